From an optimization exercise on the open Yosys and OpenROAD flow, aimed at small area, a short achievable clock period and few clock cycles per item; shortcuts taken in it are not production practice.
RTL that was checked went through simulation tests only; none was proved equivalent to the original.
The runs stand in the order in which they began. Some may have run side by side, so a run need not build on the results above it, and the first need not be the original design.
The series may have gaps, and a smaller design here may also do less where the tests do not look.
The RTL of run 1 was laid out without a check of its function.

===== flow/run.sh =====
#!/bin/bash
# synth_recipe.tcl (not shown) runs the flow's synth.tcl, then flattens the netlist and writes it again
# the make line also repeats each setting of config.mk as NAME=value (left out here)
make -C /OpenROAD-flow-scripts/flow DESIGN_CONFIG=/design/flow/config.mk WORK_HOME=/design/flow/orfs CLKGATE_MAP_FILE= SYNTH_SCRIPT=/design/flow/synth_recipe.tcl finish

===== flow/config.mk =====
export PLATFORM = sky130hd
export DESIGN_NAME = fab_tile_alu
export DESIGN_NICKNAME = fab_tile_alu
export VERILOG_FILES = /design/flow/design.v
export SDC_FILE = /design/flow/constraint.sdc
export NUM_CORES = 4
export LEC_CHECK = 0
export CAP_MARGIN = 20
export CORE_MARGIN = 2
export CORE_UTILIZATION = 25
export PLACE_DENSITY = 0.45
export SETUP_SLACK_MARGIN = 0.8
export SLEW_MARGIN = 20

===== flow/constraint.sdc =====
create_clock -name core_clock -period 22.0 [get_ports {clk}]
set_input_delay 4.4000 -clock core_clock [delete_from_list [all_inputs] [get_ports {clk}]]
set_output_delay 4.4000 -clock core_clock [all_outputs]
set_load 0.01 [all_outputs]

===== flow/design.v =====
module fab_align (
    input  wire [23:0] v,
    input  wire        fill,
    input  wire [5:0]  sa,
    output wire [47:0] u
);
    wire [47:0] s0 = {v, {24{fill}}};
    wire [47:0] s1 = sa[5] ? {{32{s0[47]}}, s0[47:32]} : s0;
    wire [47:0] s2 = sa[4] ? {{16{s1[47]}}, s1[47:16]} : s1;
    wire [47:0] s3 = sa[3] ? {{8{s2[47]}},  s2[47:8]}  : s2;
    wire [47:0] s4 = sa[2] ? {{4{s3[47]}},  s3[47:4]}  : s3;
    wire [47:0] s5 = sa[1] ? {{2{s4[47]}},  s4[47:2]}  : s4;
    assign      u  = sa[0] ? {s5[47], s5[47:1]}        : s5;
endmodule
module fab_round (
    input  wire [47:0] u,
    output wire [46:0] a
);
    wire [23:0] inc = u[24:1] + 24'd1;
    assign a = u[0] ? {{23{inc[23]}}, inc} : u[47:1];
endmodule
module fab_sat24 #(
    parameter W = 49
) (
    input  wire [W-1:0] v,
    output wire [23:0]  y,
    output wire         sat
);
    wire hi_ok = (v[W-1:23] == {(W-23){1'b0}});
    wire lo_ok = (v[W-1:23] == {(W-23){1'b1}});
    assign sat = ~(hi_ok | lo_ok);
    assign y   = sat ? {v[W-1], {23{~v[W-1]}}} : v[23:0];
endmodule
module fab_tile_alu (
    input  wire        clk,
    input  wire        rst,
    input  wire        in_valid,
    output wire        in_ready,
    input  wire [3:0]  kind,
    input  wire [3:0]  used,
    input  wire [23:0] x0,
    input  wire [23:0] x1,
    input  wire [23:0] x2,
    input  wire [23:0] x3,
    input  wire [4:0]  pt0,
    input  wire [4:0]  pt1,
    input  wire [4:0]  pt2,
    input  wire [4:0]  pt3,
    input  wire [4:0]  out_pt,
    input  wire [28:0] prm0,
    input  wire [28:0] prm1,
    input  wire [28:0] prm2,
    input  wire [23:0] y_prev,
    output reg         out_valid,
    output reg  [23:0] y,
    output reg         sat,
    output reg         pin
);
    localparam NSTEP = 5;               
    localparam NITER = 25 / NSTEP;      
    wire kSUM = (kind == 4'h1);
    wire kGAIN = (kind == 4'h2);
    wire kMUL = (kind == 4'h3);
    wire kLIM = (kind == 4'h6);
    wire kMM  = (kind == 4'h7);
    wire kSEL = (kind == 4'h8);
    wire kCMP = (kind == 4'h9);
    wire kREC = (kind == 4'hB);
    wire [23:0] xw0 = used[0] ? x0 : 24'd0;
    wire [23:0] xw1 = used[1] ? x1 : 24'd0;
    wire [23:0] xw2 = used[2] ? x2 : 24'd0;
    wire [23:0] xw3 = used[3] ? x3 : 24'd0;
    wire [23:0] P0  = prm0[23:0];
    wire [4:0]  pc  = prm0[28:24];
    wire lim_lo_p = kLIM & ~used[1];
    wire lim_hi_p = kLIM & ~used[2];
    wire rec_bad = ~used[0] | x0[23] | (x0 == 24'd0);
    wire rec_go  = kREC & ~rec_bad;
    wire [6:0] e1    = {2'b0, out_pt} + {2'b0, pt0} - {2'b0, pc} + 7'd1;
    wire       e1_hi = ~e1[6] & (e1[5:0] > 6'd24);
    wire [5:0] sa_rec = e1_hi ? (6'd48 - e1[5:0]) : (6'd24 - e1[5:0]);
    wire [5:0] sa_q0 = 6'd23 - {1'b0, out_pt} + {1'b0, pt0};
    wire [5:0] sa_q1 = 6'd23 - {1'b0, out_pt} + {1'b0, pt1};
    wire [5:0] sa_q2 = 6'd23 - {1'b0, out_pt} + {1'b0, pt2};
    wire [5:0] sa_q3 = 6'd23 - {1'b0, out_pt} + {1'b0, pt3};
    wire [5:0] sa_c1 = 6'd23 - {1'b0, pt0} + {1'b0, pt1};
    wire [23:0] n_s0 = kREC ? (P0 ^ {24{P0[23]}}) : xw0;
    wire [23:0] n_s1 = (kGAIN | lim_lo_p) ? P0 : (kREC ? xw0 : xw1);
    wire [23:0] n_s2 = kCMP ? P0 : (lim_hi_p ? prm1[23:0] : xw2);
    wire [23:0] n_s3 = (kLIM | kCMP) ? y_prev : xw3;
    wire [5:0]  n_sa0 = kREC ? sa_rec : (kCMP ? 6'd23 : sa_q0);
    wire [5:0]  n_sa1 = lim_lo_p ? 6'd23 : (kCMP ? sa_c1 : sa_q1);
    wire [5:0]  n_sa2 = (kCMP | lim_hi_p) ? 6'd23 : sa_q2;
    wire [5:0]  n_sa3 = (kLIM | kCMP) ? 6'd23 : sa_q3;
    wire [6:0]  n_spp = 7'd23 - {2'b0, out_pt} + {2'b0, pt0} + {2'b0, (kGAIN ? pc : pt1)};
    wire [7:0]  n_sg  = kSUM ? prm0[7:0] : (kCMP ? 8'b00_11_11_01 : 8'd0);
    reg         r_v;
    reg  [23:0] s0, s1, s2, s3;
    reg  [5:0]  sa0, sa1, sa2, sa3;
    reg  [6:0]  spp;
    reg  [7:0]  sg;
    reg  [3:0]  r_used;
    reg         r_mx, r_selp, r_fill, r_e1hi;
    reg         rSUM, rPROD, rLIM, rMM, rSEL, rCMP, rRECB, rREC;
    reg  [23:0] r_S;
    reg         busy;      
    reg         dv_set;    
    reg  [2:0]  dv_cnt;
    reg         rdy;
    assign in_ready = rdy;
    wire acc = in_valid & rdy;
    always @(posedge clk) begin
        begin
            s0 <= n_s0; s1 <= n_s1; s2 <= n_s2; s3 <= n_s3;
            sa0 <= n_sa0; sa1 <= n_sa1; sa2 <= n_sa2; sa3 <= n_sa3;
            spp <= n_spp; sg <= n_sg;
            r_used <= used; r_mx <= prm0[0];
            r_selp <= (xw2 != 24'd0);
            r_fill <= kREC & P0[23];
            r_e1hi <= e1_hi;
            rSUM <= kSUM; rPROD <= kGAIN | kMUL; rLIM <= kLIM; rMM <= kMM;
            rSEL <= kSEL; rCMP <= kCMP; rRECB <= kREC & rec_bad; rREC <= rec_go;
            r_S <= prm2[23:0];
        end
    end
    wire [47:0] u0, u1, u2, u3;
    wire [46:0] a0, a1, a2, a3;
    fab_align al0 (.v(s0), .fill(r_fill), .sa(sa0), .u(u0));
    fab_align al1 (.v(s1), .fill(1'b0),   .sa(sa1), .u(u1));
    fab_align al2 (.v(s2), .fill(1'b0),   .sa(sa2), .u(u2));
    fab_align al3 (.v(s3), .fill(1'b0),   .sa(sa3), .u(u3));
    fab_round rd0 (.u(u0), .a(a0));
    fab_round rd1 (.u(u1), .a(a1));
    fab_round rd2 (.u(u2), .a(a2));
    fab_round rd3 (.u(u3), .a(a3));
    function [48:0] term(input [46:0] a, input [1:0] c);
        case (c)
            2'b01:   term = {{2{a[46]}}, a};
            2'b11:   term = ~{{2{a[46]}}, a};
            default: term = 49'd0;
        endcase
    endfunction
    wire [48:0] sum = term(a0, sg[1:0]) + term(a1, sg[3:2]) + term(a2, sg[5:4]) + term(a3, sg[7:6])
                    + (sg[1:0] == 2'b11) + (sg[3:2] == 2'b11) + (sg[5:4] == 2'b11) + (sg[7:6] == 2'b11);
    wire signed [47:0] prod = $signed(s0) * $signed(s1);
    wire signed [71:0] psh  = $signed({prod, 24'd0}) >>> spp;
    wire        p_ovf = ~((psh[71:25] == {47{1'b0}}) | (psh[71:25] == {47{1'b1}}));
    wire [26:0] p_r   = {psh[25], psh[25:0]} + 27'd1;           
    wire [25:0] p_rr  = p_r[26:1];                                
    wire        p_sat = p_ovf | ~((p_rr[25:23] == 3'b000) | (p_rr[25:23] == 3'b111));
    wire [23:0] p_y   = p_sat ? {prod[47], {23{~prod[47]}}} : p_rr[23:0];
    wire gt10 = $signed(a1) > $signed(a0);
    wire gt32 = $signed(a3) > $signed(a2);
    wire selA = ~r_used[0] | (r_used[1] & (gt10 ~^ r_mx));
    wire selB = ~r_used[2] | (r_used[3] & (gt32 ~^ r_mx));
    wire [46:0] wA = selA ? a1 : a0;
    wire [46:0] wB = selB ? a3 : a2;
    wire uA = r_used[0] | r_used[1];
    wire uB = r_used[2] | r_used[3];
    wire gtBA = $signed(wB) > $signed(wA);
    wire selAB = ~uA | (uB & (gtBA ~^ r_mx));
    wire [46:0] mm = (uA | uB) ? (selAB ? wB : wA) : 47'd0;
    wire [46:0] sel_v = r_selp ? a1 : a0;
    wire [46:0] c1 = ($signed(a0) < $signed(a1)) ? a1 : a0;
    wire [46:0] c2 = ($signed(c1) > $signed(a2)) ? a2 : c1;
    wire [25:0] yp   = {{2{s3[23]}}, s3};
    wire [25:0] slo  = yp - {2'b0, r_S};
    wire [25:0] shi  = yp + {2'b0, r_S};
    wire        s_nz = (r_S != 24'd0);
    wire        c_lo = s_nz & ($signed(c2) < $signed(slo));
    wire        c_hi = s_nz & ($signed(c2) > $signed(shi));
    wire [46:0] c3 = c_lo ? {{21{slo[25]}}, slo} : (c_hi ? {{21{shi[25]}}, shi} : c2);
    wire        l_pin = (c2 != a0) | c_lo | c_hi;
    wire [48:0] dph = {{2{a0[46]}}, a0} - {{2{a1[46]}}, a1} + {{2{a2[46]}}, a2};
    wire        d_gt = ~sum[48] & (sum != 49'd0);
    wire        d_lt = dph[48];
    wire [23:0] cmp_y = d_gt ? 24'h7F_FFFF : (d_lt ? 24'h00_0000 : s3);
    reg  [48:0] wres;
    always @(*) begin
        if (rSUM)      wres = sum;
        else if (rLIM) wres = {{2{c3[46]}}, c3};
        else if (rMM)  wres = {{2{mm[46]}}, mm};
        else           wres = {{2{sel_v[46]}}, sel_v};
    end
    wire [23:0] w_y;
    wire        w_sat;
    fab_sat24 #(.W(49)) u_sat (.v(wres), .y(w_y), .sat(w_sat));
    reg  [23:0] o_y;
    reg         o_sat;
    always @(*) begin
        if (rSUM | rLIM | rMM | rSEL) begin
            o_y = w_y; o_sat = w_sat;
        end else if (rPROD) begin
            o_y = p_y; o_sat = p_sat;
        end else if (rCMP) begin
            o_y = cmp_y; o_sat = 1'b0;
        end else if (rRECB) begin
            o_y = 24'h7F_FFFF; o_sat = 1'b1;
        end else begin
            o_y = 24'd0; o_sat = 1'b0;
        end
    end
    wire [47:0] dv_w   = r_e1hi ? {u0[23:0], {24{r_fill}}} : u0;
    wire        dv_big = r_e1hi & (u0[47:24] != 24'd0);
    wire        dv_ovf = dv_big | (dv_w[47:25] >= s1[22:0]);
    reg  [22:0] dv_d;
    reg  [22:0] dv_r;
    reg  [24:0] dv_q;
    reg         dv_sgn;
    reg  [22:0] st_r [0:NSTEP];
    reg  [24:0] st_q [0:NSTEP];
    reg  [23:0] st_t;
    integer k;
    always @(*) begin
        st_r[0] = dv_r;
        st_q[0] = dv_q;
        for (k = 0; k < NSTEP; k = k + 1) begin
            st_t = {st_r[k], st_q[k][24]};
            if (st_t >= {1'b0, dv_d}) begin
                st_t = st_t - {1'b0, dv_d};
                st_q[k+1] = {st_q[k][23:0], 1'b1};
            end else begin
                st_q[k+1] = {st_q[k][23:0], 1'b0};
            end
            st_r[k+1] = st_t[22:0];
        end
    end
    wire [24:0] gm   = st_q[NSTEP];
    wire [25:0] g_t  = dv_sgn ? ~{2'b0, gm[24:1]} : {2'b0, gm[24:1]};
    wire [25:0] g_r  = g_t + {25'd0, gm[0] ^ dv_sgn};
    wire        g_sat = ~((g_r[25:23] == 3'b000) | (g_r[25:23] == 3'b111));
    wire [23:0] g_y   = g_sat ? {dv_sgn, {23{~dv_sgn}}} : g_r[23:0];
    always @(posedge clk) begin
        if (rst) begin
            r_v       <= 1'b0;
            busy      <= 1'b0;
            dv_set    <= 1'b0;
            rdy       <= 1'b1;
            out_valid <= 1'b0;
        end else begin
            r_v       <= acc;
            out_valid <= 1'b0;
            if (acc & rec_go) begin
                rdy    <= 1'b0;
                dv_set <= 1'b1;
            end
            if (r_v & ~rREC) begin
                y         <= o_y;
                sat       <= o_sat;
                pin       <= rLIM & l_pin;
                out_valid <= 1'b1;
            end
            if (dv_set) begin
                dv_set <= 1'b0;
                if (dv_ovf) begin
                    y         <= {r_fill, {23{~r_fill}}};
                    sat       <= 1'b1;
                    pin       <= 1'b0;
                    out_valid <= 1'b1;
                    rdy       <= 1'b1;
                end else begin
                    busy   <= 1'b1;
                    dv_cnt <= NITER - 1;
                    rdy    <= (NITER == 1);
                end
            end
            if (busy) begin
                dv_cnt <= dv_cnt - 3'd1;
                if (dv_cnt == 3'd1) rdy <= 1'b1;
                if (dv_cnt == 3'd0) begin
                    busy      <= 1'b0;
                    y         <= g_y;
                    sat       <= g_sat;
                    pin       <= 1'b0;
                    out_valid <= 1'b1;
                end
            end
        end
    end
    always @(posedge clk) begin
        if (dv_set) begin
            dv_d   <= s1[22:0];
            dv_r   <= dv_w[47:25];
            dv_q   <= dv_w[24:0];
            dv_sgn <= r_fill;
        end else begin
            dv_r <= st_r[NSTEP];
            dv_q <= st_q[NSTEP];
        end
    end
endmodule

==> results by group, run 1 <==
Yosys
  – Mapped Cells: 11,758
  – Library cells used by synthesis: 122
  – Flops & latches, synth: 281
  – Dominant synthesized flop cell: dfxtp_1
  – Post-synth ARST share: 0%
  – Synth Cell Area: 0.0895 sq mm
  – EDFF count, synth: 53
  – Synth Warn #: 3
  – Sequential element share of the synthesized area: 6.88%
  – Net Count, Synth: 13,567
  – Synthesized area per cell: 7.61 sq um

Timing
  – Crit share post-route: 90.1%
  – Minimum clock period: 19.83 ns
  – Fin. max-slew vios: 0
  – Clk_skew: 0.0896 ns
  – Slew @ Worst Pin: 1.28 ns
  – Final hold vios: 0
  – Max Freq: 0.0504 GHz
  – Final setup viols: 0
  – Fin Hold WS: 0.505 ns
  – Unrepaired setup endpoints after global routing: false
  – PnR worst setup slack: 2.17 ns
  – Post-route setup TNS: 0 ns
  – Slew margin rel.: 13.8%

Placement
  – Port buffer count: 260
  – Hpwl dp: 352,000 um
  – Dpl ws: 0.887 ns
  – GP Congestion: 0.995

Worst setup path
  – Most used cell along the critical path: a21o_1
  – CP endpoint kind: register
  – Critical Path RT: 22.37 ns
  – CP max-delay cell: nor2_2
  – Critical path type: register to register
  – CP bufs+invs: 7
  – CP Data Arrival Time: 20.20 ns
  – CP max stage delay: 0.75 ns
  – Worst setup SP type: register
  – R2r setup slk: 2.17 ns
  – Crit path max fanout: 51
  – Cell family with most CP delay: compound AO/OA/AOI/OAI gates

Final layout
  – Fillers: 39,194
  – Area delta synth->final: 12.4%
  – End-of-flow core utilization: 28.2%
  – Multi-input logic area: 0.0760 sq mm
  – Number of nets in the layout: 13,635
  – FF/Latch Area: 0.00620 sq mm
  – Layout cell share with drive strength beyond 1: 8.46%

Routing
  – Antenna Violating Nets Remaining: 0
  – Avg WL per Cell: 25.8 um
  – Vias/cell: 5.29
  – Initial DRC count: 8,665
  – DRC Markers: 0
  – Router iterations before antenna repair: 6
  – Routed vias: 88,002
  – Drt total wl: 429,000 um

Clocking
  – CTS clk-pin slew, worst paths: 0.06 ns
  – Hold buffer count at cts: 0
  – Number of H-tree levels: 2
  – Root buf cell: clkbuf_16
  – Clock latency (worst-skew pair): 0.72 ns
  – CTS max path bufs: 3
  – CTS Sinks: 281
  – Cts bufs inserted: 45
  – CTS tree: built

Die
  – Initial core utilization: 25.1%
  – Die Span Y: 602 um
  – Die Area: 0.363 sq mm
  – Chip width: 602 um
  – # rows: 219
  – Top-Level Pins: 271
  – Core area: 0.356 sq mm

Global routing
  – Antenna violations before repair: 51
  – Largest net degree at the start of global routing: 94
  – Total Routing Usage GR: 23.1%
  – Vias in the first global route: 84,824
  – First-pass GRT wire length: 616,000 um
  – Grt total ovfl: 0

Min path
  – Hold Path Class: register to register

Status
  – Status: no timing/DRC/antenna violations

Flow run
  – Max-Cap Viols: 0
worst reg2reg max path, delay by kind of cell, from the launching register on:
| kind | cells | cell delay [ns] |
|---|---|---|
| muxes | 4 | 1.78 |
| xor gates and xnor gates | 1 | 0.15 |
| adders and majority gates | 3 | 0.71 |
| DFF | 1 | 0.74 |
| AOI/OAI and AO/OA | 33 | 8.20 |
| buffers and inverters | 7 | 2.33 |
| and+or+nand+nor | 16 | 5.61 |
cells by family after synthesis:
family | after synthesis | synth area share [%]
AO/OA/AOI/OAI | 3035 | 22.1
XOR/XNOR | 617 | 6.08
adder cells (fa/ha/maj) | 1567 | 28.4
buffers and inverters | 1955 | 8.45
flip-flops | 281 | 6.88
multiplexers | 616 | 7.70
AND/OR/NAND/NOR | 3687 | 20.4
cell type report:
class	instances	share of cell area, %
multi-input cells	9522	75.6
repair buffers	740	6.19
flip-flops and latches	281	6.17
well taps	4751	5.91
inverters	1236	4.61
clock buffers	51	1.18
clock inverters	32	0.315
diodes	10	0.0249
cells in the final DEF (no fill, tap or decap), types with 388 or more instances in the layout:
master and n:
mux2i_1 392, inv_1 1220, o21ai_0 655, fa_1 769
ha_1 797, a21oi_1 799, nor2_1 851, buf_4 476
xnor2_1 388, and2_1 652, nand2_1 1072
sequential cells by signal (all words and copies together) (netlist names), 23 cells and up:
register / cells
dv_q: 25
r_S: 24
s0: 24
s1: 24
s2: 24
s3: 24
y: 24
dv_d: 23
dv_r: 23
cells in the mapped netlist (64+ instances only):
library cell	count	area share, %
a31oi_1	97	0.68
nor2b_1	120	0.84
a211oi_1	142	1.2
xor2_1	223	2.2
nand3_1	178	1.0
nand2_1	1073	4.5
inv_1	1220	5.1
o211ai_1	141	1.2
nor2_1	855	3.6
o21ai_0	675	3.8
mux2i_1	393	4.4
nand2b_1	110	0.77
clkbuf_1	569	2.4
xnor2_1	391	3.8
a21oi_1	810	4.5
buf_1	88	0.37
and2_1	652	4.6
nor3_1	173	0.97
dfxtp_1	228	5.1
o31ai_1	64	0.54
a21o_1	281	2.4
fa_1	769	17
mux2_2	183	2.3
nor4_1	66	0.46
o21a_1	98	0.82
ha_1	797	11
nand4_1	152	1.1
a221oi_1	65	0.64
metrics by stage:
stage / instance area, sq um / std cells
2_1_floorplan: 89500 / 11758
3_5_place_dp: 98900 / 16523
4_1_cts: 100000 / 16607
6_report: 101000 / 16623
3_3_place_gp: 98900 / 16522
5_1_grt: 101000 / 16618
worst paths after layout:
check          from        end  cells past startpoint
max reg2reg  sa0[3]      y[17]                     64
min            busy  dv_cnt[2]                      1
min reg2reg    busy  dv_cnt[2]                      1
max          sa0[3]      y[17]                     64
timing repair:
| action | CTS | global route |
|---|---|---|
| pin swaps | 0 | 10 |
| setup buffers | 1 | 4 |
| gates resized for setup | 2 | 35 |
| setup endpoints to repair | 3 | 27 |
per-layer routing:
layer  part of all wire, %  global-route usage (%)  routed length [um]
met1                    47                    33.0              200000
met4                   4.0                    7.85               17000
met5                 0.042                       0                 181
met2                    43                    35.2              183000
met3                   6.7                    3.28               28800
Power of run 1 is left out: the tool's default activity adds up to more than one toggle a clock period on the data nets, which glitch-free logic cannot reach.
==> run 2, diff against run 1 <==
--- a/flow/design.v
+++ b/flow/design.v
@@ -19,6 +19,32 @@
     wire [23:0] inc = u[24:1] + 24'd1;
     assign a = u[0] ? {{23{inc[23]}}, inc} : u[47:1];
 endmodule
+module fab_mul (
+    input  wire [23:0] a,
+    input  wire [23:0] b,
+    output wire [47:0] p
+);
+    wire [24:0] bx = {b, 1'b0};
+    wire [24:0] ax = {a[23], a};           
+    reg  [47:0] acc;
+    reg  [24:0] mag, pp;
+    reg         one, two, neg;
+    integer i;
+    always @(*) begin
+        acc = 48'd0;
+        for (i = 0; i < 12; i = i + 1)
+            acc = acc - (48'd1 << (24 + 2 * i));
+        for (i = 0; i < 12; i = i + 1) begin
+            one = bx[2*i+1] ^ bx[2*i];
+            two = (bx[2*i+2] & ~bx[2*i+1] & ~bx[2*i]) | (~bx[2*i+2] & bx[2*i+1] & bx[2*i]);
+            neg = bx[2*i+2];
+            mag = ({25{one}} & ax) | ({25{two}} & {ax[23:0], 1'b0});
+            pp  = mag ^ {25{neg}};
+            acc = acc + ({23'd0, ~pp[24], pp[23:0]} << (2 * i)) + ({47'd0, neg} << (2 * i));
+        end
+    end
+    assign p = acc;
+endmodule
 module fab_sat24 #(
     parameter W = 49
 ) (
@@ -56,8 +82,8 @@
     output reg         sat,
     output reg         pin
 );
-    localparam NSTEP = 5;               
-    localparam NITER = 25 / NSTEP;      
+    localparam NSTEP = 3;               
+    localparam NITER = 8;               
     wire kSUM = (kind == 4'h1);
     wire kGAIN = (kind == 4'h2);
     wire kMUL = (kind == 4'h3);
@@ -105,7 +131,7 @@
     reg  [23:0] r_S;
     reg         busy;      
     reg         dv_set;    
-    reg  [2:0]  dv_cnt;
+    reg  [3:0]  dv_cnt;
     reg         rdy;
     assign in_ready = rdy;
     wire acc = in_valid & rdy;
@@ -142,7 +168,8 @@
     endfunction
     wire [48:0] sum = term(a0, sg[1:0]) + term(a1, sg[3:2]) + term(a2, sg[5:4]) + term(a3, sg[7:6])
                     + (sg[1:0] == 2'b11) + (sg[3:2] == 2'b11) + (sg[5:4] == 2'b11) + (sg[7:6] == 2'b11);
-    wire signed [47:0] prod = $signed(s0) * $signed(s1);
+    wire [47:0] prod;
+    fab_mul u_mul (.a(s0), .b(s1), .p(prod));
     wire signed [71:0] psh  = $signed({prod, 24'd0}) >>> spp;
     wire        p_ovf = ~((psh[71:25] == {47{1'b0}}) | (psh[71:25] == {47{1'b1}}));
     wire [26:0] p_r   = {psh[25], psh[25:0]} + 27'd1;           
@@ -207,23 +234,27 @@
     reg  [22:0] dv_r;
     reg  [24:0] dv_q;
     reg         dv_sgn;
+    function [47:0] dstep(input [22:0] r, input [24:0] q, input [22:0] d);
+        reg [23:0] t;
+        begin
+            t = {r, q[24]};
+            if (t >= {1'b0, d}) begin
+                t = t - {1'b0, d};
+                dstep = {t[22:0], q[23:0], 1'b1};
+            end else begin
+                dstep = {t[22:0], q[23:0], 1'b0};
+            end
+        end
+    endfunction
+    wire [47:0] dv_s0 = dstep(dv_w[47:25], dv_w[24:0], s1[22:0]);
     reg  [22:0] st_r [0:NSTEP];
     reg  [24:0] st_q [0:NSTEP];
-    reg  [23:0] st_t;
     integer k;
     always @(*) begin
         st_r[0] = dv_r;
         st_q[0] = dv_q;
-        for (k = 0; k < NSTEP; k = k + 1) begin
-            st_t = {st_r[k], st_q[k][24]};
-            if (st_t >= {1'b0, dv_d}) begin
-                st_t = st_t - {1'b0, dv_d};
-                st_q[k+1] = {st_q[k][23:0], 1'b1};
-            end else begin
-                st_q[k+1] = {st_q[k][23:0], 1'b0};
-            end
-            st_r[k+1] = st_t[22:0];
-        end
+        for (k = 0; k < NSTEP; k = k + 1)
+            {st_r[k+1], st_q[k+1]} = dstep(st_r[k], st_q[k], dv_d);
     end
     wire [24:0] gm   = st_q[NSTEP];
     wire [25:0] g_t  = dv_sgn ? ~{2'b0, gm[24:1]} : {2'b0, gm[24:1]};
@@ -265,9 +296,9 @@
                 end
             end
             if (busy) begin
-                dv_cnt <= dv_cnt - 3'd1;
-                if (dv_cnt == 3'd1) rdy <= 1'b1;
-                if (dv_cnt == 3'd0) begin
+                dv_cnt <= dv_cnt - 4'd1;
+                if (dv_cnt == 4'd1) rdy <= 1'b1;
+                if (dv_cnt == 4'd0) begin
                     busy      <= 1'b0;
                     y         <= g_y;
                     sat       <= g_sat;
@@ -280,8 +311,8 @@
     always @(posedge clk) begin
         if (dv_set) begin
             dv_d   <= s1[22:0];
-            dv_r   <= dv_w[47:25];
-            dv_q   <= dv_w[24:0];
+            dv_r   <= dv_s0[47:25];
+            dv_q   <= dv_s0[24:0];
             dv_sgn <= r_fill;
         end else begin
             dv_r <= st_r[NSTEP];
--- a/flow/config.mk
+++ b/flow/config.mk
@@ -5,6 +5,7 @@
 export SDC_FILE = /design/flow/constraint.sdc
 export NUM_CORES = 4
 export LEC_CHECK = 0
+export ABC_AREA = 1
 export CAP_MARGIN = 20
 export CORE_MARGIN = 2
 export CORE_UTILIZATION = 25
==> results by group, run 2 <==
Clocking
  – CTS tree: built
  – Hold buffer count at cts: 0
  – Root buf cell: clkbuf_16
  – Clock latency (worst-skew pair): 0.66 ns
  – Cts bufs inserted: 40
  – Post-CTS Setup Repair Bufs: 0
  – CTS max path bufs: 3
  – CTS resizes: 0
  – Number of H-tree levels: 2
  – CTS Sinks: 282
  – CTS clk-pin slew, worst paths: 0.06 ns

Timing
  – Minimum clock period: 18.01 ns
  – Crit share post-route: 81.9%
  – Max Freq: 0.0555 GHz
  – Unrepaired setup endpoints after global routing: false
  – Post-route setup TNS: 0 ns
  – Fin. max-slew vios: 0
  – Slew margin rel.: 18.7%
  – Final setup viols: 0
  – Final hold vios: 0
  – Slew @ Worst Pin: 1.21 ns
  – Clk_skew: 0.0650 ns

Yosys
  – XOR/XNOR Fraction of Synth Area: 7.84%
  – Flops & latches, synth: 282
  – Top cell type's share of synthesized area: 16.1%
  – Post-synth top cells: nand2_1, o21ai_0, inv_1
  – Top-count cell post-synth: nand2_1
  – Library cells used by synthesis: 73
  – Mapped Cells: 12,098
  – Post-synthesis compound-gate area fraction: 21.7%
  – Sequential element share of the synthesized area: 8.26%
  – Adder-cell share of the synthesized area: 23.3%
  – Dominant synthesized flop cell: dfxtp_1
  – Area leader, netlist: nand2_1
  – Synthesized area per cell: 6.19 sq um
  – Net Count, Synth: 13,507
  – Synth top area cells: nand2_1, ha_1, fa_1
  – Post-synth ARST share: 0%
  – Synth Warn #: 4
  – EDFF count, synth: 54
  – Synth Cell Area: 0.0749 sq mm
  – Post-synthesis mux area share: 1.02%
  – Simple-Gate Fraction of Synth Area: 27.7%
  – Largest family of logic cells by synthesized area: simple AND/OR/NAND/NOR gates

Placement
  – Hpwl dp: 303,000 um
  – Post-Place Cell Area: 0.0816 sq mm
  – DP Cell Count: 15,855
  – Port buffer count: 260
  – GP Congestion: 0.972

Worst setup path
  – CP bufs+invs: 8
  – Critical Path RT: 22.39 ns
  – CP max-delay cell: dfxtp_1
  – CP max stage delay: 0.76 ns
  – Crit path max fanout: 56
  – Most used cell along the critical path: nand2_1
  – Critical path type: register to register
  – CP endpoint kind: register
  – Worst setup SP type: register
  – Cell family with most CP delay: simple AND/OR/NAND/NOR gates
  – CP Data Arrival Time: 18.40 ns

Global routing
  – Antenna violations before repair: 28
  – Vias in the first global route: 77,678
  – Total Routing Usage GR: 23.7%
  – Largest net degree at the start of global routing: 91
  – Grt total ovfl: 0
  – First-pass GRT wire length: 536,000 um

Routing
  – Initial DRC count: 8,539
  – Antenna Violating Nets Remaining: 0
  – Avg WL per Cell: 23.2 um
  – Routed vias: 82,268
  – Router iterations before antenna repair: 6
  – Vias/cell: 5.16
  – DRC Markers: 0
  – Drt total wl: 369,000 um

Final layout
  – Commonest non-fill, non-tap cells in the layout: nand2_1, o21ai_0, inv_1
  – Non-filler cells, final: 15,936
  – Area delta synth->final: 10.7%
  – Most common cell after layout, fill and taps aside: nand2_1
  – Largest Register: dv_q
  – Final Cell Area: 0.0829 sq mm
  – Largest register FFs: 25
  – Number of nets in the layout: 13,367
  – Layout cell share with drive strength beyond 1: 4.07%
  – End-of-flow core utilization: 27.9%

Flow run
  – Max-Cap Viols: 0

Status
  – Status: no timing/DRC/antenna violations

Die
  – Initial core utilization: 25.2%
  – Die Span Y: 551 um
  – Die Area: 0.304 sq mm
  – Core area: 0.297 sq mm
  – Top-Level Pins: 271
  – # rows: 200
  – Chip width: 551 um

Min path
  – Hold Path Class: register to register
[run 2: cell count changes after synthesis, sizes merged, moves of 182 or more]
| cell | delta |
|---|---|
| nand3 | +671 |
| o22ai | +238 |
| nor2 | -272 |
| mux2 | -182 |
| fa | -390 |
| xnor2 | -256 |
| a21o | -259 |
| and2 | -654 |
| xor2 | +310 |
| mux2i | -320 |
| o21ai | +721 |
| nand2 | +2167 |
[run 2: worst paths after layout]
| kind | startpoint | endpoint | slack, ns | cells past startpoint |
|---|---|---|---|---|
| hold / removal | busy | dv_cnt[0] | 0.49 | 1 |
| hold reg to reg | busy | dv_cnt[0] | 0.49 | 1 |
| setup reg to reg | s0[23] | y[12] | 3.99 | 77 |
| setup / recovery | s0[23] | y[12] | 3.99 | 77 |
[run 2: logic make-up (layout without fill, tap and decap cells)]
group | count (synthesis) | in the layout
buffers and inverters | 1987 | 1878
adders and majority gates | 1166 | 1166
muxes | 76 | 76
AOI/OAI and AO/OA | 2938 | 2938
DFF | 282 | 282
and+or+nand+nor | 4980 | 4980
other | 0 | 8
xor gates and xnor gates | 669 | 669
[run 2: area by class of cell]
cell class / count / area (sq um)
clock inverters: 21 / 170
flip-flops and latches: 282 / 6200
diodes: 8 / 20.0
repair buffers: 496 / 4360
multi-input cells: 9829 / 61200
clock buffers: 52 / 1140
inverters: 1309 / 4910
well taps: 3939 / 4930
fillers: 33958 / 214000
[run 2: through the flow]
stage	setup slack (ns)	hold WS (ns)
final	3.99	0.488
after global routing	2.94	0.521
after CTS	4.83	0.500
after detailed placement	4.88	0.526
after global placement	4.79	0.516
after floorplan	10.63	0.403
[run 2: metal layers]
layer	vias to the layer above	part of all wire [%]	global-route usage (%)
met5	-	0.0038	0
met4	2	3.8	8.09
met3	389	7.2	3.32
met2	2886	43	36.8
met1	38830	46	33.2
li1	40161	-	-
Testbench counts for the RTL of run 2, summed over its fixed seeds: cycles 8,682, items 6,400.
Power of run 2 is left out for the same reason.
==> run 3, diff against run 2 <==
==> flow/design.v (replaced) <==
module fab_align (
    input  wire [23:0] v,
    input  wire        fill,
    input  wire [5:0]  sa,
    output wire [47:0] u
);
    wire [47:0] s0 = {v, {24{fill}}};
    wire [47:0] s1 = sa[5] ? {{32{s0[47]}}, s0[47:32]} : s0;
    wire [47:0] s2 = sa[4] ? {{16{s1[47]}}, s1[47:16]} : s1;
    wire [47:0] s3 = sa[3] ? {{8{s2[47]}},  s2[47:8]}  : s2;
    wire [47:0] s4 = sa[2] ? {{4{s3[47]}},  s3[47:4]}  : s3;
    wire [47:0] s5 = sa[1] ? {{2{s4[47]}},  s4[47:2]}  : s4;
    assign      u  = sa[0] ? {s5[47], s5[47:1]}        : s5;
endmodule
module fab_round (
    input  wire [47:0] u,
    output wire [46:0] a
);
    wire [23:0] inc = u[24:1] + 24'd1;
    assign a = u[0] ? {{23{inc[23]}}, inc} : u[47:1];
endmodule
module fab_mul (
    input  wire [23:0] a,
    input  wire [23:0] b,
    output wire [47:0] p
);
    wire [24:0] bx = {b, 1'b0};
    wire [24:0] ax = {a[23], a};           
    reg  [47:0] acc;
    reg  [24:0] mag, pp;
    reg         one, two, neg;
    integer i;
    always @(*) begin
        acc = 48'd0;
        for (i = 0; i < 12; i = i + 1)
            acc = acc - (48'd1 << (24 + 2 * i));
        for (i = 0; i < 12; i = i + 1) begin
            one = bx[2*i+1] ^ bx[2*i];
            two = (bx[2*i+2] & ~bx[2*i+1] & ~bx[2*i]) | (~bx[2*i+2] & bx[2*i+1] & bx[2*i]);
            neg = bx[2*i+2];
            mag = ({25{one}} & ax) | ({25{two}} & {ax[23:0], 1'b0});
            pp  = mag ^ {25{neg}};
            acc = acc + ({23'd0, ~pp[24], pp[23:0]} << (2 * i)) + ({47'd0, neg} << (2 * i));
        end
    end
    assign p = acc;
endmodule
module fab_sat24 #(
    parameter W = 49
) (
    input  wire [W-1:0] v,
    output wire [23:0]  y,
    output wire         sat
);
    wire hi_ok = (v[W-1:23] == {(W-23){1'b0}});
    wire lo_ok = (v[W-1:23] == {(W-23){1'b1}});
    assign sat = ~(hi_ok | lo_ok);
    assign y   = sat ? {v[W-1], {23{~v[W-1]}}} : v[23:0];
endmodule
module fab_tile_alu (
    input  wire        clk,
    input  wire        rst,
    input  wire        in_valid,
    output wire        in_ready,
    input  wire [3:0]  kind,
    input  wire [3:0]  used,
    input  wire [23:0] x0,
    input  wire [23:0] x1,
    input  wire [23:0] x2,
    input  wire [23:0] x3,
    input  wire [4:0]  pt0,
    input  wire [4:0]  pt1,
    input  wire [4:0]  pt2,
    input  wire [4:0]  pt3,
    input  wire [4:0]  out_pt,
    input  wire [28:0] prm0,
    input  wire [28:0] prm1,
    input  wire [28:0] prm2,
    input  wire [23:0] y_prev,
    output reg         out_valid,
    output reg  [23:0] y,
    output reg         sat,
    output reg         pin
);
    localparam NSTEP = 2;                
    localparam NITER = 13;               
    localparam NBITS = NSTEP * NITER;    
    wire kSUM  = (kind == 4'h1);
    wire kGAIN = (kind == 4'h2);
    wire kMUL  = (kind == 4'h3);
    wire kLIM  = (kind == 4'h6);
    wire kMM   = (kind == 4'h7);
    wire kSEL  = (kind == 4'h8);
    wire kCMP  = (kind == 4'h9);
    wire kREC  = (kind == 4'hB);
    wire [23:0] xw0 = used[0] ? x0 : 24'd0;
    wire [23:0] xw1 = used[1] ? x1 : 24'd0;
    wire [23:0] xw2 = used[2] ? x2 : 24'd0;
    wire [23:0] xw3 = used[3] ? x3 : 24'd0;
    wire [23:0] P0  = prm0[23:0];
    wire lim_lo_p = kLIM & ~used[1];
    wire lim_hi_p = kLIM & ~used[2];
    wire rec_bad  = ~used[0] | x0[23] | (x0 == 24'd0);
    reg         r1_v;
    reg  [23:0] r1_s0, r1_s1, r1_s2, r1_s3;
    reg  [4:0]  r1_t0, r1_f0, r1_f1, r1_f2, r1_f3, r1_q, r1_pc;
    reg         r1_ex0, r1_ex1, r1_ex2, r1_ex3;
    reg  [7:0]  r1_sg;
    reg  [3:0]  r1_used;
    reg         r1_mx, r1_selp, r1_fill;
    reg         r1_SUM, r1_GAIN, r1_PROD, r1_LIM, r1_MM, r1_SEL, r1_CMP, r1_RECB, r1_REC;
    reg  [23:0] r1_S;
    reg         rdy;
    assign in_ready = rdy;
    wire acc = in_valid & rdy;
    always @(posedge clk) begin
        r1_s0 <= kREC ? (P0 ^ {24{P0[23]}}) : (kCMP ? xw1 : xw0);
        r1_s1 <= (kGAIN | lim_lo_p) ? P0 : ((kREC | kCMP) ? xw0 : xw1);
        r1_s2 <= kCMP ? P0 : (lim_hi_p ? prm1[23:0] : xw2);
        r1_s3 <= (kLIM | kCMP) ? y_prev : xw3;
        r1_t0 <= kCMP ? pt0 : out_pt;
        r1_f0 <= kCMP ? pt1 : pt0;
        r1_f1 <= pt1; r1_f2 <= pt2; r1_f3 <= pt3;
        r1_q  <= out_pt; r1_pc <= prm0[28:24];
        r1_ex0 <= 1'b0;
        r1_ex1 <= lim_lo_p | kCMP;
        r1_ex2 <= lim_hi_p | kCMP;
        r1_ex3 <= kLIM | kCMP;
        r1_sg  <= kSUM ? prm0[7:0] : 8'd0;
        r1_used <= used;
        r1_mx  <= prm0[0];
        r1_selp <= (xw2 != 24'd0);
        r1_fill <= kREC & P0[23];
        r1_SUM <= kSUM; r1_GAIN <= kGAIN; r1_PROD <= kGAIN | kMUL; r1_LIM <= kLIM;
        r1_MM <= kMM; r1_SEL <= kSEL; r1_CMP <= kCMP;
        r1_RECB <= kREC & rec_bad; r1_REC <= kREC & ~rec_bad;
        r1_S <= prm2[23:0];
    end
    function [5:0] sa_of(input [4:0] t, input [4:0] f, input ex);
        sa_of = ex ? 6'd23 : (6'd23 - {1'b0, t} + {1'b0, f});
    endfunction
    wire [6:0] e1     = {2'b0, r1_q} + {2'b0, r1_f0} - {2'b0, r1_pc} + 7'd1;
    wire       e1_hi  = ~e1[6] & (e1[5:0] > 6'd24);
    wire [5:0] sa_rec = e1_hi ? (6'd48 - e1[5:0]) : (6'd24 - e1[5:0]);
    wire [5:0] sa0 = r1_REC ? sa_rec : sa_of(r1_t0, r1_f0, r1_ex0);
    wire [5:0] sa1 = sa_of(r1_q, r1_f1, r1_ex1);
    wire [5:0] sa2 = sa_of(r1_q, r1_f2, r1_ex2);
    wire [5:0] sa3 = sa_of(r1_q, r1_f3, r1_ex3);
    wire [47:0] u0, u1, u2, u3;
    wire [46:0] a0, a1, a2, a3;
    fab_align al0 (.v(r1_s0), .fill(r1_fill), .sa(sa0), .u(u0));
    fab_align al1 (.v(r1_s1), .fill(1'b0),    .sa(sa1), .u(u1));
    fab_align al2 (.v(r1_s2), .fill(1'b0),    .sa(sa2), .u(u2));
    fab_align al3 (.v(r1_s3), .fill(1'b0),    .sa(sa3), .u(u3));
    fab_round rd0 (.u(u0), .a(a0));
    fab_round rd1 (.u(u1), .a(a1));
    fab_round rd2 (.u(u2), .a(a2));
    fab_round rd3 (.u(u3), .a(a3));
    wire [47:0] prod;
    fab_mul u_mul (.a(r1_s0), .b(r1_s1), .p(prod));
    wire [6:0]  spp = 7'd23 - {2'b0, r1_q} + {2'b0, r1_f0} + {2'b0, (r1_GAIN ? r1_pc : r1_f1)};
    wire [24:0] cm_a = {r1_s1[23], r1_s1} - {r1_s2[23], r1_s2};
    wire [24:0] cm_b = {r1_s1[23], r1_s1} + {r1_s2[23], r1_s2};
    wire [25:0] slo  = {{2{r1_s3[23]}}, r1_s3} - {2'b0, r1_S};
    wire [25:0] shi  = {{2{r1_s3[23]}}, r1_s3} + {2'b0, r1_S};
    reg         r2_v;
    reg  [46:0] r2_a0, r2_a1, r2_a2, r2_a3;
    reg  [47:0] r2_prod;
    reg  [6:0]  r2_spp;
    reg  [25:0] r2_shi;
    reg         r2_snz;
    reg  [7:0]  r2_sg;
    reg  [3:0]  r2_used;
    reg         r2_mx, r2_selp;
    reg         r2_SUM, r2_PROD, r2_LIM, r2_MM, r2_SEL, r2_CMP, r2_RECB;
    always @(posedge clk) begin
        r2_a0 <= a0;
        r2_a1 <= r1_CMP ? {{22{cm_a[24]}}, cm_a} : a1;
        r2_a2 <= r1_CMP ? {{22{cm_b[24]}}, cm_b} : a2;
        r2_a3 <= r1_LIM ? {{21{slo[25]}}, slo} : a3;
        r2_prod <= prod;
        r2_spp <= spp;
        r2_shi <= shi;
        r2_snz <= (r1_S != 24'd0);
        r2_sg <= r1_sg;
        r2_used <= r1_used;
        r2_mx <= r1_mx;
        r2_selp <= r1_selp;
        r2_SUM <= r1_SUM; r2_PROD <= r1_PROD; r2_LIM <= r1_LIM; r2_MM <= r1_MM;
        r2_SEL <= r1_SEL; r2_CMP <= r1_CMP; r2_RECB <= r1_RECB;
    end
    function [48:0] term(input [46:0] a, input [1:0] c);
        case (c)
            2'b01:   term = {{2{a[46]}}, a};
            2'b11:   term = ~{{2{a[46]}}, a};
            default: term = 49'd0;
        endcase
    endfunction
    wire [48:0] sum = term(r2_a0, r2_sg[1:0]) + term(r2_a1, r2_sg[3:2])
                    + term(r2_a2, r2_sg[5:4]) + term(r2_a3, r2_sg[7:6])
                    + (r2_sg[1:0] == 2'b11) + (r2_sg[3:2] == 2'b11)
                    + (r2_sg[5:4] == 2'b11) + (r2_sg[7:6] == 2'b11);
    wire L   = $signed(r2_a1) > $signed(r2_a0);
    wire H   = $signed(r2_a0) > $signed(r2_a2);
    wire M   = $signed(r2_a1) > $signed(r2_a2);
    wire E   = (r2_a0 == r2_a2);
    wire G32 = $signed(r2_a3) > $signed(r2_a2);
    wire selA = ~r2_used[0] | (r2_used[1] & (L ~^ r2_mx));
    wire selB = ~r2_used[2] | (r2_used[3] & (G32 ~^ r2_mx));
    wire [46:0] wA = selA ? r2_a1 : r2_a0;
    wire [46:0] wB = selB ? r2_a3 : r2_a2;
    wire uA = r2_used[0] | r2_used[1];
    wire uB = r2_used[2] | r2_used[3];
    wire gtBA  = $signed(wB) > $signed(wA);
    wire selAB = ~uA | (uB & (gtBA ~^ r2_mx));
    wire [46:0] mm = (uA | uB) ? (selAB ? wB : wA) : 47'd0;
    wire [46:0] sel_v = r2_selp ? r2_a1 : r2_a0;
    wire sel_hi = (~L & H) | (L & M);
    wire sel_lo = L & ~M;
    wire [46:0] c2 = sel_hi ? r2_a2 : (sel_lo ? r2_a1 : r2_a0);
    wire pin1 = (~L & H) | (L & (~M | ~E));
    wire c_lo = r2_snz & ($signed(c2) < $signed(r2_a3));
    wire c_hi = r2_snz & ($signed(c2) > $signed({{21{r2_shi[25]}}, r2_shi}));
    wire [46:0] c3 = c_lo ? r2_a3 : (c_hi ? {{21{r2_shi[25]}}, r2_shi} : c2);
    wire l_pin = pin1 | c_lo | c_hi;
    wire [23:0] cmp_y = L ? 24'h7F_FFFF : (H ? 24'h00_0000 : r2_a3[23:0]);
    wire signed [71:0] psh = $signed({r2_prod, 24'd0}) >>> r2_spp;
    wire        p_ovf = ~((psh[71:25] == {47{1'b0}}) | (psh[71:25] == {47{1'b1}}));
    wire [26:0] p_r   = {psh[25], psh[25:0]} + 27'd1;
    wire [25:0] p_rr  = p_r[26:1];
    wire        p_sat = p_ovf | ~((p_rr[25:23] == 3'b000) | (p_rr[25:23] == 3'b111));
    wire [23:0] p_y   = p_sat ? {r2_prod[47], {23{~r2_prod[47]}}} : p_rr[23:0];
    reg  [48:0] wres;
    always @(*) begin
        if (r2_SUM)      wres = sum;
        else if (r2_LIM) wres = {{2{c3[46]}}, c3};
        else if (r2_MM)  wres = {{2{mm[46]}}, mm};
        else             wres = {{2{sel_v[46]}}, sel_v};
    end
    wire [23:0] w_y;
    wire        w_sat;
    fab_sat24 #(.W(49)) u_sat (.v(wres), .y(w_y), .sat(w_sat));
    reg  [23:0] o_y;
    reg         o_sat;
    always @(*) begin
        if (r2_SUM | r2_LIM | r2_MM | r2_SEL) begin
            o_y = w_y; o_sat = w_sat;
        end else if (r2_PROD) begin
            o_y = p_y; o_sat = p_sat;
        end else if (r2_CMP) begin
            o_y = cmp_y; o_sat = 1'b0;
        end else if (r2_RECB) begin
            o_y = 24'h7F_FFFF; o_sat = 1'b1;
        end else begin
            o_y = 24'd0; o_sat = 1'b0;
        end
    end
    wire [47:0] dv_w   = e1_hi ? {u0[23:0], {24{r1_fill}}} : u0;
    wire        dv_bg  = e1_hi & (u0[47:24] != 24'd0);
    reg  [22:0] dv_d;
    reg  [22:0] dv_r;
    reg  [NBITS-1:0] dv_q;
    reg         dv_sgn, dv_big;
    reg         dv_it, dv_first, dv_fin;
    reg  [3:0]  dv_cnt;
    function [23+NBITS-1:0] dstep(input [22:0] r, input [NBITS-1:0] q, input [22:0] d);
        reg [23:0] t;
        begin
            t = {r, q[NBITS-1]};
            if (t >= {1'b0, d}) begin
                t = t - {1'b0, d};
                dstep = {t[22:0], q[NBITS-2:0], 1'b1};
            end else begin
                dstep = {t[22:0], q[NBITS-2:0], 1'b0};
            end
        end
    endfunction
    reg  [22:0]      st_r [0:NSTEP];
    reg  [NBITS-1:0] st_q [0:NSTEP];
    integer k;
    always @(*) begin
        st_r[0] = dv_r;
        st_q[0] = dv_q;
        for (k = 0; k < NSTEP; k = k + 1)
            {st_r[k+1], st_q[k+1]} = dstep(st_r[k], st_q[k], dv_d);
    end
    wire [22:0] dv_top = {dv_r[22-(NBITS-25):0], dv_q[NBITS-1:25]};
    wire        dv_ovf = dv_big | (dv_r[22:23-(NBITS-25)] != 0) | (dv_top >= dv_d);
    wire [24:0] gm   = dv_q[24:0];
    wire [25:0] g_t  = dv_sgn ? ~{2'b0, gm[24:1]} : {2'b0, gm[24:1]};
    wire [25:0] g_r  = g_t + {25'd0, gm[0] ^ dv_sgn};
    wire        g_sat = ~((g_r[25:23] == 3'b000) | (g_r[25:23] == 3'b111));
    wire [23:0] g_y   = g_sat ? {dv_sgn, {23{~dv_sgn}}} : g_r[23:0];
    wire dv_load = r1_v & r1_REC;
    always @(posedge clk) begin
        if (rst) begin
            r1_v      <= 1'b0;
            r2_v      <= 1'b0;
            rdy       <= 1'b1;
            dv_it     <= 1'b0;
            dv_fin    <= 1'b0;
            out_valid <= 1'b0;
        end else begin
            r1_v      <= acc;
            r2_v      <= r1_v & ~r1_REC;
            out_valid <= 1'b0;
            if (acc & kREC & ~rec_bad) rdy <= 1'b0;
            if (r2_v) begin
                y         <= o_y;
                sat       <= o_sat;
                pin       <= r2_LIM & l_pin;
                out_valid <= 1'b1;
            end
            dv_fin <= 1'b0;
            if (dv_fin) begin
                y         <= g_y;
                sat       <= g_sat;
                pin       <= 1'b0;
                out_valid <= 1'b1;
            end
            if (dv_it) begin
                dv_first <= 1'b0;
                dv_cnt   <= dv_cnt - 4'd1;
                if (dv_cnt == 4'd1) rdy <= 1'b1;
                if (dv_first & dv_ovf) begin
                    dv_it     <= 1'b0;
                    y         <= {dv_sgn, {23{~dv_sgn}}};
                    sat       <= 1'b1;
                    pin       <= 1'b0;
                    out_valid <= 1'b1;
                    rdy       <= 1'b1;
                end else if (dv_cnt == 4'd0) begin
                    dv_it  <= 1'b0;
                    dv_fin <= 1'b1;
                end
            end
            if (dv_load) begin
                dv_it    <= 1'b1;
                dv_first <= 1'b1;
                dv_cnt   <= NITER - 1;
                if (NITER == 1) rdy <= 1'b1;
            end
        end
    end
    always @(posedge clk) begin
        if (dv_load) begin
            dv_d   <= r1_s1[22:0];
            dv_r   <= dv_w[47:NBITS];
            dv_q   <= dv_w[NBITS-1:0];
            dv_sgn <= r1_fill;
            dv_big <= dv_bg;
        end else if (dv_it) begin
            dv_r <= st_r[NSTEP];
            dv_q <= st_q[NSTEP];
        end
    end
endmodule
==> results by group, run 3 <==
Status
  – Status: no timing/DRC/antenna violations

Placement
  – GP Congestion: 0.964
  – Port buffer count: 260
  – Hpwl dp: 298,000 um

Timing
  – Post-route setup TNS: 0 ns
  – Unrepaired setup endpoints after global routing: false
  – Clk_skew: 0.0410 ns
  – Minimum clock period: 12.47 ns
  – Final setup viols: 0
  – Final hold vios: 0
  – Max Freq: 0.0802 GHz
  – Slew @ Worst Pin: 1.22 ns
  – Crit share post-route: 56.7%
  – Slew margin rel.: 18.7%
  – Fin. max-slew vios: 0

Yosys
  – Synth Warn #: 4
  – Dominant synthesized flop cell: dfxtp_1
  – Synthesized area per cell: 6.56 sq um
  – Synth top area cells: nand2_1, dfxtp_1, ha_1
  – Area leader, netlist: nand2_1
  – Library cells used by synthesis: 81
  – Post-synth ARST share: 0%
  – Post-synth top cells: nand2_1, o21ai_0, inv_1
  – Synth Cell Area: 0.0792 sq mm
  – Mapped Cells: 12,086
  – Net Count, Synth: 13,423
  – Sequential element share of the synthesized area: 16.1%
  – Top cell type's share of synthesized area: 14.1%
  – Top-count cell post-synth: nand2_1
  – Flops & latches, synth: 584
  – EDFF count, synth: 104

Worst setup path
  – CP endpoint kind: register
  – Crit path max fanout: 64
  – Cell family with most CP delay: simple AND/OR/NAND/NOR gates
  – Worst setup SP type: register
  – CP bufs+invs: 7
  – Critical Path RT: 22.49 ns
  – Worst reg-to-reg path cell count: 46
  – Critical path type: register to register
  – CP Data Arrival Time: 12.96 ns
  – CP max stage delay: 0.69 ns
  – CP max-delay cell: buf_4
  – Worst R2R Start: r2_a0[46]
  – Crit Reg-Reg Endpoint: y[21]
  – R2r setup slk: 9.53 ns
  – Most used cell along the critical path: nand2_1

Die
  – Die Area: 0.322 sq mm
  – # rows: 206
  – Die Span Y: 567 um
  – Chip width: 567 um
  – Initial core utilization: 25.1%
  – Top-Level Pins: 271
  – Core area: 0.315 sq mm

Routing
  – Router iterations before antenna repair: 8
  – Avg WL per Cell: 22.9 um
  – Initial DRC count: 8,568
  – Routed vias: 82,328
  – DRC Markers: 0
  – Drt total wl: 371,000 um
  – Vias/cell: 5.09
  – Antenna Violating Nets Remaining: 0

Final layout
  – Area delta synth->final: 12.1%
  – Layout cell share with drive strength beyond 1: 4.63%
  – Number of nets in the layout: 13,290
  – Largest Register: r2_prod
  – Largest register FFs: 48
  – Commonest non-fill, non-tap cells in the layout: nand2_1, o21ai_0, inv_1
  – Most common cell after layout, fill and taps aside: nand2_1

Clocking
  – Post-CTS Setup Repair Bufs: 0
  – CTS tree: built
  – CTS Sinks: 584
  – CTS resizes: 0
  – CTS clk-pin slew, worst paths: 0.06 ns
  – Root buf cell: clkbuf_16
  – Clock latency (worst-skew pair): 0.76 ns
  – CTS max path bufs: 3
  – Number of H-tree levels: 3
  – Hold buffer count at cts: 0
  – Cts bufs inserted: 78

Min path
  – Hold Crit Depth: 0
  – Hold Startpoint: r1_used[2]
  – Hold Path End: r2_used[2]
  – Hold Path Class: register to register

Global routing
  – First-pass GRT wire length: 535,000 um
  – Largest net degree at the start of global routing: 73
  – Antenna violations before repair: 40
  – Vias in the first global route: 76,800
  – Total Routing Usage GR: 22.3%
  – Grt total ovfl: 0

Flow run
  – Max-Cap Viols: 0
[run 3: changes by cell type after synthesis, sizes merged, moves of 52 or more]
cell	change
nand3	-470
o21ai	+256
dfxtp	+252
nand2	-252
inv	+165
xor2	-90
o211ai	+68
xnor2	-55
mux2i	+52
[run 3: worst max-delay path by stage]
stage / start / end / slack (ns) / cells past startpoint
6_report: r2_a0[46] / y[21] / 9.53 / 46
2_1_floorplan: r1_s1[1] / r2_prod[47] / 14.66 / 42
4_1_cts: r2_a0[46] / y[21] / 10.06 / 47
3_5_place_dp: r2_a0[46] / y[21] / 10.11 / 47
5_1_grt: r2_a0[46] / y[22] / 9.07 / 46
3_3_place_gp: r2_a0[46] / y[21] / 10.08 / 47
[run 3: kinds of logic after synthesis]
group	share of synthesized area, %
and+or+nand+nor	22.4
AOI/OAI and AO/OA	23.1
buffers and inverters	10.5
adders and majority gates	20.5
DFF	16.1
xor gates and xnor gates	5.80
muxes	1.65
[run 3: worst register-to-register path, delay by kind of cell (launching register included)]
kind / cells / cell delay [ns]
AOI/OAI and AO/OA: 11 / 2.68
adders and majority gates: 2 / 0.66
buffers and inverters: 7 / 2.66
DFF: 1 / 0.40
and+or+nand+nor: 26 / 5.81
[run 3: final cells by class]
cell class,count,area (sq um)
diodes,8,20.0
clock buffers,103,2220
clock inverters,41,524
fillers,35722,226000
inverters,1478,5550
multi-input cells,9356,58500
flip-flops and latches,584,12700
well taps,4160,5200
repair buffers,455,4070
[run 3: metrics by stage]
step                area, sq um  utilization [%]  hold slack [ns]  cells  worst slack [ns]
floorplan                 79200                -            0.310  12086             14.66
global placement          86000             27.3            0.311  16031             10.08
detailed placement        86000             27.3            0.312  16031             10.11
CTS                       88700             28.2            0.325  16175             10.06
global route              88800             28.2            0.325  16181              9.07
finish                    88800             28.2            0.325  16185              9.53
[run 3: layer usage]
layer  wire (um)  up-vias  track usage, %
li1            -    40124               -
met1      177000    38939            32.6
met2      155000     2828            33.1
met3       27200      425            3.17
met4       12800       12            6.96
met5          79        -               0
Testbench counts for the RTL of run 3, summed over its fixed seeds: cycles 10,110, items 6,400.
Power of run 3 is left out for the same reason.
==> run 4, diff against run 3 <==
--- a/flow/design.v
+++ b/flow/design.v
@@ -22,28 +22,56 @@
 module fab_mul (
     input  wire [23:0] a,
     input  wire [23:0] b,
-    output wire [47:0] p
+    output wire [47:0] ps,
+    output wire [47:0] pc
 );
     wire [24:0] bx = {b, 1'b0};
-    wire [24:0] ax = {a[23], a};           
-    reg  [47:0] acc;
-    reg  [24:0] mag, pp;
-    reg         one, two, neg;
-    integer i;
-    always @(*) begin
-        acc = 48'd0;
-        for (i = 0; i < 12; i = i + 1)
-            acc = acc - (48'd1 << (24 + 2 * i));
-        for (i = 0; i < 12; i = i + 1) begin
-            one = bx[2*i+1] ^ bx[2*i];
-            two = (bx[2*i+2] & ~bx[2*i+1] & ~bx[2*i]) | (~bx[2*i+2] & bx[2*i+1] & bx[2*i]);
-            neg = bx[2*i+2];
-            mag = ({25{one}} & ax) | ({25{two}} & {ax[23:0], 1'b0});
-            pp  = mag ^ {25{neg}};
-            acc = acc + ({23'd0, ~pp[24], pp[23:0]} << (2 * i)) + ({47'd0, neg} << (2 * i));
+    wire [24:0] ax = {a[23], a};
+    wire [47:0] row [0:13];
+    genvar i;
+    generate
+        for (i = 0; i < 12; i = i + 1) begin : g_pp
+            wire one = bx[2*i+1] ^ bx[2*i];
+            wire two = (bx[2*i+2] & ~bx[2*i+1] & ~bx[2*i]) | (~bx[2*i+2] & bx[2*i+1] & bx[2*i]);
+            wire neg = bx[2*i+2];
+            wire [24:0] mag = ({25{one}} & ax) | ({25{two}} & {ax[23:0], 1'b0});
+            wire [24:0] pp  = mag ^ {25{neg}};
+            assign row[i] = {23'd0, ~pp[24], pp[23:0]} << (2 * i);
         end
-    end
-    assign p = acc;
+    endgenerate
+    function [47:0] negrow(input [24:0] bb);
+        integer j;
+        begin
+            negrow = 48'd0;
+            for (j = 0; j < 12; j = j + 1) negrow[2*j] = bb[2*j+2];
+        end
+    endfunction
+    function [47:0] sconst(input integer dummy);
+        integer j;
+        begin
+            sconst = 48'd0;
+            for (j = 0; j < 12; j = j + 1) sconst = sconst - (48'd1 << (24 + 2 * j));
+        end
+    endfunction
+    assign row[12] = negrow(bx);
+    assign row[13] = sconst(0);
+    function [95:0] csa(input [47:0] x, input [47:0] y, input [47:0] z);
+        csa = {((x & y) | (x & z) | (y & z)) << 1, x ^ y ^ z};
+    endfunction
+    wire [95:0] l1a = csa(row[0], row[1], row[2]);
+    wire [95:0] l1b = csa(row[3], row[4], row[5]);
+    wire [95:0] l1c = csa(row[6], row[7], row[8]);
+    wire [95:0] l1d = csa(row[9], row[10], row[11]);
+    wire [95:0] l2a = csa(l1a[47:0], l1a[95:48], l1b[47:0]);
+    wire [95:0] l2b = csa(l1b[95:48], l1c[47:0], l1c[95:48]);
+    wire [95:0] l2c = csa(l1d[47:0], l1d[95:48], row[12]);
+    wire [95:0] l3a = csa(l2a[47:0], l2a[95:48], l2b[47:0]);
+    wire [95:0] l3b = csa(l2b[95:48], l2c[47:0], l2c[95:48]);
+    wire [95:0] l4a = csa(l3a[47:0], l3a[95:48], l3b[47:0]);
+    wire [95:0] l5a = csa(l4a[47:0], l4a[95:48], l3b[95:48]);
+    wire [95:0] l6a = csa(l5a[47:0], l5a[95:48], row[13]);
+    assign ps = l6a[47:0];
+    assign pc = l6a[95:48];
 endmodule
 module fab_sat24 #(
     parameter W = 49
@@ -82,9 +110,9 @@
     output reg         sat,
     output reg         pin
 );
-    localparam NSTEP = 2;                
-    localparam NITER = 13;               
-    localparam NBITS = NSTEP * NITER;    
+    localparam NSTEP = 4;                
+    localparam NITER = 7;                
+    localparam NB    = 25;               
     wire kSUM  = (kind == 4'h1);
     wire kGAIN = (kind == 4'h2);
     wire kMUL  = (kind == 4'h3);
@@ -104,6 +132,8 @@
     reg         r1_v;
     reg  [23:0] r1_s0, r1_s1, r1_s2, r1_s3;
     reg  [4:0]  r1_t0, r1_f0, r1_f1, r1_f2, r1_f3, r1_q, r1_pc;
+    reg  [6:0]  r1_e1;
+    reg  [4:0]  r1_lz;
     reg         r1_ex0, r1_ex1, r1_ex2, r1_ex3;
     reg  [7:0]  r1_sg;
     reg  [3:0]  r1_used;
@@ -122,6 +152,8 @@
         r1_f0 <= kCMP ? pt1 : pt0;
         r1_f1 <= pt1; r1_f2 <= pt2; r1_f3 <= pt3;
         r1_q  <= out_pt; r1_pc <= prm0[28:24];
+        r1_e1 <= {2'b0, out_pt} + {2'b0, pt0} - {2'b0, prm0[28:24]} + 7'd1;
+        r1_lz <= lzc23(x0[22:0]);
         r1_ex0 <= 1'b0;
         r1_ex1 <= lim_lo_p | kCMP;
         r1_ex2 <= lim_hi_p | kCMP;
@@ -139,9 +171,20 @@
     function [5:0] sa_of(input [4:0] t, input [4:0] f, input ex);
         sa_of = ex ? 6'd23 : (6'd23 - {1'b0, t} + {1'b0, f});
     endfunction
-    wire [6:0] e1     = {2'b0, r1_q} + {2'b0, r1_f0} - {2'b0, r1_pc} + 7'd1;
-    wire       e1_hi  = ~e1[6] & (e1[5:0] > 6'd24);
-    wire [5:0] sa_rec = e1_hi ? (6'd48 - e1[5:0]) : (6'd24 - e1[5:0]);
+    function [4:0] lzc23(input [22:0] v);
+        integer j;
+        begin
+            lzc23 = 5'd22;
+            for (j = 0; j < 23; j = j + 1)
+                if (v[j]) lzc23 = 5'd22 - j[4:0];
+        end
+    endfunction
+    wire [4:0]  lz     = r1_lz;
+    wire [22:0] dn     = r1_s1[22:0] << lz;
+    wire [7:0]  e1     = {r1_e1[6], r1_e1} + {3'b0, lz};
+    wire        e1_48  = ~e1[7] & (e1[6:0] > 7'd48);
+    wire        e1_24  = ~e1[7] & (e1[6:0] > 7'd24) & ~e1_48;
+    wire [5:0]  sa_rec = e1_48 ? (6'd8 - e1[5:0]) : (e1_24 ? (6'd48 - e1[5:0]) : (6'd24 - e1[5:0]));
     wire [5:0] sa0 = r1_REC ? sa_rec : sa_of(r1_t0, r1_f0, r1_ex0);
     wire [5:0] sa1 = sa_of(r1_q, r1_f1, r1_ex1);
     wire [5:0] sa2 = sa_of(r1_q, r1_f2, r1_ex2);
@@ -156,8 +199,8 @@
     fab_round rd1 (.u(u1), .a(a1));
     fab_round rd2 (.u(u2), .a(a2));
     fab_round rd3 (.u(u3), .a(a3));
-    wire [47:0] prod;
-    fab_mul u_mul (.a(r1_s0), .b(r1_s1), .p(prod));
+    wire [47:0] prod_s, prod_c;
+    fab_mul u_mul (.a(r1_s0), .b(r1_s1), .ps(prod_s), .pc(prod_c));
     wire [6:0]  spp = 7'd23 - {2'b0, r1_q} + {2'b0, r1_f0} + {2'b0, (r1_GAIN ? r1_pc : r1_f1)};
     wire [24:0] cm_a = {r1_s1[23], r1_s1} - {r1_s2[23], r1_s2};
     wire [24:0] cm_b = {r1_s1[23], r1_s1} + {r1_s2[23], r1_s2};
@@ -165,7 +208,7 @@
     wire [25:0] shi  = {{2{r1_s3[23]}}, r1_s3} + {2'b0, r1_S};
     reg         r2_v;
     reg  [46:0] r2_a0, r2_a1, r2_a2, r2_a3;
-    reg  [47:0] r2_prod;
+    reg  [47:0] r2_ps, r2_pc;
     reg  [6:0]  r2_spp;
     reg  [25:0] r2_shi;
     reg         r2_snz;
@@ -178,7 +221,8 @@
         r2_a1 <= r1_CMP ? {{22{cm_a[24]}}, cm_a} : a1;
         r2_a2 <= r1_CMP ? {{22{cm_b[24]}}, cm_b} : a2;
         r2_a3 <= r1_LIM ? {{21{slo[25]}}, slo} : a3;
-        r2_prod <= prod;
+        r2_ps <= prod_s;
+        r2_pc <= prod_c;
         r2_spp <= spp;
         r2_shi <= shi;
         r2_snz <= (r1_S != 24'd0);
@@ -224,6 +268,7 @@
     wire [46:0] c3 = c_lo ? r2_a3 : (c_hi ? {{21{r2_shi[25]}}, r2_shi} : c2);
     wire l_pin = pin1 | c_lo | c_hi;
     wire [23:0] cmp_y = L ? 24'h7F_FFFF : (H ? 24'h00_0000 : r2_a3[23:0]);
+    wire [47:0] r2_prod = r2_ps + r2_pc;
     wire signed [71:0] psh = $signed({r2_prod, 24'd0}) >>> r2_spp;
     wire        p_ovf = ~((psh[71:25] == {47{1'b0}}) | (psh[71:25] == {47{1'b1}}));
     wire [26:0] p_r   = {psh[25], psh[25:0]} + 27'd1;
@@ -255,40 +300,64 @@
             o_y = 24'd0; o_sat = 1'b0;
         end
     end
-    wire [47:0] dv_w   = e1_hi ? {u0[23:0], {24{r1_fill}}} : u0;
-    wire        dv_bg  = e1_hi & (u0[47:24] != 24'd0);
+    wire [47:0] dv_w  = e1_48 ? {48{r1_fill}} : (e1_24 ? {u0[23:0], {24{r1_fill}}} : u0);
+    wire        dv_bg = (e1_24 & (u0[47:24] != 24'd0)) | (e1_48 & ((u0 != 48'd0) | r1_fill));
     reg  [22:0] dv_d;
-    reg  [22:0] dv_r;
-    reg  [NBITS-1:0] dv_q;
+    reg  [25:0] dv_ws, dv_wc;
+    reg  [NB-1:0] dv_qp, dv_qn;
+    reg  [1:0]  dv_dig;      
     reg         dv_sgn, dv_big;
-    reg         dv_it, dv_first, dv_fin;
+    reg         dv_it, dv_first;
     reg  [3:0]  dv_cnt;
-    function [23+NBITS-1:0] dstep(input [22:0] r, input [NBITS-1:0] q, input [22:0] d);
-        reg [23:0] t;
+    function [1:0] qsel(input [3:0] s, input [3:0] c);
+        reg [3:0] est;
         begin
-            t = {r, q[NBITS-1]};
-            if (t >= {1'b0, d}) begin
-                t = t - {1'b0, d};
-                dstep = {t[22:0], q[NBITS-2:0], 1'b1};
-            end else begin
-                dstep = {t[22:0], q[NBITS-2:0], 1'b0};
-            end
+            est  = s + c;
+            qsel = {~est[3], est[3] & ~(&est[2:0])};      
+        end
+    endfunction
+    function [2*26+2*NB+1:0] sstep(input [25:0] ws, input [25:0] wc, input [NB-1:0] qp,
+                           input [NB-1:0] qn, input qpos, input qneg, input [22:0] d);
+        reg [25:0] ys, yc, t, tp, tn;
+        reg [1:0]  cp, c0, cn, qn2;
+        begin
+            ys = {ws[24:0], qp[NB-1]};
+            yc = {wc[24:0], qpos};
+            tp = ~{3'b0, d};
+            tn = {3'b0, d};
+            t  = qpos ? tp : (qneg ? tn : 26'd0);
+            cp = qsel((ys[24:21] ^ yc[24:21] ^ tp[24:21]),
+                      ((ys[23:20] & yc[23:20]) | (ys[23:20] & tp[23:20]) | (yc[23:20] & tp[23:20])));
+            cn = qsel((ys[24:21] ^ yc[24:21] ^ tn[24:21]),
+                      ((ys[23:20] & yc[23:20]) | (ys[23:20] & tn[23:20]) | (yc[23:20] & tn[23:20])));
+            c0 = qsel((ys[24:21] ^ yc[24:21]), (ys[23:20] & yc[23:20]));
+            qn2 = qpos ? cp : (qneg ? cn : c0);
+            sstep = {ys ^ yc ^ t, ((ys & yc) | (ys & t) | (yc & t)) << 1,
+                     qp[NB-2:0], qpos, qn[NB-2:0], qneg, qn2};
         end
     endfunction
-    reg  [22:0]      st_r [0:NSTEP];
-    reg  [NBITS-1:0] st_q [0:NSTEP];
+    reg  [25:0] st_ws [0:NSTEP];
+    reg  [25:0] st_wc [0:NSTEP];
+    reg  [NB-1:0] st_qp [0:NSTEP];
+    reg  [NB-1:0] st_qn [0:NSTEP];
+    reg  [1:0]  st_d  [0:NSTEP];
     integer k;
     always @(*) begin
-        st_r[0] = dv_r;
-        st_q[0] = dv_q;
+        st_ws[0] = dv_ws; st_wc[0] = dv_wc; st_qp[0] = dv_qp; st_qn[0] = dv_qn;
+        st_d[0] = dv_dig;
         for (k = 0; k < NSTEP; k = k + 1)
-            {st_r[k+1], st_q[k+1]} = dstep(st_r[k], st_q[k], dv_d);
+            {st_ws[k+1], st_wc[k+1], st_qp[k+1], st_qn[k+1], st_d[k+1]} =
+                sstep(st_ws[k], st_wc[k], st_qp[k], st_qn[k], st_d[k][1], st_d[k][0], dv_d);
     end
-    wire [22:0] dv_top = {dv_r[22-(NBITS-25):0], dv_q[NBITS-1:25]};
-    wire        dv_ovf = dv_big | (dv_r[22:23-(NBITS-25)] != 0) | (dv_top >= dv_d);
-    wire [24:0] gm   = dv_q[24:0];
-    wire [25:0] g_t  = dv_sgn ? ~{2'b0, gm[24:1]} : {2'b0, gm[24:1]};
-    wire [25:0] g_r  = g_t + {25'd0, gm[0] ^ dv_sgn};
+    wire        dv_ovf = dv_big | (dv_ws[22:0] >= dv_d);
+    wire [25:0] dv_rem   = st_ws[1] + st_wc[1];
+    wire        wneg   = dv_rem[25];
+    wire [NB+1:0] fx   = {2'b0, dv_sgn ? st_qn[1] : st_qp[1]};
+    wire [NB+1:0] fy   = {2'b0, dv_sgn ? st_qp[1] : st_qn[1]};
+    wire [NB+1:0] fb1  = fx - fy;
+    wire [NB+1:0] fb2  = fx - fy + 1'b1;
+    wire [NB+1:0] fb   = (dv_sgn == wneg) ? fb2 : fb1;
+    wire [25:0] g_r    = fb[26:1];
     wire        g_sat = ~((g_r[25:23] == 3'b000) | (g_r[25:23] == 3'b111));
     wire [23:0] g_y   = g_sat ? {dv_sgn, {23{~dv_sgn}}} : g_r[23:0];
     wire dv_load = r1_v & r1_REC;
@@ -298,7 +367,6 @@
             r2_v      <= 1'b0;
             rdy       <= 1'b1;
             dv_it     <= 1'b0;
-            dv_fin    <= 1'b0;
             out_valid <= 1'b0;
         end else begin
             r1_v      <= acc;
@@ -311,17 +379,10 @@
                 pin       <= r2_LIM & l_pin;
                 out_valid <= 1'b1;
             end
-            dv_fin <= 1'b0;
-            if (dv_fin) begin
-                y         <= g_y;
-                sat       <= g_sat;
-                pin       <= 1'b0;
-                out_valid <= 1'b1;
-            end
             if (dv_it) begin
                 dv_first <= 1'b0;
                 dv_cnt   <= dv_cnt - 4'd1;
-                if (dv_cnt == 4'd1) rdy <= 1'b1;
+                if (dv_cnt == 4'd2) rdy <= 1'b1;
                 if (dv_first & dv_ovf) begin
                     dv_it     <= 1'b0;
                     y         <= {dv_sgn, {23{~dv_sgn}}};
@@ -330,28 +391,36 @@
                     out_valid <= 1'b1;
                     rdy       <= 1'b1;
                 end else if (dv_cnt == 4'd0) begin
-                    dv_it  <= 1'b0;
-                    dv_fin <= 1'b1;
+                    dv_it     <= 1'b0;
+                    y         <= g_y;
+                    sat       <= g_sat;
+                    pin       <= 1'b0;
+                    out_valid <= 1'b1;
                 end
             end
             if (dv_load) begin
                 dv_it    <= 1'b1;
                 dv_first <= 1'b1;
                 dv_cnt   <= NITER - 1;
-                if (NITER == 1) rdy <= 1'b1;
             end
         end
     end
     always @(posedge clk) begin
         if (dv_load) begin
-            dv_d   <= r1_s1[22:0];
-            dv_r   <= dv_w[47:NBITS];
-            dv_q   <= dv_w[NBITS-1:0];
+            dv_d   <= dn;
+            dv_ws  <= {{(NB-22){1'b0}}, dv_w[47:NB]};
+            dv_wc  <= 26'd0;
+            dv_qp  <= dv_w[NB-1:0];
+            dv_qn  <= {NB{1'b0}};
+            dv_dig <= 2'b10;         
             dv_sgn <= r1_fill;
             dv_big <= dv_bg;
         end else if (dv_it) begin
-            dv_r <= st_r[NSTEP];
-            dv_q <= st_q[NSTEP];
+            dv_ws <= st_ws[NSTEP];
+            dv_wc <= st_wc[NSTEP];
+            dv_qp <= st_qp[NSTEP];
+            dv_qn <= st_qn[NSTEP];
+            dv_dig <= st_d[NSTEP];
         end
     end
 endmodule
==> flow/flow/run.sh (new file) <==
#!/bin/bash
set -euo pipefail
bash standard.sh SETUP_SLACK_MARGIN=15 finish > standard_finish.log 2>&1
==> flow/standard.sh (new file) <==
#!/bin/bash
# synth_recipe.tcl (not shown) runs the flow's synth.tcl, then flattens the netlist and writes it again
# the make line also repeats each setting of config.mk as NAME=value (left out here)
make -C /OpenROAD-flow-scripts/flow DESIGN_CONFIG=/design/flow/config.mk WORK_HOME=/design/flow/orfs CLKGATE_MAP_FILE= SYNTH_SCRIPT=/design/flow/synth_recipe.tcl "${@:-finish}"
--- a/flow/config.mk
+++ b/flow/config.mk
@@ -6,9 +6,9 @@
 export NUM_CORES = 4
 export LEC_CHECK = 0
 export ABC_AREA = 1
-export CAP_MARGIN = 20
+export CAP_MARGIN = 40
 export CORE_MARGIN = 2
-export CORE_UTILIZATION = 25
-export PLACE_DENSITY = 0.45
+export CORE_UTILIZATION = 35
+export PLACE_DENSITY = 0.5
 export SETUP_SLACK_MARGIN = 0.8
-export SLEW_MARGIN = 20
+export SLEW_MARGIN = 40
removed: flow/run.sh
==> results by group, run 4 <==
Timing
  – Slew margin rel.: 25.5%
  – Post-route setup TNS: 0 ns
  – Unrepaired setup endpoints after global routing: true
  – Crit share post-route: 35.5%
  – Clk_skew: 0.0608 ns
  – Max Freq: 0.128 GHz
  – Final hold vios: 0
  – Final setup viols: 0
  – Slew @ Worst Pin: 1.11 ns
  – Minimum clock period: 7.80 ns
  – Fin. max-slew vios: 0

Yosys
  – Mapped Cells: 13,864
  – Largest family of logic cells by synthesized area: simple AND/OR/NAND/NOR gates
  – Adder-cell share of the synthesized area: 22.3%
  – EDFF count, synth: 104
  – Simple-Gate Fraction of Synth Area: 23.1%
  – Top cell type's share of synthesized area: 13.0%
  – Net Count, Synth: 15,460
  – Sequential element share of the synthesized area: 16.2%
  – XOR/XNOR Fraction of Synth Area: 4.91%
  – Synth Cell Area: 0.0914 sq mm
  – Dominant synthesized flop cell: dfxtp_1
  – Post-synthesis mux area share: 1.18%
  – Post-synth ARST share: 0%
  – Area leader, netlist: nand2_1
  – Synthesized area per cell: 6.59 sq um
  – Synth top area cells: nand2_1, dfxtp_1, ha_1
  – Top-count cell post-synth: nand2_1
  – Flops & latches, synth: 689
  – Synth Warn #: 7
  – Library cells used by synthesis: 81
  – Post-synth top cells: nand2_1, inv_1, o21ai_0
  – Post-synthesis compound-gate area fraction: 21.2%

Global routing
  – Grt total ovfl: 0
  – Vias in the first global route: 87,679
  – Antenna violations before repair: 42
  – First-pass GRT wire length: 599,000 um
  – Largest net degree at the start of global routing: 100
  – Total Routing Usage GR: 30.3%

Routing
  – Wire length on met2: 165,000 um
  – Met1 wire length: 194,000 um
  – Max Used Layer: met5
  – Routed vias: 95,911
  – Antenna Violating Nets Remaining: 0
  – Vias/cell: 5.52
  – Wire length on met3: 41,700 um
  – Drt total wl: 417,000 um
  – DRC Markers: 0
  – Router iterations before antenna repair: 7
  – Avg WL per Cell: 24.0 um
  – Initial DRC count: 10,876

Die
  – # rows: 187
  – Die Area: 0.265 sq mm
  – Chip width: 515 um
  – Core area: 0.260 sq mm
  – Die Span Y: 515 um
  – Initial core utilization: 35.2%
  – Top-Level Pins: 271

Min path
  – Hold Path End: r2_selp
  – Hold Crit Depth: 0
  – Hold Startpoint: r1_selp
  – Hold Path Class: register to register

Worst setup path
  – CP startpoint: r2_a2[28]
  – Worst R2R Start: r2_a2[28]
  – Critical Path RT: 22.52 ns
  – R2r setup slk: 14.20 ns
  – CP max stage delay: 0.56 ns
  – CP endpoint kind: register
  – CP max-delay cell: o21ai_0
  – Crit Reg-Reg Endpoint: y[6]
  – CP Data Arrival Time: 8.33 ns
  – Worst reg-to-reg path cell count: 41
  – Worst setup SP type: register
  – Cell family with most CP delay: simple AND/OR/NAND/NOR gates
  – Crit path max fanout: 46
  – CP bufs+invs: 7
  – Critical path type: register to register
  – Most used cell along the critical path: nand2_1

Clocking
  – Clock latency (worst-skew pair): 0.81 ns
  – Cts bufs inserted: 91
  – CTS Sinks: 689
  – CTS tree: built
  – Root buf cell: clkbuf_16
  – Number of H-tree levels: 3
  – CTS max path bufs: 3
  – CTS clk-pin slew, worst paths: 0.06 ns
  – Hold buffer count at cts: 0

Final layout
  – Commonest non-fill, non-tap cells in the layout: nand2_1, inv_1, o21ai_0
  – Area delta synth->final: 14.9%
  – End-of-flow core utilization: 40.4%
  – Largest Register: r2_ps
  – Largest register FFs: 48
  – Most common cell after layout, fill and taps aside: nand2_1
  – Number of nets in the layout: 15,483
  – Layout cell share with drive strength beyond 1: 8.72%

Status
  – Status: no timing/DRC/antenna violations

Placement
  – Port buffer count: 260
  – Hpwl dp: 325,000 um
  – GP Congestion: 1.00

Flow run
  – Max-Cap Viols: 0
[run 4: kinds of logic after synthesis]
logic type / count (synthesis)
AND/OR/NAND/NOR: 5071
adder cells (fa/ha/maj): 1353
XOR/XNOR: 512
flip-flops: 689
AO/OA/AOI/OAI: 3473
multiplexers: 107
buffers and inverters: 2659
[run 4: worst max path at each step]
stage / endpoint / slack (ns) / cells after the start
after floorplan: dv_ws[12] / 15.19 / 29
final: y[6] / 14.20 / 41
after global routing: y[6] / 14.01 / 55
after detailed placement: y[8] / 10.64 / 47
after CTS: y[6] / 14.40 / 49
after global placement: y[6] / 10.53 / 44
[run 4: area by class of cell]
class	count	area, sq um
Clock inverter	45	557
Fill cell	28029	155000
Inverter	1944	7450
Antenna cell	14	35.0
Timing Repair Buffer	627	6330
Clock buffer	122	2580
Multi-Input combinational cell	10528	68800
Timing Repair inverter	6	40.0
Tap cell	3402	4260
Sequential cell	689	15000
[run 4: worst reg2reg max path, delay by kind of cell (launching register included)]
| kind | cells | cell delay (ns) |
|---|---|---|
| AO/OA/AOI/OAI | 7 | 1.65 |
| adder cells (fa/ha/maj) | 2 | 0.66 |
| buffers and inverters | 7 | 1.46 |
| flip-flops | 1 | 0.46 |
| AND/OR/NAND/NOR | 25 | 3.27 |
[run 4: repair_timing]
action	CTS	global route
setup endpoints to repair	173	149
cloned	29	11
gates resized for setup	467	263
pin swaps	100	111
setup buffers	91	55
[run 4: per-layer routing]
layer | GRT usage [%] | vias up
met5 | 0 | -
met2 | 42.9 | 4082
met4 | 9.36 | 18
li1 | - | 46040
met3 | 7.01 | 668
met1 | 44.6 | 45103
[run 4: metrics by stage]
step                      std cells  worst slack [ns]  area (sq um)  hold WS (ns)
after global placement        17007             10.53         97100         0.311
after global routing          17364             14.01        105000         0.331
after CTS                     17297             14.40        103000         0.327
after detailed placement      17010             10.64         97200         0.315
after floorplan               13864             15.19         91400         0.310
final                         17377             14.20        105000         0.325
Testbench counts for the RTL of run 4, summed over its fixed seeds: cycles 8,136, items 6,400.
Power of run 4 is left out for the same reason.
==> run 5, diff against run 4 <==
--- a/flow/design.v
+++ b/flow/design.v
@@ -263,8 +263,9 @@
     wire sel_lo = L & ~M;
     wire [46:0] c2 = sel_hi ? r2_a2 : (sel_lo ? r2_a1 : r2_a0);
     wire pin1 = (~L & H) | (L & (~M | ~E));
-    wire c_lo = r2_snz & ($signed(c2) < $signed(r2_a3));
-    wire c_hi = r2_snz & ($signed(c2) > $signed({{21{r2_shi[25]}}, r2_shi}));
+    wire c2_fit = (c2[46:25] == {22{1'b0}}) | (c2[46:25] == {22{1'b1}});
+    wire c_lo = r2_snz & (c2_fit ? ($signed(c2[25:0]) < $signed(r2_a3[25:0])) : c2[46]);
+    wire c_hi = r2_snz & (c2_fit ? ($signed(c2[25:0]) > $signed(r2_shi)) : ~c2[46]);
     wire [46:0] c3 = c_lo ? r2_a3 : (c_hi ? {{21{r2_shi[25]}}, r2_shi} : c2);
     wire l_pin = pin1 | c_lo | c_hi;
     wire [23:0] cmp_y = L ? 24'h7F_FFFF : (H ? 24'h00_0000 : r2_a3[23:0]);
==> results by group, run 5 <==
Final layout
  – Area delta synth->final: 16.6%
  – Number of nets in the layout: 15,344
  – Most common cell after layout, fill and taps aside: nand2_1
  – Non-filler cells, final: 17,285
  – Commonest non-fill, non-tap cells in the layout: nand2_1, inv_1, o21ai_0
  – Layout cell share with drive strength beyond 1: 10.1%
  – Largest register FFs: 48
  – Largest Register: r2_ps

Yosys
  – Adder-cell share of the synthesized area: 22.0%
  – Library cells used by synthesis: 77
  – Synth Cell Area: 0.0901 sq mm
  – Synth Warn #: 7
  – Top cell type's share of synthesized area: 13.3%
  – Synth top area cells: nand2_1, dfxtp_1, ha_1
  – Simple-Gate Fraction of Synth Area: 23.1%
  – XOR/XNOR Fraction of Synth Area: 5.00%
  – Post-synth ARST share: 0%
  – Mapped Cells: 13,707
  – Sequential element share of the synthesized area: 16.5%
  – Post-synth top cells: nand2_1, inv_1, o21ai_0
  – Dominant synthesized flop cell: dfxtp_1
  – Net Count, Synth: 15,261
  – Synthesized area per cell: 6.57 sq um
  – Post-synthesis compound-gate area fraction: 20.9%
  – Area leader, netlist: nand2_1
  – Flops & latches, synth: 689
  – Post-synthesis mux area share: 1.32%
  – Largest family of logic cells by synthesized area: simple AND/OR/NAND/NOR gates
  – EDFF count, synth: 104
  – Top-count cell post-synth: nand2_1

Clocking
  – Cts bufs inserted: 89
  – Hold buffer count at cts: 0
  – Number of H-tree levels: 3
  – Clock latency (worst-skew pair): 0.77 ns
  – CTS clk-pin slew, worst paths: 0.07 ns
  – CTS tree: built
  – Root buf cell: clkbuf_16
  – CTS max path bufs: 3
  – CTS Sinks: 689

Routing
  – Router iterations before antenna repair: 6
  – Drt total wl: 399,000 um
  – Antenna Violating Nets Remaining: 0
  – DRC Markers: 0
  – Routed vias: 93,687
  – Initial DRC count: 10,572
  – Avg WL per Cell: 23.1 um
  – Vias/cell: 5.42

Worst setup path
  – Critical Path RT: 22.51 ns
  – Worst R2R Start: r2_a2[11]
  – CP Data Arrival Time: 7.95 ns
  – CP max-delay cell: dfxtp_4
  – Crit path max fanout: 7
  – CP startpoint: r2_a2[11]
  – Crit Reg-Reg Endpoint: y[21]
  – Worst setup SP type: register
  – CP max stage delay: 0.52 ns
  – Most used cell along the critical path: nand2_1
  – R2r setup slk: 14.57 ns
  – CP endpoint: y[21]
  – Worst reg-to-reg path cell count: 55
  – CP endpoint kind: register
  – Critical path type: register to register

Die
  – Die Area: 0.261 sq mm
  – Die Span Y: 511 um
  – Top-Level Pins: 271
  – Chip width: 511 um
  – # rows: 186
  – Core area: 0.256 sq mm
  – Initial core utilization: 35.1%

Timing
  – Post-route setup TNS: 0 ns
  – Fin. max-slew vios: 0
  – Slew margin rel.: 32.7%
  – Slew @ Worst Pin: 0.998 ns
  – Crit share post-route: 33.8%
  – Minimum clock period: 7.43 ns
  – Final setup viols: 0
  – Final hold vios: 0
  – Clk_skew: 0.0670 ns
  – Max Freq: 0.135 GHz
  – Unrepaired setup endpoints after global routing: true

Min path
  – Hold Crit Depth: 0
  – Hold Path Class: register to register

Global routing
  – Vias in the first global route: 85,734
  – Antenna violations before repair: 32
  – Largest net degree at the start of global routing: 104
  – Grt total ovfl: 0
  – First-pass GRT wire length: 577,000 um
  – Total Routing Usage GR: 29.2%

Flow run
  – Max-Cap Viols: 0

Placement
  – GP Congestion: 1.03
  – Port buffer count: 260
  – Hpwl dp: 308,000 um
  – DP Cell Count: 16,833

Status
  – Status: no timing/DRC/antenna violations
run 5: cell count changes in the layout (fill, tap and decap cells not counted), sizes merged, moves of 12 or more:
cell / before / now
o221ai: 43 / 61
nand4: 125 / 92
a21oi: 800 / 785
nand2: 3198 / 3236
or2: 62 / 42
a21o: 20 / 34
a41oi: 3 / 17
diode: 14 / 37
buf: 352 / 402
ha: 896 / 854
a31oi: 98 / 60
nand3: 716 / 728
o211ai: 185 / 95
clkbuf: 130 / 116
run 5: worst min path at each step:
stage	start	endpoint	slack [ns]
after floorplan	r1_MM	r2_MM	0.31
after global placement	r1_selp	r2_selp	0.31
after detailed placement	r1_sg[5]	r2_sg[5]	0.31
after CTS	r1_SUM	r2_SUM	0.32
after global routing	r1_sg[1]	r2_sg[1]	0.33
final	r1_SUM	r2_SUM	0.32
run 5: cell families (layout without fill, tap and decap cells):
group                      Yosys count  in the layout
xor gates and xnor gates           513            513
and+or+nand+nor                   5052           5065
other                                0             37
muxes                              118            118
AOI/OAI and AO/OA                 3388           3389
adders and majority gates         1311           1311
DFF                                689            689
buffers and inverters             2636           2779
run 5: final cells by class:
| cell class | instances | area, sq um |
|---|---|---|
| antenna | 37 | 92.6 |
| clock buffer | 109 | 2400 |
| clock inverter | 56 | 678 |
| fill | 27663 | 151000 |
| inverter | 1925 | 7410 |
| multi-input combinational | 10396 | 68200 |
| sequential | 689 | 15100 |
| tap | 3384 | 4230 |
| timing repair buffer | 682 | 6860 |
| timing repair inverter | 7 | 48.8 |
run 5: routing by layer:
| layer | part of all wire (%) | global-route usage, % | routed length, um |
|---|---|---|---|
| met1 | 47 | 43.0 | 186000 |
| met2 | 39 | 40.7 | 156000 |
| met3 | 10 | 6.92 | 40800 |
| met4 | 4.3 | 10.5 | 17000 |
| met5 | 0.026 | 0.840 | 103 |
run 5: timing repair:
action	CTS	global route
cloned	31	12
setup endpoints to repair	184	157
pin swaps	89	177
setup buffers	92	115
resized for setup	503	466
run 5: through the flow:
step           setup WS (ns)  cell area [sq um]  hold slack, ns  utilization [%]
2_1_floorplan          15.16              90100           0.310                -
3_5_place_dp           11.45              95800           0.312             37.3
6_report               14.57             105000           0.324             41.0
5_1_grt                14.38             105000           0.329             40.9
3_3_place_gp           11.40              95700           0.311             37.3
4_1_cts                14.78             102000           0.323             39.8
run 5: critical path: cells and delay by family (launching register included):
family	cells	cell delay (ns)
AO/OA/AOI/OAI	7	1.12
adder cells (fa/ha/maj)	2	0.58
buffers and inverters	5	0.76
flip-flops	1	0.52
AND/OR/NAND/NOR	41	4.15
Testbench counts for the RTL of run 5, summed over its fixed seeds: cycles 8,136, items 6,400.
Power of run 5 is not shown: the default activity estimate is doubtful for this run.
==> run 6, diff against run 5 <==
--- a/flow/design.v
+++ b/flow/design.v
@@ -206,6 +206,13 @@
     wire [24:0] cm_b = {r1_s1[23], r1_s1} + {r1_s2[23], r1_s2};
     wire [25:0] slo  = {{2{r1_s3[23]}}, r1_s3} - {2'b0, r1_S};
     wire [25:0] shi  = {{2{r1_s3[23]}}, r1_s3} + {2'b0, r1_S};
+    function [46:0] term47(input [46:0] a, input [1:0] c);
+        case (c)
+            2'b01:   term47 = a;
+            2'b11:   term47 = ~a;
+            default: term47 = 47'd0;
+        endcase
+    endfunction
     reg         r2_v;
     reg  [46:0] r2_a0, r2_a1, r2_a2, r2_a3;
     reg  [47:0] r2_ps, r2_pc;
@@ -217,10 +224,10 @@
     reg         r2_mx, r2_selp;
     reg         r2_SUM, r2_PROD, r2_LIM, r2_MM, r2_SEL, r2_CMP, r2_RECB;
     always @(posedge clk) begin
-        r2_a0 <= a0;
-        r2_a1 <= r1_CMP ? {{22{cm_a[24]}}, cm_a} : a1;
-        r2_a2 <= r1_CMP ? {{22{cm_b[24]}}, cm_b} : a2;
-        r2_a3 <= r1_LIM ? {{21{slo[25]}}, slo} : a3;
+        r2_a0 <= r1_SUM ? term47(a0, r1_sg[1:0]) : a0;
+        r2_a1 <= r1_SUM ? term47(a1, r1_sg[3:2]) : (r1_CMP ? {{22{cm_a[24]}}, cm_a} : a1);
+        r2_a2 <= r1_SUM ? term47(a2, r1_sg[5:4]) : (r1_CMP ? {{22{cm_b[24]}}, cm_b} : a2);
+        r2_a3 <= r1_SUM ? term47(a3, r1_sg[7:6]) : (r1_LIM ? {{21{slo[25]}}, slo} : a3);
         r2_ps <= prod_s;
         r2_pc <= prod_c;
         r2_spp <= spp;
@@ -233,15 +240,8 @@
         r2_SUM <= r1_SUM; r2_PROD <= r1_PROD; r2_LIM <= r1_LIM; r2_MM <= r1_MM;
         r2_SEL <= r1_SEL; r2_CMP <= r1_CMP; r2_RECB <= r1_RECB;
     end
-    function [48:0] term(input [46:0] a, input [1:0] c);
-        case (c)
-            2'b01:   term = {{2{a[46]}}, a};
-            2'b11:   term = ~{{2{a[46]}}, a};
-            default: term = 49'd0;
-        endcase
-    endfunction
-    wire [48:0] sum = term(r2_a0, r2_sg[1:0]) + term(r2_a1, r2_sg[3:2])
-                    + term(r2_a2, r2_sg[5:4]) + term(r2_a3, r2_sg[7:6])
+    wire [48:0] sum = {{2{r2_a0[46]}}, r2_a0} + {{2{r2_a1[46]}}, r2_a1}
+                    + {{2{r2_a2[46]}}, r2_a2} + {{2{r2_a3[46]}}, r2_a3}
                     + (r2_sg[1:0] == 2'b11) + (r2_sg[3:2] == 2'b11)
                     + (r2_sg[5:4] == 2'b11) + (r2_sg[7:6] == 2'b11);
     wire L   = $signed(r2_a1) > $signed(r2_a0);
@@ -249,24 +249,41 @@
     wire M   = $signed(r2_a1) > $signed(r2_a2);
     wire E   = (r2_a0 == r2_a2);
     wire G32 = $signed(r2_a3) > $signed(r2_a2);
+    wire N30 = $signed(r2_a3) > $signed(r2_a0);
+    wire N31 = $signed(r2_a3) > $signed(r2_a1);
     wire selA = ~r2_used[0] | (r2_used[1] & (L ~^ r2_mx));
     wire selB = ~r2_used[2] | (r2_used[3] & (G32 ~^ r2_mx));
-    wire [46:0] wA = selA ? r2_a1 : r2_a0;
-    wire [46:0] wB = selB ? r2_a3 : r2_a2;
     wire uA = r2_used[0] | r2_used[1];
     wire uB = r2_used[2] | r2_used[3];
-    wire gtBA  = $signed(wB) > $signed(wA);
+    wire gtBA  = selB ? (selA ? N31 : N30) : (selA ? ~M : ~H);
     wire selAB = ~uA | (uB & (gtBA ~^ r2_mx));
-    wire [46:0] mm = (uA | uB) ? (selAB ? wB : wA) : 47'd0;
+    wire m0 = (uA | uB) & ~selAB & ~selA;
+    wire m1 = (uA | uB) & ~selAB & selA;
+    wire m2 = (uA | uB) & selAB & ~selB;
+    wire m3 = (uA | uB) & selAB & selB;
+    wire [46:0] mm = ({47{m0}} & r2_a0) | ({47{m1}} & r2_a1) | ({47{m2}} & r2_a2) | ({47{m3}} & r2_a3);
     wire [46:0] sel_v = r2_selp ? r2_a1 : r2_a0;
+    function [1:0] slew_cmp(input [46:0] x, input [25:0] lo, input [25:0] hi);
+        reg fit;
+        begin
+            fit = (x[46:25] == {22{1'b0}}) | (x[46:25] == {22{1'b1}});
+            slew_cmp = fit ? {($signed(x[25:0]) < $signed(lo)), ($signed(x[25:0]) > $signed(hi))}
+                           : {x[46], ~x[46]};
+        end
+    endfunction
+    wire [1:0] k0 = slew_cmp(r2_a0, r2_a3[25:0], r2_shi);
+    wire [1:0] k1 = slew_cmp(r2_a1, r2_a3[25:0], r2_shi);
+    wire [1:0] k2 = slew_cmp(r2_a2, r2_a3[25:0], r2_shi);
     wire sel_hi = (~L & H) | (L & M);
     wire sel_lo = L & ~M;
-    wire [46:0] c2 = sel_hi ? r2_a2 : (sel_lo ? r2_a1 : r2_a0);
+    wire [1:0] kc = sel_hi ? k2 : (sel_lo ? k1 : k0);
     wire pin1 = (~L & H) | (L & (~M | ~E));
-    wire c2_fit = (c2[46:25] == {22{1'b0}}) | (c2[46:25] == {22{1'b1}});
-    wire c_lo = r2_snz & (c2_fit ? ($signed(c2[25:0]) < $signed(r2_a3[25:0])) : c2[46]);
-    wire c_hi = r2_snz & (c2_fit ? ($signed(c2[25:0]) > $signed(r2_shi)) : ~c2[46]);
-    wire [46:0] c3 = c_lo ? r2_a3 : (c_hi ? {{21{r2_shi[25]}}, r2_shi} : c2);
+    wire c_lo = r2_snz & kc[1];
+    wire c_hi = r2_snz & kc[0];
+    wire l_c2 = ~c_lo & ~c_hi;
+    wire [46:0] c3 = ({47{l_c2 & sel_hi}} & r2_a2) | ({47{l_c2 & sel_lo}} & r2_a1)
+                   | ({47{l_c2 & ~sel_hi & ~sel_lo}} & r2_a0)
+                   | ({47{c_lo}} & r2_a3) | ({47{c_hi}} & {{21{r2_shi[25]}}, r2_shi});
     wire l_pin = pin1 | c_lo | c_hi;
     wire [23:0] cmp_y = L ? 24'h7F_FFFF : (H ? 24'h00_0000 : r2_a3[23:0]);
     wire [47:0] r2_prod = r2_ps + r2_pc;
==> results by group, run 6 <==
Routing
  – Routed vias: 103,758
  – Vias/cell: 5.53
  – Drt total wl: 457,000 um
  – Antenna Violating Nets Remaining: 0
  – DRC Markers: 0
  – Avg WL per Cell: 24.4 um
  – Initial DRC count: 11,465
  – Router iterations before antenna repair: 9

Min path
  – Hold Path End: r2_MM
  – Hold Path Class: register to register
  – Hold Startpoint: r1_MM
  – Hold Crit Depth: 0

Final layout
  – FF/Latch Area: 0.0149 sq mm
  – Non-filler cells, final: 18,752
  – Largest Register: r2_ps
  – Commonest non-fill, non-tap cells in the layout: nand2_1, inv_1, o21ai_0
  – Largest register FFs: 48
  – End-of-flow core utilization: 39.2%
  – Most common cell after layout, fill and taps aside: nand2_1
  – Multi-input logic area: 0.0737 sq mm
  – Fillers: 30,647
  – Area delta synth->final: 11.4%
  – Layout cell share with drive strength beyond 1: 5.99%
  – Number of nets in the layout: 16,671

Clocking
  – CTS max path bufs: 4
  – CTS tree: built
  – Number of H-tree levels: 3
  – CTS clk-pin slew, worst paths: 0.06 ns
  – Clock latency (worst-skew pair): 0.88 ns
  – Hold buffer count at cts: 0
  – CTS Sinks: 689
  – Root buf cell: clkbuf_16
  – Cts bufs inserted: 92

Yosys
  – Net Count, Synth: 16,770
  – Top cell type's share of synthesized area: 14.3%
  – Adder-cell share of the synthesized area: 22.3%
  – Synth top area cells: nand2_1, ha_1, dfxtp_1
  – XOR/XNOR Fraction of Synth Area: 5.02%
  – Top-count cell post-synth: nand2_1
  – Flops & latches, synth: 689
  – Library cells used by synthesis: 79
  – Post-synth ARST share: 0%
  – Post-synthesis mux area share: 0.887%
  – Post-synthesis compound-gate area fraction: 18.7%
  – Simple-Gate Fraction of Synth Area: 27.3%
  – Synthesized area per cell: 6.47 sq um
  – Dominant synthesized flop cell: dfxtp_1
  – Synth Cell Area: 0.0975 sq mm
  – Largest family of logic cells by synthesized area: simple AND/OR/NAND/NOR gates
  – Post-synth top cells: nand2_1, inv_1, o21ai_0
  – Sequential element share of the synthesized area: 15.2%
  – Area leader, netlist: nand2_1
  – EDFF count, synth: 104
  – Synth Warn #: 7
  – Mapped Cells: 15,063

Worst setup path
  – Worst setup SP type: register
  – CP endpoint kind: register
  – CP Data Arrival Time: 7.56 ns
  – CP max-delay cell: dfxtp_1
  – Crit Reg-Reg Endpoint: y[18]
  – Most used cell along the critical path: nand2_1
  – Critical path type: register to register
  – CP startpoint: r2_a3[6]
  – R2r setup slk: 14.98 ns
  – Worst R2R Start: r2_a3[6]
  – CP max stage delay: 0.87 ns
  – Crit path max fanout: 21
  – Worst reg-to-reg path cell count: 34
  – Critical Path RT: 22.54 ns

Die
  – Chip width: 532 um
  – # rows: 193
  – Initial core utilization: 35.2%
  – Top-Level Pins: 271
  – Core area: 0.277 sq mm
  – Die Area: 0.283 sq mm
  – Die Span Y: 532 um

Placement
  – Hpwl dp: 363,000 um
  – Port buffer count: 260
  – DP Cell Count: 18,484
  – GP Congestion: 1.07

Timing
  – Slew @ Worst Pin: 1.07 ns
  – Final setup viols: 0
  – Crit share post-route: 31.9%
  – Clk_skew: 0.143 ns
  – Fin. max-slew vios: 0
  – Max Freq: 0.142 GHz
  – Unrepaired setup endpoints after global routing: true
  – Slew margin rel.: 28.8%
  – Final hold vios: 0
  – Post-route setup TNS: 0 ns
  – Minimum clock period: 7.02 ns

Global routing
  – Total Routing Usage GR: 31.0%
  – Vias in the first global route: 95,249
  – First-pass GRT wire length: 657,000 um
  – Antenna violations before repair: 35
  – Largest net degree at the start of global routing: 145
  – Grt total ovfl: 0

Status
  – Status: no timing/DRC/antenna violations

Flow run
  – Max-Cap Viols: 0
==> run 6: cell count changes after synthesis, sizes merged, moves of 19 or more <==
cell / delta
nand2: +532
ha: +153
nand3: +471
mux2i: -31
o2111ai: +24
xor2: +49
nor2: +134
o221ai: +24
a21oi: +21
a21boi: +19
nand4: +88
a221oi: +19
o21ai: -141
==> run 6: layer usage <==
layer	GRT usage [%]	wire length [um]	share of wire, %	up-vias
met5	0	29	0.0063	-
met4	12.9	22200	4.9	4
met3	5.98	43400	9.5	712
met2	44.6	184000	40	4369
met1	44.6	207000	45	48908
li1	-	-	-	49765
==> run 6: critical path: cells and delay by family, from the launching register on <==
family / cells / cell delay (ns)
AOI/OAI and AO/OA: 3 / 0.51
adders and majority gates: 1 / 0.27
buffers and inverters: 4 / 1.07
DFF: 1 / 0.87
and+or+nand+nor: 26 / 3.88
==> run 6: cell type report <==
class,count,share of cell area (%)
Clock buffer,117,2.36
Timing Repair Buffer,529,4.50
Antenna cell,12,0.0277
Tap cell,3705,4.27
Inverter,1930,6.75
Timing Repair inverter,1,0.00806
Sequential cell,689,13.8
Clock inverter,48,0.482
Multi-Input combinational cell,11721,67.8
==> run 6: cells by family (layout without fill, tap and decap cells) <==
family                   after synthesis  in the layout
AND/OR/NAND/NOR                     6324           6336
XOR/XNOR                             558            558
buffers and inverters               2665           2625
adder cells (fa/ha/maj)             1464           1464
other                                  0             12
AO/OA/AOI/OAI                       3277           3277
multiplexers                          86             86
flip-flops                           689            689
==> run 6: worst max path at each step <==
stage | to | slack, ns
4_1_cts | y[14] | 15.01
3_5_place_dp | y[18] | 13.02
5_1_grt | r2_a0[14] | 14.96
2_1_floorplan | dv_ws[11] | 15.26
3_3_place_gp | y[18] | 12.68
6_report | y[18] | 14.98
==> run 6: through the flow <==
stage,hold slack (ns),instance area (sq um),worst slack [ns]
floorplan,0.310,97500,15.26
global placement,0.311,103000,12.68
detailed placement,0.315,103000,13.02
CTS,0.331,107000,15.01
global route,0.332,109000,14.96
finish,0.329,109000,14.98
==> run 6: repair_timing <==
item                                    CTS  global route
gates resized for setup                 169           167
endpoints found under the setup margin  207           184
setup buffers                            27            44
gates cloned                              9             7
pin swaps                                25            35
Testbench counts for the RTL of run 6, summed over its fixed seeds: cycles 8,136, items 6,400.
Power of run 6 is not shown: the default activity estimate is doubtful for this run.
==> run 7, diff against run 6 <==
==> flow/flow/run.sh (replaced) <==
#!/bin/bash
set -euo pipefail
bash standard.sh SETUP_SLACK_MARGIN=15.6 finish > standard_finish.log 2>&1
==> results by group, run 7 <==
Worst setup path
  – CP max-delay cell: dfxtp_1
  – Critical path type: register to register
  – Most used cell along the critical path: nand2_1
  – CP max stage delay: 0.57 ns
  – Critical Path RT: 22.66 ns
  – CP Data Arrival Time: 7.20 ns
  – Worst setup SP type: register
  – R2r setup slk: 15.46 ns
  – CP endpoint kind: register
  – Crit path max fanout: 20

Yosys
  – Mapped Cells: 15,063
  – Area leader, netlist: nand2_1
  – Top cell type's share of synthesized area: 14.3%
  – Synth Warn #: 7
  – Synthesized area per cell: 6.47 sq um
  – Synth Cell Area: 0.0975 sq mm
  – Sequential element share of the synthesized area: 15.2%
  – Net Count, Synth: 16,770
  – Flops & latches, synth: 689
  – Dominant synthesized flop cell: dfxtp_1
  – Library cells used by synthesis: 79
  – EDFF count, synth: 104
  – Synth top area cells: nand2_1, ha_1, dfxtp_1
  – Top-count cell post-synth: nand2_1
  – Post-synth ARST share: 0%
  – Post-synth top cells: nand2_1, inv_1, o21ai_0

Clocking
  – Root buf cell: clkbuf_16
  – CTS clk-pin slew, worst paths: 0.09 ns
  – CTS Sinks: 689
  – CTS max path bufs: 4
  – Clock latency (worst-skew pair): 0.86 ns
  – Number of H-tree levels: 3
  – Cts bufs inserted: 94
  – CTS tree: built

Routing
  – Met1 wire length: 209,000 um
  – Drt total wl: 463,000 um
  – DRC Markers: 0
  – Max Used Layer: met5
  – Avg WL per Cell: 24.6 um
  – Initial DRC count: 11,976
  – Wire length on met2: 187,000 um
  – Router iterations before antenna repair: 6
  – Wire length on met3: 44,400 um
  – Antenna Violating Nets Remaining: 0
  – Routed vias: 104,499
  – Vias/cell: 5.54

Global routing
  – Vias in the first global route: 96,223
  – First-pass GRT wire length: 663,000 um
  – Antenna violations before repair: 38
  – Grt total ovfl: 0
  – Largest net degree at the start of global routing: 102
  – Total Routing Usage GR: 31.3%

Final layout
  – End-of-flow core utilization: 40.3%
  – Largest register FFs: 48
  – Largest Register: r2_ps
  – Layout cell share with drive strength beyond 1: 8.65%
  – Number of nets in the layout: 16,779
  – Most common cell after layout, fill and taps aside: nand2_1
  – Area delta synth->final: 14.4%
  – Final Cell Area: 0.112 sq mm
  – Commonest non-fill, non-tap cells in the layout: nand2_1, inv_1, o21ai_0
  – Fillers: 30,214

Die
  – Die Span Y: 532 um
  – Initial core utilization: 35.2%
  – Core area: 0.277 sq mm
  – # rows: 193
  – Top-Level Pins: 271
  – Die Area: 0.283 sq mm
  – Chip width: 532 um

Timing
  – Minimum clock period: 6.54 ns
  – PnR worst setup slack: 15.46 ns
  – Crit share post-route: 29.7%
  – Max Freq: 0.153 GHz
  – Final hold vios: 0
  – Slew margin rel.: 28.5%
  – Clk_skew: 0.0886 ns
  – Final setup viols: 0
  – Unrepaired setup endpoints after global routing: true
  – Slew @ Worst Pin: 1.06 ns
  – Post-route setup TNS: 0 ns
  – Fin. max-slew vios: 0

Placement
  – Dpl ws: 13.49 ns
  – Port buffer count: 260
  – Hpwl dp: 365,000 um
  – Post-Place Cell Area: 0.104 sq mm
  – GP Congestion: 1.05

Flow run
  – Max-Cap Viols: 0

Status
  – Status: no timing/DRC/antenna violations

Min path
  – Hold Path Class: register to register
run 7: cell counts after synthesis:
No cell type changed its count.
run 7: metal layers:
layer | vias up | global-route usage [%]
li1 | 50023 | -
met4 | 8 | 12.8
met2 | 4535 | 45.1
met3 | 728 | 6.31
met5 | - | 0
met1 | 49205 | 44.9
run 7: final timing paths:
| kind | startpoint | end | cells after the start |
|---|---|---|---|
| hold / removal | r1_mx | r2_mx | 0 |
| setup / recovery | r2_a0[33] | y[21] | 35 |
| setup reg to reg | r2_a0[33] | y[21] | 35 |
| hold reg to reg | r1_mx | r2_mx | 0 |
run 7: cell families (layout without fill, tap and decap cells):
group / Yosys count / after routing / share of synthesized area, %
and+or+nand+nor: 6324 / 6344 / 27.3
DFF: 689 / 689 / 15.2
AOI/OAI and AO/OA: 3277 / 3278 / 18.7
xor gates and xnor gates: 558 / 558 / 5.02
other: 0 / 8 / 0
muxes: 86 / 86 / 0.887
buffers and inverters: 2665 / 2725 / 10.5
adders and majority gates: 1464 / 1464 / 22.3
run 7: repair_timing:
action / 4_1_cts / 5_1_grt
cloned: 21 / 13
hold buffers: 0 / 0
setup buffers: 58 / 87
endpoints found under the setup margin: 298 / 304
gates resized for setup: 412 / 463
pin swaps: 96 / 187
run 7: critical path, delay by kind of cell, from the launching register on:
kind                     cells  cell delay, ns
flip-flops                   1            0.57
AND/OR/NAND/NOR             26            3.74
adder cells (fa/ha/maj)      1            0.35
buffers and inverters        8            1.61
run 7: per-stage QoR:
stage | std cells | hold WS [ns]
6_report | 18857 | 0.301
5_1_grt | 18854 | 0.322
4_1_cts | 18747 | 0.305
3_5_place_dp | 18500 | 0.312
3_3_place_gp | 18496 | 0.312
2_1_floorplan | 15063 | 0.310
run 7: cell type report:
type                       instances  area [sq um]  share of cell area (%)
antenna                            8          20.0                  0.0179
clock buffer                     121          2620                    2.34
clock inverter                    47           531                   0.476
inverter                        1930          7420                    6.65
multi-input combinational      11730         75400                    67.6
sequential                       689         15000                    13.4
tap                             3705          4640                    4.16
timing repair buffer             622          5930                    5.32
timing repair inverter             5          37.5                  0.0336
Power of run 7 is not shown: the default activity estimate is doubtful for this run.

port drivers added, routing unchanged:
In the flow no input, the clock included, has a driving cell. The finished layouts below were timed again as built, in two steps. Step 1 assumes that a clkbuf_16 drives the clock port and a buf_2 every other input. Step 2 also shifts input and output timing later by t, the mid clock arrival at the registers, as if the neighbouring blocks saw the same clock. Three values: ideal, step 1, step 2; two values: the first two.
| run | t (ns) | setup WS [ns] | worst hold slack (ns) | worst setup path at the end | worst slew at a driven data input, ns |
|---|---|---|---|---|---|
| run 1 | 0.785 | 2.171 / 2.171 / 2.171 | 0.505 / 0.505 / 0.505 | register to register | 0.26 |
| run 2 | 0.736 | 3.985 / 3.985 / 3.985 | 0.488 / 0.488 / 0.488 | register to register | 0.31 |
| run 3 | 0.837 | 9.525 / 9.525 / 9.525 | 0.325 / 0.325 / 0.325 | register to register | 0.15 |
| run 4 | 0.872 | 14.199 / 14.199 / 14.199 | 0.325 / 0.325 / 0.325 | register to register | 0.10 |
| run 5 | 0.844 | 14.566 / 14.566 / 14.308 | 0.324 / 0.324 / 0.324 | input to register | 0.22 |
| run 6 | 0.915 | 14.977 / 14.977 / 14.069 | 0.329 / 0.329 / 0.329 | input to register | 0.25 |
| run 7 | 0.922 | 15.459 / 15.459 / 14.634 | 0.301 / 0.301 / 0.301 | input to register | 0.29 |
After both steps every run listed still meets setup and hold. For run 6, which loses most, drivers alone change the setup slack by 0.000 ns; drivers and shift together by -0.908 ns.
